This is an optimization exercise on Yosys and OpenROAD, whose aim is small area and few clock cycles, not a production implementation. Function was checked by simulation only, so behaviour that the tests miss may differ from the original. Order is by start time. A run may have started before the one above it ended, and the first run may already hold edits. Some runs may be left out. An edit can pass the tests and still lose a function that they never use.

--- constraint.sdc ---
create_clock -name core_clock -period 12.0 [get_ports {clk}]
set_input_delay 2.4000 -clock core_clock [delete_from_list [all_inputs] [get_ports {clk}]]
set_output_delay 2.4000 -clock core_clock [all_outputs]
set_load 0.01 [all_outputs]
--- config.mk ---
export PLATFORM = sky130hd
export DESIGN_NAME = chisel_aes_core
export DESIGN_NICKNAME = chisel_aes_core
export VERILOG_FILES = /design/flow/design.v
export SDC_FILE = /design/flow/constraint.sdc
export NUM_CORES = 8
export LEC_CHECK = 0
export CAP_MARGIN = 20
export CORE_MARGIN = 2
export CORE_UTILIZATION = 30
export PLACE_DENSITY = 0.45
export SLEW_MARGIN = 20
--- design.v ---
module aes_sbox (
    input  wire [7:0] a,
    output reg  [7:0] y
);
    always @(*) begin
        case (a)
            8'h00: y = 8'h63;
            8'h01: y = 8'h7c;
            8'h02: y = 8'h77;
            8'h03: y = 8'h7b;
            8'h04: y = 8'hf2;
            8'h05: y = 8'h6b;
            8'h06: y = 8'h6f;
            8'h07: y = 8'hc5;
            8'h08: y = 8'h30;
            8'h09: y = 8'h01;
            8'h0a: y = 8'h67;
            8'h0b: y = 8'h2b;
            8'h0c: y = 8'hfe;
            8'h0d: y = 8'hd7;
            8'h0e: y = 8'hab;
            8'h0f: y = 8'h76;
            8'h10: y = 8'hca;
            8'h11: y = 8'h82;
            8'h12: y = 8'hc9;
            8'h13: y = 8'h7d;
            8'h14: y = 8'hfa;
            8'h15: y = 8'h59;
            8'h16: y = 8'h47;
            8'h17: y = 8'hf0;
            8'h18: y = 8'had;
            8'h19: y = 8'hd4;
            8'h1a: y = 8'ha2;
            8'h1b: y = 8'haf;
            8'h1c: y = 8'h9c;
            8'h1d: y = 8'ha4;
            8'h1e: y = 8'h72;
            8'h1f: y = 8'hc0;
            8'h20: y = 8'hb7;
            8'h21: y = 8'hfd;
            8'h22: y = 8'h93;
            8'h23: y = 8'h26;
            8'h24: y = 8'h36;
            8'h25: y = 8'h3f;
            8'h26: y = 8'hf7;
            8'h27: y = 8'hcc;
            8'h28: y = 8'h34;
            8'h29: y = 8'ha5;
            8'h2a: y = 8'he5;
            8'h2b: y = 8'hf1;
            8'h2c: y = 8'h71;
            8'h2d: y = 8'hd8;
            8'h2e: y = 8'h31;
            8'h2f: y = 8'h15;
            8'h30: y = 8'h04;
            8'h31: y = 8'hc7;
            8'h32: y = 8'h23;
            8'h33: y = 8'hc3;
            8'h34: y = 8'h18;
            8'h35: y = 8'h96;
            8'h36: y = 8'h05;
            8'h37: y = 8'h9a;
            8'h38: y = 8'h07;
            8'h39: y = 8'h12;
            8'h3a: y = 8'h80;
            8'h3b: y = 8'he2;
            8'h3c: y = 8'heb;
            8'h3d: y = 8'h27;
            8'h3e: y = 8'hb2;
            8'h3f: y = 8'h75;
            8'h40: y = 8'h09;
            8'h41: y = 8'h83;
            8'h42: y = 8'h2c;
            8'h43: y = 8'h1a;
            8'h44: y = 8'h1b;
            8'h45: y = 8'h6e;
            8'h46: y = 8'h5a;
            8'h47: y = 8'ha0;
            8'h48: y = 8'h52;
            8'h49: y = 8'h3b;
            8'h4a: y = 8'hd6;
            8'h4b: y = 8'hb3;
            8'h4c: y = 8'h29;
            8'h4d: y = 8'he3;
            8'h4e: y = 8'h2f;
            8'h4f: y = 8'h84;
            8'h50: y = 8'h53;
            8'h51: y = 8'hd1;
            8'h52: y = 8'h00;
            8'h53: y = 8'hed;
            8'h54: y = 8'h20;
            8'h55: y = 8'hfc;
            8'h56: y = 8'hb1;
            8'h57: y = 8'h5b;
            8'h58: y = 8'h6a;
            8'h59: y = 8'hcb;
            8'h5a: y = 8'hbe;
            8'h5b: y = 8'h39;
            8'h5c: y = 8'h4a;
            8'h5d: y = 8'h4c;
            8'h5e: y = 8'h58;
            8'h5f: y = 8'hcf;
            8'h60: y = 8'hd0;
            8'h61: y = 8'hef;
            8'h62: y = 8'haa;
            8'h63: y = 8'hfb;
            8'h64: y = 8'h43;
            8'h65: y = 8'h4d;
            8'h66: y = 8'h33;
            8'h67: y = 8'h85;
            8'h68: y = 8'h45;
            8'h69: y = 8'hf9;
            8'h6a: y = 8'h02;
            8'h6b: y = 8'h7f;
            8'h6c: y = 8'h50;
            8'h6d: y = 8'h3c;
            8'h6e: y = 8'h9f;
            8'h6f: y = 8'ha8;
            8'h70: y = 8'h51;
            8'h71: y = 8'ha3;
            8'h72: y = 8'h40;
            8'h73: y = 8'h8f;
            8'h74: y = 8'h92;
            8'h75: y = 8'h9d;
            8'h76: y = 8'h38;
            8'h77: y = 8'hf5;
            8'h78: y = 8'hbc;
            8'h79: y = 8'hb6;
            8'h7a: y = 8'hda;
            8'h7b: y = 8'h21;
            8'h7c: y = 8'h10;
            8'h7d: y = 8'hff;
            8'h7e: y = 8'hf3;
            8'h7f: y = 8'hd2;
            8'h80: y = 8'hcd;
            8'h81: y = 8'h0c;
            8'h82: y = 8'h13;
            8'h83: y = 8'hec;
            8'h84: y = 8'h5f;
            8'h85: y = 8'h97;
            8'h86: y = 8'h44;
            8'h87: y = 8'h17;
            8'h88: y = 8'hc4;
            8'h89: y = 8'ha7;
            8'h8a: y = 8'h7e;
            8'h8b: y = 8'h3d;
            8'h8c: y = 8'h64;
            8'h8d: y = 8'h5d;
            8'h8e: y = 8'h19;
            8'h8f: y = 8'h73;
            8'h90: y = 8'h60;
            8'h91: y = 8'h81;
            8'h92: y = 8'h4f;
            8'h93: y = 8'hdc;
            8'h94: y = 8'h22;
            8'h95: y = 8'h2a;
            8'h96: y = 8'h90;
            8'h97: y = 8'h88;
            8'h98: y = 8'h46;
            8'h99: y = 8'hee;
            8'h9a: y = 8'hb8;
            8'h9b: y = 8'h14;
            8'h9c: y = 8'hde;
            8'h9d: y = 8'h5e;
            8'h9e: y = 8'h0b;
            8'h9f: y = 8'hdb;
            8'ha0: y = 8'he0;
            8'ha1: y = 8'h32;
            8'ha2: y = 8'h3a;
            8'ha3: y = 8'h0a;
            8'ha4: y = 8'h49;
            8'ha5: y = 8'h06;
            8'ha6: y = 8'h24;
            8'ha7: y = 8'h5c;
            8'ha8: y = 8'hc2;
            8'ha9: y = 8'hd3;
            8'haa: y = 8'hac;
            8'hab: y = 8'h62;
            8'hac: y = 8'h91;
            8'had: y = 8'h95;
            8'hae: y = 8'he4;
            8'haf: y = 8'h79;
            8'hb0: y = 8'he7;
            8'hb1: y = 8'hc8;
            8'hb2: y = 8'h37;
            8'hb3: y = 8'h6d;
            8'hb4: y = 8'h8d;
            8'hb5: y = 8'hd5;
            8'hb6: y = 8'h4e;
            8'hb7: y = 8'ha9;
            8'hb8: y = 8'h6c;
            8'hb9: y = 8'h56;
            8'hba: y = 8'hf4;
            8'hbb: y = 8'hea;
            8'hbc: y = 8'h65;
            8'hbd: y = 8'h7a;
            8'hbe: y = 8'hae;
            8'hbf: y = 8'h08;
            8'hc0: y = 8'hba;
            8'hc1: y = 8'h78;
            8'hc2: y = 8'h25;
            8'hc3: y = 8'h2e;
            8'hc4: y = 8'h1c;
            8'hc5: y = 8'ha6;
            8'hc6: y = 8'hb4;
            8'hc7: y = 8'hc6;
            8'hc8: y = 8'he8;
            8'hc9: y = 8'hdd;
            8'hca: y = 8'h74;
            8'hcb: y = 8'h1f;
            8'hcc: y = 8'h4b;
            8'hcd: y = 8'hbd;
            8'hce: y = 8'h8b;
            8'hcf: y = 8'h8a;
            8'hd0: y = 8'h70;
            8'hd1: y = 8'h3e;
            8'hd2: y = 8'hb5;
            8'hd3: y = 8'h66;
            8'hd4: y = 8'h48;
            8'hd5: y = 8'h03;
            8'hd6: y = 8'hf6;
            8'hd7: y = 8'h0e;
            8'hd8: y = 8'h61;
            8'hd9: y = 8'h35;
            8'hda: y = 8'h57;
            8'hdb: y = 8'hb9;
            8'hdc: y = 8'h86;
            8'hdd: y = 8'hc1;
            8'hde: y = 8'h1d;
            8'hdf: y = 8'h9e;
            8'he0: y = 8'he1;
            8'he1: y = 8'hf8;
            8'he2: y = 8'h98;
            8'he3: y = 8'h11;
            8'he4: y = 8'h69;
            8'he5: y = 8'hd9;
            8'he6: y = 8'h8e;
            8'he7: y = 8'h94;
            8'he8: y = 8'h9b;
            8'he9: y = 8'h1e;
            8'hea: y = 8'h87;
            8'heb: y = 8'he9;
            8'hec: y = 8'hce;
            8'hed: y = 8'h55;
            8'hee: y = 8'h28;
            8'hef: y = 8'hdf;
            8'hf0: y = 8'h8c;
            8'hf1: y = 8'ha1;
            8'hf2: y = 8'h89;
            8'hf3: y = 8'h0d;
            8'hf4: y = 8'hbf;
            8'hf5: y = 8'he6;
            8'hf6: y = 8'h42;
            8'hf7: y = 8'h68;
            8'hf8: y = 8'h41;
            8'hf9: y = 8'h99;
            8'hfa: y = 8'h2d;
            8'hfb: y = 8'h0f;
            8'hfc: y = 8'hb0;
            8'hfd: y = 8'h54;
            8'hfe: y = 8'hbb;
            8'hff: y = 8'h16;
            default: y = 8'h00;
        endcase
    end
endmodule
module aes_inv_sbox (
    input  wire [7:0] a,
    output reg  [7:0] y
);
    always @(*) begin
        case (a)
            8'h00: y = 8'h52;
            8'h01: y = 8'h09;
            8'h02: y = 8'h6a;
            8'h03: y = 8'hd5;
            8'h04: y = 8'h30;
            8'h05: y = 8'h36;
            8'h06: y = 8'ha5;
            8'h07: y = 8'h38;
            8'h08: y = 8'hbf;
            8'h09: y = 8'h40;
            8'h0a: y = 8'ha3;
            8'h0b: y = 8'h9e;
            8'h0c: y = 8'h81;
            8'h0d: y = 8'hf3;
            8'h0e: y = 8'hd7;
            8'h0f: y = 8'hfb;
            8'h10: y = 8'h7c;
            8'h11: y = 8'he3;
            8'h12: y = 8'h39;
            8'h13: y = 8'h82;
            8'h14: y = 8'h9b;
            8'h15: y = 8'h2f;
            8'h16: y = 8'hff;
            8'h17: y = 8'h87;
            8'h18: y = 8'h34;
            8'h19: y = 8'h8e;
            8'h1a: y = 8'h43;
            8'h1b: y = 8'h44;
            8'h1c: y = 8'hc4;
            8'h1d: y = 8'hde;
            8'h1e: y = 8'he9;
            8'h1f: y = 8'hcb;
            8'h20: y = 8'h54;
            8'h21: y = 8'h7b;
            8'h22: y = 8'h94;
            8'h23: y = 8'h32;
            8'h24: y = 8'ha6;
            8'h25: y = 8'hc2;
            8'h26: y = 8'h23;
            8'h27: y = 8'h3d;
            8'h28: y = 8'hee;
            8'h29: y = 8'h4c;
            8'h2a: y = 8'h95;
            8'h2b: y = 8'h0b;
            8'h2c: y = 8'h42;
            8'h2d: y = 8'hfa;
            8'h2e: y = 8'hc3;
            8'h2f: y = 8'h4e;
            8'h30: y = 8'h08;
            8'h31: y = 8'h2e;
            8'h32: y = 8'ha1;
            8'h33: y = 8'h66;
            8'h34: y = 8'h28;
            8'h35: y = 8'hd9;
            8'h36: y = 8'h24;
            8'h37: y = 8'hb2;
            8'h38: y = 8'h76;
            8'h39: y = 8'h5b;
            8'h3a: y = 8'ha2;
            8'h3b: y = 8'h49;
            8'h3c: y = 8'h6d;
            8'h3d: y = 8'h8b;
            8'h3e: y = 8'hd1;
            8'h3f: y = 8'h25;
            8'h40: y = 8'h72;
            8'h41: y = 8'hf8;
            8'h42: y = 8'hf6;
            8'h43: y = 8'h64;
            8'h44: y = 8'h86;
            8'h45: y = 8'h68;
            8'h46: y = 8'h98;
            8'h47: y = 8'h16;
            8'h48: y = 8'hd4;
            8'h49: y = 8'ha4;
            8'h4a: y = 8'h5c;
            8'h4b: y = 8'hcc;
            8'h4c: y = 8'h5d;
            8'h4d: y = 8'h65;
            8'h4e: y = 8'hb6;
            8'h4f: y = 8'h92;
            8'h50: y = 8'h6c;
            8'h51: y = 8'h70;
            8'h52: y = 8'h48;
            8'h53: y = 8'h50;
            8'h54: y = 8'hfd;
            8'h55: y = 8'hed;
            8'h56: y = 8'hb9;
            8'h57: y = 8'hda;
            8'h58: y = 8'h5e;
            8'h59: y = 8'h15;
            8'h5a: y = 8'h46;
            8'h5b: y = 8'h57;
            8'h5c: y = 8'ha7;
            8'h5d: y = 8'h8d;
            8'h5e: y = 8'h9d;
            8'h5f: y = 8'h84;
            8'h60: y = 8'h90;
            8'h61: y = 8'hd8;
            8'h62: y = 8'hab;
            8'h63: y = 8'h00;
            8'h64: y = 8'h8c;
            8'h65: y = 8'hbc;
            8'h66: y = 8'hd3;
            8'h67: y = 8'h0a;
            8'h68: y = 8'hf7;
            8'h69: y = 8'he4;
            8'h6a: y = 8'h58;
            8'h6b: y = 8'h05;
            8'h6c: y = 8'hb8;
            8'h6d: y = 8'hb3;
            8'h6e: y = 8'h45;
            8'h6f: y = 8'h06;
            8'h70: y = 8'hd0;
            8'h71: y = 8'h2c;
            8'h72: y = 8'h1e;
            8'h73: y = 8'h8f;
            8'h74: y = 8'hca;
            8'h75: y = 8'h3f;
            8'h76: y = 8'h0f;
            8'h77: y = 8'h02;
            8'h78: y = 8'hc1;
            8'h79: y = 8'haf;
            8'h7a: y = 8'hbd;
            8'h7b: y = 8'h03;
            8'h7c: y = 8'h01;
            8'h7d: y = 8'h13;
            8'h7e: y = 8'h8a;
            8'h7f: y = 8'h6b;
            8'h80: y = 8'h3a;
            8'h81: y = 8'h91;
            8'h82: y = 8'h11;
            8'h83: y = 8'h41;
            8'h84: y = 8'h4f;
            8'h85: y = 8'h67;
            8'h86: y = 8'hdc;
            8'h87: y = 8'hea;
            8'h88: y = 8'h97;
            8'h89: y = 8'hf2;
            8'h8a: y = 8'hcf;
            8'h8b: y = 8'hce;
            8'h8c: y = 8'hf0;
            8'h8d: y = 8'hb4;
            8'h8e: y = 8'he6;
            8'h8f: y = 8'h73;
            8'h90: y = 8'h96;
            8'h91: y = 8'hac;
            8'h92: y = 8'h74;
            8'h93: y = 8'h22;
            8'h94: y = 8'he7;
            8'h95: y = 8'had;
            8'h96: y = 8'h35;
            8'h97: y = 8'h85;
            8'h98: y = 8'he2;
            8'h99: y = 8'hf9;
            8'h9a: y = 8'h37;
            8'h9b: y = 8'he8;
            8'h9c: y = 8'h1c;
            8'h9d: y = 8'h75;
            8'h9e: y = 8'hdf;
            8'h9f: y = 8'h6e;
            8'ha0: y = 8'h47;
            8'ha1: y = 8'hf1;
            8'ha2: y = 8'h1a;
            8'ha3: y = 8'h71;
            8'ha4: y = 8'h1d;
            8'ha5: y = 8'h29;
            8'ha6: y = 8'hc5;
            8'ha7: y = 8'h89;
            8'ha8: y = 8'h6f;
            8'ha9: y = 8'hb7;
            8'haa: y = 8'h62;
            8'hab: y = 8'h0e;
            8'hac: y = 8'haa;
            8'had: y = 8'h18;
            8'hae: y = 8'hbe;
            8'haf: y = 8'h1b;
            8'hb0: y = 8'hfc;
            8'hb1: y = 8'h56;
            8'hb2: y = 8'h3e;
            8'hb3: y = 8'h4b;
            8'hb4: y = 8'hc6;
            8'hb5: y = 8'hd2;
            8'hb6: y = 8'h79;
            8'hb7: y = 8'h20;
            8'hb8: y = 8'h9a;
            8'hb9: y = 8'hdb;
            8'hba: y = 8'hc0;
            8'hbb: y = 8'hfe;
            8'hbc: y = 8'h78;
            8'hbd: y = 8'hcd;
            8'hbe: y = 8'h5a;
            8'hbf: y = 8'hf4;
            8'hc0: y = 8'h1f;
            8'hc1: y = 8'hdd;
            8'hc2: y = 8'ha8;
            8'hc3: y = 8'h33;
            8'hc4: y = 8'h88;
            8'hc5: y = 8'h07;
            8'hc6: y = 8'hc7;
            8'hc7: y = 8'h31;
            8'hc8: y = 8'hb1;
            8'hc9: y = 8'h12;
            8'hca: y = 8'h10;
            8'hcb: y = 8'h59;
            8'hcc: y = 8'h27;
            8'hcd: y = 8'h80;
            8'hce: y = 8'hec;
            8'hcf: y = 8'h5f;
            8'hd0: y = 8'h60;
            8'hd1: y = 8'h51;
            8'hd2: y = 8'h7f;
            8'hd3: y = 8'ha9;
            8'hd4: y = 8'h19;
            8'hd5: y = 8'hb5;
            8'hd6: y = 8'h4a;
            8'hd7: y = 8'h0d;
            8'hd8: y = 8'h2d;
            8'hd9: y = 8'he5;
            8'hda: y = 8'h7a;
            8'hdb: y = 8'h9f;
            8'hdc: y = 8'h93;
            8'hdd: y = 8'hc9;
            8'hde: y = 8'h9c;
            8'hdf: y = 8'hef;
            8'he0: y = 8'ha0;
            8'he1: y = 8'he0;
            8'he2: y = 8'h3b;
            8'he3: y = 8'h4d;
            8'he4: y = 8'hae;
            8'he5: y = 8'h2a;
            8'he6: y = 8'hf5;
            8'he7: y = 8'hb0;
            8'he8: y = 8'hc8;
            8'he9: y = 8'heb;
            8'hea: y = 8'hbb;
            8'heb: y = 8'h3c;
            8'hec: y = 8'h83;
            8'hed: y = 8'h53;
            8'hee: y = 8'h99;
            8'hef: y = 8'h61;
            8'hf0: y = 8'h17;
            8'hf1: y = 8'h2b;
            8'hf2: y = 8'h04;
            8'hf3: y = 8'h7e;
            8'hf4: y = 8'hba;
            8'hf5: y = 8'h77;
            8'hf6: y = 8'hd6;
            8'hf7: y = 8'h26;
            8'hf8: y = 8'he1;
            8'hf9: y = 8'h69;
            8'hfa: y = 8'h14;
            8'hfb: y = 8'h63;
            8'hfc: y = 8'h55;
            8'hfd: y = 8'h21;
            8'hfe: y = 8'h0c;
            8'hff: y = 8'h7d;
            default: y = 8'h00;
        endcase
    end
endmodule
module chisel_aes_core (
    input  wire         clk,
    input  wire         rst,         
    input  wire         in_valid,
    output wire         in_ready,
    input  wire         in_rekey,
    input  wire [1:0]   in_ksize,
    input  wire [255:0] in_key,
    input  wire         in_dir,      
    input  wire [127:0] in_data,
    output wire         out_valid,
    output wire [127:0] out_data
);
    localparam [1:0] S_IDLE   = 2'd0,
                     S_EXPAND = 2'd1,
                     S_ROUND  = 2'd2,
                     S_DONE   = 2'd3;
    reg  [1:0]   state;
    reg  [127:0] st;           
    reg          dir_q;
    reg  [1:0]   ksize_q;
    reg  [3:0]   rnd;          
    reg  [5:0]   widx;         
    reg  [2:0]   kpos;         
    reg  [7:0]   rcon;
    reg  [31:0]  w [0:59];     
    function [3:0] nk_of(input [1:0] ks);
        case (ks)
            2'd0:    nk_of = 4'd4;
            2'd1:    nk_of = 4'd6;
            default: nk_of = 4'd8;
        endcase
    endfunction
    function [3:0] nr_of(input [1:0] ks);
        case (ks)
            2'd0:    nr_of = 4'd10;
            2'd1:    nr_of = 4'd12;
            default: nr_of = 4'd14;
        endcase
    endfunction
    wire [3:0] nk = nk_of(ksize_q);
    wire [3:0] nr = nr_of(ksize_q);
    wire [5:0] last_word = {nr, 2'b11};    
    wire [31:0] w_prev = w[widx - 6'd1];
    wire [31:0] w_back = w[widx - {2'b00, nk}];
    wire [31:0] rot_prev = {w_prev[7:0], w_prev[31:8]};    
    wire        use_rot  = (kpos == 3'd0);
    wire        use_sub  = use_rot || (nk == 4'd8 && kpos == 3'd4);
    wire [31:0] sub_in   = use_rot ? rot_prev : w_prev;
    wire [31:0] sub_out;
    genvar g;
    generate
        for (g = 0; g < 4; g = g + 1) begin : g_ksbox
            aes_sbox u_sbox (.a(sub_in[8*g +: 8]), .y(sub_out[8*g +: 8]));
        end
    endgenerate
    wire [31:0] temp  = !use_sub ? w_prev :
                        use_rot  ? (sub_out ^ {24'h0, rcon}) : sub_out;
    wire [31:0] w_new = w_back ^ temp;
    wire [3:0]   kidx = dir_q ? (nr - rnd) : rnd;
    wire [127:0] rkey = {w[{kidx, 2'd3}], w[{kidx, 2'd2}],
                         w[{kidx, 2'd1}], w[{kidx, 2'd0}]};
    function [7:0] xtime(input [7:0] b);
        xtime = {b[6:0], 1'b0} ^ (b[7] ? 8'h1b : 8'h00);
    endfunction
    function [7:0] gmul(input [7:0] b, input [3:0] k);
        reg [7:0] b2, b4, b8;
        begin
            b2 = xtime(b);
            b4 = xtime(b2);
            b8 = xtime(b4);
            gmul = (k[0] ? b : 8'h00) ^ (k[1] ? b2 : 8'h00) ^
                   (k[2] ? b4 : 8'h00) ^ (k[3] ? b8 : 8'h00);
        end
    endfunction
    function [127:0] shift_rows(input [127:0] s);
        integer r, c;
        begin
            for (c = 0; c < 4; c = c + 1)
                for (r = 0; r < 4; r = r + 1)
                    shift_rows[8*(r + 4*c) +: 8] = s[8*(r + 4*((c + r) % 4)) +: 8];
        end
    endfunction
    function [127:0] inv_shift_rows(input [127:0] s);
        integer r, c;
        begin
            for (c = 0; c < 4; c = c + 1)
                for (r = 0; r < 4; r = r + 1)
                    inv_shift_rows[8*(r + 4*((c + r) % 4)) +: 8] = s[8*(r + 4*c) +: 8];
        end
    endfunction
    function [127:0] mix_columns(input [127:0] s);
        integer c;
        reg [7:0] a0, a1, a2, a3;
        begin
            for (c = 0; c < 4; c = c + 1) begin
                a0 = s[32*c +: 8];
                a1 = s[32*c + 8 +: 8];
                a2 = s[32*c + 16 +: 8];
                a3 = s[32*c + 24 +: 8];
                mix_columns[32*c +: 8]      = gmul(a0, 4'd2) ^ gmul(a1, 4'd3) ^ a2 ^ a3;
                mix_columns[32*c + 8 +: 8]  = a0 ^ gmul(a1, 4'd2) ^ gmul(a2, 4'd3) ^ a3;
                mix_columns[32*c + 16 +: 8] = a0 ^ a1 ^ gmul(a2, 4'd2) ^ gmul(a3, 4'd3);
                mix_columns[32*c + 24 +: 8] = gmul(a0, 4'd3) ^ a1 ^ a2 ^ gmul(a3, 4'd2);
            end
        end
    endfunction
    function [127:0] inv_mix_columns(input [127:0] s);
        integer c;
        reg [7:0] a0, a1, a2, a3;
        begin
            for (c = 0; c < 4; c = c + 1) begin
                a0 = s[32*c +: 8];
                a1 = s[32*c + 8 +: 8];
                a2 = s[32*c + 16 +: 8];
                a3 = s[32*c + 24 +: 8];
                inv_mix_columns[32*c +: 8]      = gmul(a0, 4'd14) ^ gmul(a1, 4'd11) ^ gmul(a2, 4'd13) ^ gmul(a3, 4'd9);
                inv_mix_columns[32*c + 8 +: 8]  = gmul(a0, 4'd9)  ^ gmul(a1, 4'd14) ^ gmul(a2, 4'd11) ^ gmul(a3, 4'd13);
                inv_mix_columns[32*c + 16 +: 8] = gmul(a0, 4'd13) ^ gmul(a1, 4'd9)  ^ gmul(a2, 4'd14) ^ gmul(a3, 4'd11);
                inv_mix_columns[32*c + 24 +: 8] = gmul(a0, 4'd11) ^ gmul(a1, 4'd13) ^ gmul(a2, 4'd9)  ^ gmul(a3, 4'd14);
            end
        end
    endfunction
    wire [127:0] sb_out;
    wire [127:0] isr_out = inv_shift_rows(st);
    wire [127:0] isb_out;
    generate
        for (g = 0; g < 16; g = g + 1) begin : g_sbox
            aes_sbox     u_sbox  (.a(st[8*g +: 8]),      .y(sb_out[8*g +: 8]));
            aes_inv_sbox u_isbox (.a(isr_out[8*g +: 8]), .y(isb_out[8*g +: 8]));
        end
    endgenerate
    wire [127:0] enc_sr   = shift_rows(sb_out);
    wire [127:0] enc_mid  = mix_columns(enc_sr) ^ rkey;
    wire [127:0] enc_last = enc_sr ^ rkey;
    wire [127:0] dec_ark  = isb_out ^ rkey;
    wire [127:0] dec_mid  = inv_mix_columns(dec_ark);
    wire [127:0] round_out = (rnd == 4'd0) ? (st ^ rkey) :
                             (rnd == nr)   ? (dir_q ? dec_ark : enc_last) :
                                             (dir_q ? dec_mid : enc_mid);
    assign in_ready  = (state == S_IDLE);
    assign out_valid = (state == S_DONE);
    assign out_data  = st;
    wire accept = in_valid && in_ready;
    integer i;
    always @(posedge clk) begin
        if (rst) begin
            state <= S_IDLE;
        end else begin
            case (state)
                S_IDLE: begin
                    if (accept) begin
                        st    <= in_data;
                        dir_q <= in_dir;
                        rnd   <= 4'd0;
                        if (in_rekey) begin
                            ksize_q <= in_ksize;
                            for (i = 0; i < 8; i = i + 1)
                                w[i] <= in_key[32*i +: 32];
                            widx  <= {2'b00, nk_of(in_ksize)};
                            kpos  <= 3'd0;
                            rcon  <= 8'h01;
                            state <= S_EXPAND;
                        end else begin
                            state <= S_ROUND;
                        end
                    end
                end
                S_EXPAND: begin
                    w[widx] <= w_new;
                    widx    <= widx + 6'd1;
                    if (kpos == nk[2:0] - 3'd1)
                        kpos <= 3'd0;
                    else
                        kpos <= kpos + 3'd1;
                    if (use_rot)
                        rcon <= xtime(rcon);
                    if (widx == last_word)
                        state <= S_ROUND;
                end
                S_ROUND: begin
                    st  <= round_out;
                    rnd <= rnd + 4'd1;
                    if (rnd == nr)
                        state <= S_DONE;
                end
                S_DONE: begin
                    state <= S_IDLE;
                end
            endcase
        end
    end
endmodule
--- run.sh ---
#!/bin/bash
# synth_recipe.tcl (not shown) runs the flow's synth.tcl, then flattens the netlist and writes it again
# the make line also repeats each setting of config.mk as NAME=value (left out here)
make -C /OpenROAD-flow-scripts/flow DESIGN_CONFIG=/design/flow/config.mk WORK_HOME=/design/flow/orfs CLKGATE_MAP_FILE= SYNTH_SCRIPT=/design/flow/synth_recipe.tcl finish
==> summary.txt, run 1 <==
SYNTHESIS
-------------------------------------------------------------------------------
Post-Syn Area ....................................................  0.2575 mm^2
Average footprint of a synthesized cell ..........................   9.253 um^2
Multiplexer share of the synthesized area ........................       19.76%
Post-synthesis instance total ....................................        27830
Nets in the synthesized netlist ..................................        28660
Post-synth EDFFs .................................................         2200
Largest family of logic cells by synthesized area ................ compound AO/OA/AOI/OAI gates
Adder and majority cell fraction of the synthesized area .........       2.159%
Compound-cell area share of the yosys netlist ....................       23.72%
Syn. warnings ....................................................            3
Async SR Flop Fraction ...........................................           0%
Number of library cell types mapped by synthesis .................          139
Flip-flop and latch count after synthesis ........................         2458
Xor/xnor cell area share of the yosys netlist ....................       7.301%
Portion of the post-synthesis area used by sequential elements ...       27.67%
Dominant synthesized flop cell ................................... sky130_fd_sc_hd__edfxtp_1
Simple-gate portion of the synthesized area ......................       13.97%

STA
-------------------------------------------------------------------------------
Unrepaired setup endpoints after global routing ..................        false
Number of pins with negative max-slew slack in the final report ..            0
Slew @ Worst Pin .................................................      1332 ps
Largest clock skew in the final design ...........................     85.60 ps
Final Hold Vio Count .............................................            0
Maximum clock frequency ..........................................    88.65 MHz
Tmin final .......................................................     11280 ps
Number of setup violations in the final report ...................            0
Headroom to the max-slew limit ...................................       10.11%
Share of the clock period used by the worst path after layout ....       94.00%
Post-Route Setup TNS .............................................         0 ps

DIE
-------------------------------------------------------------------------------
Initial core utilization .........................................       30.06%
I/O pin count ....................................................          521
Width of the die .................................................     930.4 um
Number of placement rows .........................................          340
Die Ht ...........................................................     930.4 um
Core area ........................................................  0.8563 mm^2
Overall die area .................................................  0.8656 mm^2

SETUP PATH
-------------------------------------------------------------------------------
Worst r2r src .................................................... ksize_q[1]$_DFFE_PP_
Required time at the endpoint of the critical path ...............     12880 ps
Worst setup path endpoint ........................................ g_sbox[15].u_sbox.y[5]$_DFF_P_
Maximum fanout count along the critical path .....................           46
Number of cells on the worst reg-to-reg path .....................           27
Worst reg2reg path endpoint ...................................... g_sbox[15].u_sbox.y[5]$_DFF_P_
Type of origin of the critical path ..............................     register
Worst Setup End Kind .............................................     register
Data arrival, critical path ......................................     12160 ps
Critical path launch point ....................................... ksize_q[1]$_DFFE_PP_
Slack of the worst reg-to-reg path ...............................       720 ps
Crit Path Class ..................................................   reg -> reg

GLOBAL ROUTE
-------------------------------------------------------------------------------
Number of global-route vias before repair ........................       264500
Total global-route track usage ...................................       42.72%
Largest net degree at the start of global routing ................          143
Total congestion overflow after global routing ...................            0
First-pass GRT wire length .......................................   2551000 um
Initial antenna violation count ..................................          171

PLACEMENT
-------------------------------------------------------------------------------
Final HPWL from detailed placement ...............................   1431000 um
Buffers on Ports .................................................          520
Final weighted congestion of routability-driven global placement .        1.076

ROUTING
-------------------------------------------------------------------------------
Residual antenna-violating net count after detailed routing ......            0
Detailed-route vias per instance .................................        7.222
Post-detailed-routing wire length ................................   1944000 um
Wirelength per Cell ..............................................     49.35 um
Initial DRC count ................................................        52790
DRC viols ........................................................            0
Total number of vias .............................................       284500
Pre-Repair DR Iteration Count ....................................           10

CLOCK TREE
-------------------------------------------------------------------------------
H-tree lvl count .................................................            5
Reg clk slew, reported paths .....................................        60 ps
Root buffer selected by CTS ...................................... sky130_fd_sc_hd__clkbuf_16
Hold buffer count at CTS .........................................            0
Resized cells post-CTS ...........................................            0
Max Buffers Root-to-Sink .........................................            4
Skew-Pair Late Insertion Delay ...................................      1070 ps
Num CTS Buffers ..................................................          320
Total setup buffers inserted after CTS ...........................            0
Clock sink total .................................................         2458
Clock tree from TritonCTS ........................................         done

HOLD PATH
-------------------------------------------------------------------------------
Hold path startpoint ............................................. rcon[1]$_SDFFCE_PN0P_
Worst min-delay path class .......................................   reg -> reg

OUTCOME
-------------------------------------------------------------------------------
Result of the run ................................................ finished clean

CELLS AND AREA
-------------------------------------------------------------------------------
Number of nets in the layout .....................................        28380
Highest-count cells in the layout ignoring fill and taps ......... sky130_fd_sc_hd__nand2_1, sky130_fd_sc_hd__edfxtp_1, sky130_fd_sc_hd__nor2_1, sky130_fd_sc_hd__a21oi_1, sky130_fd_sc_hd__o21ai_0
Leading cell type in the layout, fill and taps excluded .......... sky130_fd_sc_hd__nand2_1
Fraction of layout cells with a size suffix above 1 ..............       17.87%
Growth of design area from synthesis to finish ...................       13.39%

JOB
-------------------------------------------------------------------------------
Max cap viols ....................................................            0

-- cells in the mapped netlist (all sizes together) (96+ instances only) --
cell type | count | area share [%]
nor4 | 131 | 0.32
xnor3 | 216 | 1.9
o32ai | 96 | 0.33
nand4 | 138 | 0.35
o21ai | 2137 | 4.2
a211oi | 641 | 1.9
and3 | 143 | 0.35
mux2i | 964 | 4.0
a2111oi | 116 | 0.42
o22ai | 302 | 0.74
nor2 | 2310 | 3.4
o211ai | 557 | 1.6
a311oi | 339 | 1.2
o2111ai | 136 | 0.51
a22oi | 99 | 0.29
a221oi | 274 | 0.95
mux4 | 1609 | 14
xor2 | 435 | 1.7
o31ai | 225 | 0.69
and2 | 195 | 0.47
o311ai | 300 | 1.0
mux2 | 393 | 1.7
ha | 441 | 2.1
clkbuf | 1351 | 2.0
edfxtp | 2200 | 26
a21oi | 2226 | 4.4
buf | 1470 | 3.1
or3 | 139 | 0.34
xnor2 | 981 | 3.5
o221ai | 236 | 0.80
nand2 | 2682 | 3.9
a31oi | 640 | 1.6
nand2b | 191 | 0.47
inv | 204 | 0.30
nor3 | 834 | 1.6
nand3 | 899 | 1.8
dfxtp | 258 | 2.0
-- cell families after synthesis --
group                      Yosys count
buffers and inverters             3040
DFF                               2458
xor gates and xnor gates          1664
AOI/OAI and AO/OA                 9255
adders and majority gates          443
and+or+nand+nor                   7999
muxes                             2966
-- critical path, stage by stage (launching register included) --
cell,delay (ps)
sky130_fd_sc_hd__edfxtp_1,550
sky130_fd_sc_hd__inv_1,220
sky130_fd_sc_hd__nand2_1,170
sky130_fd_sc_hd__fa_1,750
sky130_fd_sc_hd__mux2_8,660
sky130_fd_sc_hd__buf_12,360
sky130_fd_sc_hd__buf_4,410
sky130_fd_sc_hd__mux4_2,390
sky130_fd_sc_hd__mux2i_1,680
sky130_fd_sc_hd__mux2i_2,310
sky130_fd_sc_hd__buf_4,300
sky130_fd_sc_hd__xnor2_1,170
sky130_fd_sc_hd__buf_4,240
sky130_fd_sc_hd__xor3_1,340
sky130_fd_sc_hd__xnor2_1,280
sky130_fd_sc_hd__xnor2_1,170
sky130_fd_sc_hd__nand3b_1,190
sky130_fd_sc_hd__a32o_1,300
sky130_fd_sc_hd__mux2i_2,770
sky130_fd_sc_hd__buf_4,340
sky130_fd_sc_hd__ha_1,530
sky130_fd_sc_hd__buf_4,290
sky130_fd_sc_hd__and2_1,700
sky130_fd_sc_hd__nor3_1,110
sky130_fd_sc_hd__nor4_1,860
sky130_fd_sc_hd__a31oi_1,150
sky130_fd_sc_hd__nand4_1,410
sky130_fd_sc_hd__nand3_1,150
-- sequential cells by signal (all words and copies together), names as in the netlist, 3 cells and up --
name and count:
g_sbox.u_isbox.y 128, g_sbox.u_sbox.y 128, kpos 3, rcon 8, rnd 4, st 128
w 2048, widx 6
-- per-layer routing --
layer / share of wire [%] / vias to the layer above / track usage [%]
met5: 0.036 / - / 0
met4: 9.4 / 76 / 31.37
met2: 41 / 25460 / 61.86
met1: 37 / 144200 / 52.96
met3: 13 / 5941 / 14.16
li1: - / 108800 / -
-- worst min-delay path by stage --
stage	slack, ps	to	cells after the start
after detailed placement	560	rcon[5]$_SDFFCE_PN0P_	1
after floorplan	510	rcon[5]$_SDFFCE_PN0P_	1
final	570	rcon[2]$_SDFFCE_PN0P_	1
after global placement	540	rcon[2]$_SDFFCE_PN0P_	1
after global routing	610	rcon[2]$_SDFFCE_PN0P_	1
after CTS	580	rcon[2]$_SDFFCE_PN0P_	1
-- final cells by class --
class                      count  area, um^2
fill                       88150      564400
multi-input combinational  22330      175300
sequential                  2458       71240
timing repair buffer        2224       19370
tap                        11460       14340
clock buffer                 397        8493
clock inverter               189        2052
inverter                     219       855.8
antenna                      114       285.3
-- stage by stage --
step	worst slack (ps)	instances	util, %	hold WS (ps)	area (um^2)
final	720.1	39390	34.09	570.7	291900
after global routing	822.5	39310	34.07	611.3	291700
after CTS	1205	39260	34.03	576.4	291400
after detailed placement	1238	38680	32.80	561.0	280900
after global placement	985.7	38670	32.77	536.8	280600
after floorplan	1880	27830	-	514.5	257500
Testbench counts, summed over its fixed seeds: cycles 32,195.
Power of run 1 is not shown: default switching activity piles up to over one toggle a cycle in this logic, so the estimate is an artifact.
==> run 2, diff against run 1 <==
==> design.v (replaced) <==
module aes_sbox (input wire [7:0] a, output wire [7:0] y);
    wire L0, L1, L10, L11, L12, L13, L14, L15, L16, L17, L18, L19, L2, L20, L21, L22, L23, L24, L25, L26, L27, L28, L29, L3, L4, L5, L6, L7, L8, L9, M1, M10, M11, M12, M13, M14, M15, M16, M17, M18, M19, M2, M20, M21, M22, M23, M24, M25, M26, M27, M28, M29, M3, M30, M31, M32, M33, M34, M35, M36, M37, M38, M39, M4, M40, M41, M42, M43, M44, M45, M46, M47, M48, M49, M5, M50, M51, M52, M53, M54, M55, M56, M57, M58, M59, M6, M60, M61, M62, M63, M7, M8, M9, S0, S1, S2, S3, S4, S5, S6, S7, T1, T10, T11, T12, T13, T14, T15, T16, T17, T18, T19, T2, T20, T21, T22, T23, T24, T25, T26, T27, T3, T4, T5, T6, T7, T8, T9;
    wire U0 = a[7];
    wire U1 = a[6];
    wire U2 = a[5];
    wire U3 = a[4];
    wire U4 = a[3];
    wire U5 = a[2];
    wire U6 = a[1];
    wire U7 = a[0];
    assign T1 = U0 ^ U3;
    assign T2 = U0 ^ U5;
    assign T3 = U0 ^ U6;
    assign T4 = U3 ^ U5;
    assign T5 = U4 ^ U6;
    assign T6 = T1 ^ T5;
    assign T7 = U1 ^ U2;
    assign T8 = U7 ^ T6;
    assign T9 = U7 ^ T7;
    assign T10 = T6 ^ T7;
    assign T11 = U1 ^ U5;
    assign T12 = U2 ^ U5;
    assign T13 = T3 ^ T4;
    assign T14 = T6 ^ T11;
    assign T15 = T5 ^ T11;
    assign T16 = T5 ^ T12;
    assign T17 = T9 ^ T16;
    assign T18 = U3 ^ U7;
    assign T19 = T7 ^ T18;
    assign T20 = T1 ^ T19;
    assign T21 = U6 ^ U7;
    assign T22 = T7 ^ T21;
    assign T23 = T2 ^ T22;
    assign T24 = T2 ^ T10;
    assign T25 = T20 ^ T17;
    assign T26 = T3 ^ T16;
    assign T27 = T1 ^ T12;
    assign M1 = T13 & T6;
    assign M2 = T23 & T8;
    assign M3 = T14 ^ M1;
    assign M4 = T19 & U7;
    assign M5 = M4 ^ M1;
    assign M6 = T3 & T16;
    assign M7 = T22 & T9;
    assign M8 = T26 ^ M6;
    assign M9 = T20 & T17;
    assign M10 = M9 ^ M6;
    assign M11 = T1 & T15;
    assign M12 = T4 & T27;
    assign M13 = M12 ^ M11;
    assign M14 = T2 & T10;
    assign M15 = M14 ^ M11;
    assign M16 = M3 ^ M2;
    assign M17 = M5 ^ T24;
    assign M18 = M8 ^ M7;
    assign M19 = M10 ^ M15;
    assign M20 = M16 ^ M13;
    assign M21 = M17 ^ M15;
    assign M22 = M18 ^ M13;
    assign M23 = M19 ^ T25;
    assign M24 = M22 ^ M23;
    assign M25 = M22 & M20;
    assign M26 = M21 ^ M25;
    assign M27 = M20 ^ M21;
    assign M28 = M23 ^ M25;
    assign M29 = M28 & M27;
    assign M30 = M26 & M24;
    assign M31 = M20 & M23;
    assign M32 = M27 & M31;
    assign M33 = M27 ^ M25;
    assign M34 = M21 & M22;
    assign M35 = M24 & M34;
    assign M36 = M24 ^ M25;
    assign M37 = M21 ^ M29;
    assign M38 = M32 ^ M33;
    assign M39 = M23 ^ M30;
    assign M40 = M35 ^ M36;
    assign M41 = M38 ^ M40;
    assign M42 = M37 ^ M39;
    assign M43 = M37 ^ M38;
    assign M44 = M39 ^ M40;
    assign M45 = M42 ^ M41;
    assign M46 = M44 & T6;
    assign M47 = M40 & T8;
    assign M48 = M39 & U7;
    assign M49 = M43 & T16;
    assign M50 = M38 & T9;
    assign M51 = M37 & T17;
    assign M52 = M42 & T15;
    assign M53 = M45 & T27;
    assign M54 = M41 & T10;
    assign M55 = M44 & T13;
    assign M56 = M40 & T23;
    assign M57 = M39 & T19;
    assign M58 = M43 & T3;
    assign M59 = M38 & T22;
    assign M60 = M37 & T20;
    assign M61 = M42 & T1;
    assign M62 = M45 & T4;
    assign M63 = M41 & T2;
    assign L0 = M61 ^ M62;
    assign L1 = M50 ^ M56;
    assign L2 = M46 ^ M48;
    assign L3 = M47 ^ M55;
    assign L4 = M54 ^ M58;
    assign L5 = M49 ^ M61;
    assign L6 = M62 ^ L5;
    assign L7 = M46 ^ L3;
    assign L8 = M51 ^ M59;
    assign L9 = M52 ^ M53;
    assign L10 = M53 ^ L4;
    assign L11 = M60 ^ L2;
    assign L12 = M48 ^ M51;
    assign L13 = M50 ^ L0;
    assign L14 = M52 ^ M61;
    assign L15 = M55 ^ L1;
    assign L16 = M56 ^ L0;
    assign L17 = M57 ^ L1;
    assign L18 = M58 ^ L8;
    assign L19 = M63 ^ L4;
    assign L20 = L0 ^ L1;
    assign L21 = L1 ^ L7;
    assign L22 = L3 ^ L12;
    assign L23 = L18 ^ L2;
    assign L24 = L15 ^ L9;
    assign L25 = L6 ^ L10;
    assign L26 = L7 ^ L9;
    assign L27 = L8 ^ L10;
    assign L28 = L11 ^ L14;
    assign L29 = L11 ^ L17;
    assign S0 = L6 ^ L24;
    assign S1 = ~(L16 ^ L26);
    assign S2 = ~(L19 ^ L28);
    assign S3 = L6 ^ L21;
    assign S4 = L20 ^ L22;
    assign S5 = L25 ^ L29;
    assign S6 = ~(L13 ^ L27);
    assign S7 = ~(L6 ^ L23);
    assign y = {S0, S1, S2, S3, S4, S5, S6, S7};
endmodule
module aes_sbox_ed (input wire [7:0] a, input wire d, output wire [7:0] y);
    function [7:0] ainv(input [7:0] x);
        integer i;
        for (i = 0; i < 8; i = i + 1)
            ainv[i] = x[(i + 2) % 8] ^ x[(i + 5) % 8] ^ x[(i + 7) % 8];
    endfunction
    wire [7:0] u = d ? (ainv(a) ^ 8'h05) : a;
    wire L0, L1, L10, L11, L12, L13, L14, L15, L16, L17, L18, L19, L2, L20, L21, L22, L23, L24, L25, L26, L27, L28, L29, L3, L4, L5, L6, L7, L8, L9, M1, M10, M11, M12, M13, M14, M15, M16, M17, M18, M19, M2, M20, M21, M22, M23, M24, M25, M26, M27, M28, M29, M3, M30, M31, M32, M33, M34, M35, M36, M37, M38, M39, M4, M40, M41, M42, M43, M44, M45, M46, M47, M48, M49, M5, M50, M51, M52, M53, M54, M55, M56, M57, M58, M59, M6, M60, M61, M62, M63, M7, M8, M9, S0, S1, S2, S3, S4, S5, S6, S7, T1, T10, T11, T12, T13, T14, T15, T16, T17, T18, T19, T2, T20, T21, T22, T23, T24, T25, T26, T27, T3, T4, T5, T6, T7, T8, T9;
    wire U0 = u[7];
    wire U1 = u[6];
    wire U2 = u[5];
    wire U3 = u[4];
    wire U4 = u[3];
    wire U5 = u[2];
    wire U6 = u[1];
    wire U7 = u[0];
    assign T1 = U0 ^ U3;
    assign T2 = U0 ^ U5;
    assign T3 = U0 ^ U6;
    assign T4 = U3 ^ U5;
    assign T5 = U4 ^ U6;
    assign T6 = T1 ^ T5;
    assign T7 = U1 ^ U2;
    assign T8 = U7 ^ T6;
    assign T9 = U7 ^ T7;
    assign T10 = T6 ^ T7;
    assign T11 = U1 ^ U5;
    assign T12 = U2 ^ U5;
    assign T13 = T3 ^ T4;
    assign T14 = T6 ^ T11;
    assign T15 = T5 ^ T11;
    assign T16 = T5 ^ T12;
    assign T17 = T9 ^ T16;
    assign T18 = U3 ^ U7;
    assign T19 = T7 ^ T18;
    assign T20 = T1 ^ T19;
    assign T21 = U6 ^ U7;
    assign T22 = T7 ^ T21;
    assign T23 = T2 ^ T22;
    assign T24 = T2 ^ T10;
    assign T25 = T20 ^ T17;
    assign T26 = T3 ^ T16;
    assign T27 = T1 ^ T12;
    assign M1 = T13 & T6;
    assign M2 = T23 & T8;
    assign M3 = T14 ^ M1;
    assign M4 = T19 & U7;
    assign M5 = M4 ^ M1;
    assign M6 = T3 & T16;
    assign M7 = T22 & T9;
    assign M8 = T26 ^ M6;
    assign M9 = T20 & T17;
    assign M10 = M9 ^ M6;
    assign M11 = T1 & T15;
    assign M12 = T4 & T27;
    assign M13 = M12 ^ M11;
    assign M14 = T2 & T10;
    assign M15 = M14 ^ M11;
    assign M16 = M3 ^ M2;
    assign M17 = M5 ^ T24;
    assign M18 = M8 ^ M7;
    assign M19 = M10 ^ M15;
    assign M20 = M16 ^ M13;
    assign M21 = M17 ^ M15;
    assign M22 = M18 ^ M13;
    assign M23 = M19 ^ T25;
    assign M24 = M22 ^ M23;
    assign M25 = M22 & M20;
    assign M26 = M21 ^ M25;
    assign M27 = M20 ^ M21;
    assign M28 = M23 ^ M25;
    assign M29 = M28 & M27;
    assign M30 = M26 & M24;
    assign M31 = M20 & M23;
    assign M32 = M27 & M31;
    assign M33 = M27 ^ M25;
    assign M34 = M21 & M22;
    assign M35 = M24 & M34;
    assign M36 = M24 ^ M25;
    assign M37 = M21 ^ M29;
    assign M38 = M32 ^ M33;
    assign M39 = M23 ^ M30;
    assign M40 = M35 ^ M36;
    assign M41 = M38 ^ M40;
    assign M42 = M37 ^ M39;
    assign M43 = M37 ^ M38;
    assign M44 = M39 ^ M40;
    assign M45 = M42 ^ M41;
    assign M46 = M44 & T6;
    assign M47 = M40 & T8;
    assign M48 = M39 & U7;
    assign M49 = M43 & T16;
    assign M50 = M38 & T9;
    assign M51 = M37 & T17;
    assign M52 = M42 & T15;
    assign M53 = M45 & T27;
    assign M54 = M41 & T10;
    assign M55 = M44 & T13;
    assign M56 = M40 & T23;
    assign M57 = M39 & T19;
    assign M58 = M43 & T3;
    assign M59 = M38 & T22;
    assign M60 = M37 & T20;
    assign M61 = M42 & T1;
    assign M62 = M45 & T4;
    assign M63 = M41 & T2;
    assign L0 = M61 ^ M62;
    assign L1 = M50 ^ M56;
    assign L2 = M46 ^ M48;
    assign L3 = M47 ^ M55;
    assign L4 = M54 ^ M58;
    assign L5 = M49 ^ M61;
    assign L6 = M62 ^ L5;
    assign L7 = M46 ^ L3;
    assign L8 = M51 ^ M59;
    assign L9 = M52 ^ M53;
    assign L10 = M53 ^ L4;
    assign L11 = M60 ^ L2;
    assign L12 = M48 ^ M51;
    assign L13 = M50 ^ L0;
    assign L14 = M52 ^ M61;
    assign L15 = M55 ^ L1;
    assign L16 = M56 ^ L0;
    assign L17 = M57 ^ L1;
    assign L18 = M58 ^ L8;
    assign L19 = M63 ^ L4;
    assign L20 = L0 ^ L1;
    assign L21 = L1 ^ L7;
    assign L22 = L3 ^ L12;
    assign L23 = L18 ^ L2;
    assign L24 = L15 ^ L9;
    assign L25 = L6 ^ L10;
    assign L26 = L7 ^ L9;
    assign L27 = L8 ^ L10;
    assign L28 = L11 ^ L14;
    assign L29 = L11 ^ L17;
    assign S0 = L6 ^ L24;
    assign S1 = ~(L16 ^ L26);
    assign S2 = ~(L19 ^ L28);
    assign S3 = L6 ^ L21;
    assign S4 = L20 ^ L22;
    assign S5 = L25 ^ L29;
    assign S6 = ~(L13 ^ L27);
    assign S7 = ~(L6 ^ L23);
    wire [7:0] s = {S0, S1, S2, S3, S4, S5, S6, S7};
    assign y = d ? ainv(s ^ 8'h63) : s;
endmodule
module chisel_aes_core (
    input  wire         clk,
    input  wire         rst,         
    input  wire         in_valid,
    output wire         in_ready,
    input  wire         in_rekey,
    input  wire [1:0]   in_ksize,
    input  wire [255:0] in_key,
    input  wire         in_dir,      
    input  wire [127:0] in_data,
    output wire         out_valid,
    output wire [127:0] out_data
);
    reg          run;        
    reg          kpass;      
    reg  [3:0]   cnt;        
    reg          save;       
    reg  [1:0]   ksize_q;
    reg          dir_q;      
    reg          lastdir;    
    reg  [127:0] st;
    reg  [255:0] kw;
    reg  [255:0] ks_save;
    wire [3:0] nlast = (ksize_q == 2'd0) ? 4'd10 : (ksize_q == 2'd1) ? 4'd12 : 4'd14;
    wire last = (cnt == nlast);
    wire bwd = run & dir_q;
    reg  s_en, s_at2, s_rot, z0;
    reg  [7:0] rc;
    always @(*) begin
        s_en = 1'b0; s_at2 = 1'b0; s_rot = 1'b0; z0 = 1'b0; rc = 8'h00;
        case ({ksize_q, bwd, cnt})
            {2'd0, 1'b0, 4'd1}: begin s_en = 1'b1; s_at2 = 1'b0; s_rot = 1'b1; z0 = 1'b0; rc = 8'h01; end
            {2'd0, 1'b0, 4'd2}: begin s_en = 1'b1; s_at2 = 1'b0; s_rot = 1'b1; z0 = 1'b0; rc = 8'h02; end
            {2'd0, 1'b0, 4'd3}: begin s_en = 1'b1; s_at2 = 1'b0; s_rot = 1'b1; z0 = 1'b0; rc = 8'h04; end
            {2'd0, 1'b0, 4'd4}: begin s_en = 1'b1; s_at2 = 1'b0; s_rot = 1'b1; z0 = 1'b0; rc = 8'h08; end
            {2'd0, 1'b0, 4'd5}: begin s_en = 1'b1; s_at2 = 1'b0; s_rot = 1'b1; z0 = 1'b0; rc = 8'h10; end
            {2'd0, 1'b0, 4'd6}: begin s_en = 1'b1; s_at2 = 1'b0; s_rot = 1'b1; z0 = 1'b0; rc = 8'h20; end
            {2'd0, 1'b0, 4'd7}: begin s_en = 1'b1; s_at2 = 1'b0; s_rot = 1'b1; z0 = 1'b0; rc = 8'h40; end
            {2'd0, 1'b0, 4'd8}: begin s_en = 1'b1; s_at2 = 1'b0; s_rot = 1'b1; z0 = 1'b0; rc = 8'h80; end
            {2'd0, 1'b0, 4'd9}: begin s_en = 1'b1; s_at2 = 1'b0; s_rot = 1'b1; z0 = 1'b0; rc = 8'h1b; end
            {2'd0, 1'b0, 4'd10}: begin s_en = 1'b1; s_at2 = 1'b0; s_rot = 1'b1; z0 = 1'b0; rc = 8'h36; end
            {2'd0, 1'b1, 4'd1}: begin s_en = 1'b1; s_at2 = 1'b0; s_rot = 1'b1; z0 = 1'b0; rc = 8'h1b; end
            {2'd0, 1'b1, 4'd2}: begin s_en = 1'b1; s_at2 = 1'b0; s_rot = 1'b1; z0 = 1'b0; rc = 8'h80; end
            {2'd0, 1'b1, 4'd3}: begin s_en = 1'b1; s_at2 = 1'b0; s_rot = 1'b1; z0 = 1'b0; rc = 8'h40; end
            {2'd0, 1'b1, 4'd4}: begin s_en = 1'b1; s_at2 = 1'b0; s_rot = 1'b1; z0 = 1'b0; rc = 8'h20; end
            {2'd0, 1'b1, 4'd5}: begin s_en = 1'b1; s_at2 = 1'b0; s_rot = 1'b1; z0 = 1'b0; rc = 8'h10; end
            {2'd0, 1'b1, 4'd6}: begin s_en = 1'b1; s_at2 = 1'b0; s_rot = 1'b1; z0 = 1'b0; rc = 8'h08; end
            {2'd0, 1'b1, 4'd7}: begin s_en = 1'b1; s_at2 = 1'b0; s_rot = 1'b1; z0 = 1'b0; rc = 8'h04; end
            {2'd0, 1'b1, 4'd8}: begin s_en = 1'b1; s_at2 = 1'b0; s_rot = 1'b1; z0 = 1'b0; rc = 8'h02; end
            {2'd0, 1'b1, 4'd9}: begin s_en = 1'b1; s_at2 = 1'b0; s_rot = 1'b1; z0 = 1'b0; rc = 8'h01; end
            {2'd0, 1'b1, 4'd10}: begin s_en = 1'b1; s_at2 = 1'b0; s_rot = 1'b1; z0 = 1'b0; rc = 8'h00; end
            {2'd1, 1'b0, 4'd1}: begin s_en = 1'b1; s_at2 = 1'b1; s_rot = 1'b1; z0 = 1'b0; rc = 8'h01; end
            {2'd1, 1'b0, 4'd3}: begin s_en = 1'b1; s_at2 = 1'b0; s_rot = 1'b1; z0 = 1'b0; rc = 8'h02; end
            {2'd1, 1'b0, 4'd4}: begin s_en = 1'b1; s_at2 = 1'b1; s_rot = 1'b1; z0 = 1'b0; rc = 8'h04; end
            {2'd1, 1'b0, 4'd6}: begin s_en = 1'b1; s_at2 = 1'b0; s_rot = 1'b1; z0 = 1'b0; rc = 8'h08; end
            {2'd1, 1'b0, 4'd7}: begin s_en = 1'b1; s_at2 = 1'b1; s_rot = 1'b1; z0 = 1'b0; rc = 8'h10; end
            {2'd1, 1'b0, 4'd9}: begin s_en = 1'b1; s_at2 = 1'b0; s_rot = 1'b1; z0 = 1'b0; rc = 8'h20; end
            {2'd1, 1'b0, 4'd10}: begin s_en = 1'b1; s_at2 = 1'b1; s_rot = 1'b1; z0 = 1'b0; rc = 8'h40; end
            {2'd1, 1'b0, 4'd12}: begin s_en = 1'b1; s_at2 = 1'b0; s_rot = 1'b1; z0 = 1'b0; rc = 8'h80; end
            {2'd1, 1'b1, 4'd1}: begin s_en = 1'b1; s_at2 = 1'b1; s_rot = 1'b1; z0 = 1'b0; rc = 8'h80; end
            {2'd1, 1'b1, 4'd2}: begin s_en = 1'b1; s_at2 = 1'b0; s_rot = 1'b1; z0 = 1'b0; rc = 8'h40; end
            {2'd1, 1'b1, 4'd4}: begin s_en = 1'b1; s_at2 = 1'b1; s_rot = 1'b1; z0 = 1'b0; rc = 8'h20; end
            {2'd1, 1'b1, 4'd5}: begin s_en = 1'b1; s_at2 = 1'b0; s_rot = 1'b1; z0 = 1'b0; rc = 8'h10; end
            {2'd1, 1'b1, 4'd7}: begin s_en = 1'b1; s_at2 = 1'b1; s_rot = 1'b1; z0 = 1'b0; rc = 8'h08; end
            {2'd1, 1'b1, 4'd8}: begin s_en = 1'b1; s_at2 = 1'b0; s_rot = 1'b1; z0 = 1'b0; rc = 8'h04; end
            {2'd1, 1'b1, 4'd10}: begin s_en = 1'b1; s_at2 = 1'b1; s_rot = 1'b1; z0 = 1'b0; rc = 8'h02; end
            {2'd1, 1'b1, 4'd11}: begin s_en = 1'b1; s_at2 = 1'b0; s_rot = 1'b1; z0 = 1'b0; rc = 8'h01; end
            {2'd2, 1'b0, 4'd1}: begin s_en = 1'b0; s_at2 = 1'b0; s_rot = 1'b0; z0 = 1'b1; rc = 8'h00; end
            {2'd2, 1'b0, 4'd2}: begin s_en = 1'b1; s_at2 = 1'b0; s_rot = 1'b1; z0 = 1'b0; rc = 8'h01; end
            {2'd2, 1'b0, 4'd3}: begin s_en = 1'b1; s_at2 = 1'b0; s_rot = 1'b0; z0 = 1'b0; rc = 8'h00; end
            {2'd2, 1'b0, 4'd4}: begin s_en = 1'b1; s_at2 = 1'b0; s_rot = 1'b1; z0 = 1'b0; rc = 8'h02; end
            {2'd2, 1'b0, 4'd5}: begin s_en = 1'b1; s_at2 = 1'b0; s_rot = 1'b0; z0 = 1'b0; rc = 8'h00; end
            {2'd2, 1'b0, 4'd6}: begin s_en = 1'b1; s_at2 = 1'b0; s_rot = 1'b1; z0 = 1'b0; rc = 8'h04; end
            {2'd2, 1'b0, 4'd7}: begin s_en = 1'b1; s_at2 = 1'b0; s_rot = 1'b0; z0 = 1'b0; rc = 8'h00; end
            {2'd2, 1'b0, 4'd8}: begin s_en = 1'b1; s_at2 = 1'b0; s_rot = 1'b1; z0 = 1'b0; rc = 8'h08; end
            {2'd2, 1'b0, 4'd9}: begin s_en = 1'b1; s_at2 = 1'b0; s_rot = 1'b0; z0 = 1'b0; rc = 8'h00; end
            {2'd2, 1'b0, 4'd10}: begin s_en = 1'b1; s_at2 = 1'b0; s_rot = 1'b1; z0 = 1'b0; rc = 8'h10; end
            {2'd2, 1'b0, 4'd11}: begin s_en = 1'b1; s_at2 = 1'b0; s_rot = 1'b0; z0 = 1'b0; rc = 8'h00; end
            {2'd2, 1'b0, 4'd12}: begin s_en = 1'b1; s_at2 = 1'b0; s_rot = 1'b1; z0 = 1'b0; rc = 8'h20; end
            {2'd2, 1'b0, 4'd13}: begin s_en = 1'b1; s_at2 = 1'b0; s_rot = 1'b0; z0 = 1'b0; rc = 8'h00; end
            {2'd2, 1'b0, 4'd14}: begin s_en = 1'b1; s_at2 = 1'b0; s_rot = 1'b1; z0 = 1'b0; rc = 8'h40; end
            {2'd2, 1'b1, 4'd1}: begin s_en = 1'b1; s_at2 = 1'b0; s_rot = 1'b1; z0 = 1'b0; rc = 8'h40; end
            {2'd2, 1'b1, 4'd2}: begin s_en = 1'b1; s_at2 = 1'b0; s_rot = 1'b0; z0 = 1'b0; rc = 8'h00; end
            {2'd2, 1'b1, 4'd3}: begin s_en = 1'b1; s_at2 = 1'b0; s_rot = 1'b1; z0 = 1'b0; rc = 8'h20; end
            {2'd2, 1'b1, 4'd4}: begin s_en = 1'b1; s_at2 = 1'b0; s_rot = 1'b0; z0 = 1'b0; rc = 8'h00; end
            {2'd2, 1'b1, 4'd5}: begin s_en = 1'b1; s_at2 = 1'b0; s_rot = 1'b1; z0 = 1'b0; rc = 8'h10; end
            {2'd2, 1'b1, 4'd6}: begin s_en = 1'b1; s_at2 = 1'b0; s_rot = 1'b0; z0 = 1'b0; rc = 8'h00; end
            {2'd2, 1'b1, 4'd7}: begin s_en = 1'b1; s_at2 = 1'b0; s_rot = 1'b1; z0 = 1'b0; rc = 8'h08; end
            {2'd2, 1'b1, 4'd8}: begin s_en = 1'b1; s_at2 = 1'b0; s_rot = 1'b0; z0 = 1'b0; rc = 8'h00; end
            {2'd2, 1'b1, 4'd9}: begin s_en = 1'b1; s_at2 = 1'b0; s_rot = 1'b1; z0 = 1'b0; rc = 8'h04; end
            {2'd2, 1'b1, 4'd10}: begin s_en = 1'b1; s_at2 = 1'b0; s_rot = 1'b0; z0 = 1'b0; rc = 8'h00; end
            {2'd2, 1'b1, 4'd11}: begin s_en = 1'b1; s_at2 = 1'b0; s_rot = 1'b1; z0 = 1'b0; rc = 8'h02; end
            {2'd2, 1'b1, 4'd12}: begin s_en = 1'b1; s_at2 = 1'b0; s_rot = 1'b0; z0 = 1'b0; rc = 8'h00; end
            {2'd2, 1'b1, 4'd13}: begin s_en = 1'b1; s_at2 = 1'b0; s_rot = 1'b1; z0 = 1'b0; rc = 8'h01; end
            {2'd2, 1'b1, 4'd14}: begin s_en = 1'b0; s_at2 = 1'b0; s_rot = 1'b0; z0 = 1'b1; rc = 8'h00; end
            default: ;
        endcase
    end
    wire [127:0] nw;
    wire [255:0] nwin;
    aes_kstep u_kstep (
        .win(kw), .nk(ksize_q), .bwd(bwd),
        .s_en(s_en), .s_at2(s_at2), .s_rot(s_rot), .z0(z0), .rc(rc),
        .nw(nw), .nwin(nwin)
    );
    wire [127:0] rnd_out;
    aes_round u_round (
        .x(st), .kd(kw[127:0] & {128{dir_q}}), .ke(nw & {128{~dir_q}}),
        .dec(dir_q), .last(last), .y(rnd_out)
    );
    wire done  = run & last;
    wire kdone = kpass & last;
    wire free  = ~(run | kpass) | done;      
    wire kstart = free & in_valid & in_rekey & in_dir;
    assign in_ready  = (free & ~(in_rekey & in_dir)) | kdone;
    reg          out_v;
    reg  [127:0] out_q;
    assign out_valid = out_v;
    assign out_data  = out_q;
    always @(posedge clk) begin
        out_v <= done & ~rst;
        out_q <= rnd_out;
    end
    wire accept = in_valid & in_ready;
    wire [31:0] k0 = in_key[31:0],    k1 = in_key[63:32],   k2 = in_key[95:64],   k3 = in_key[127:96];
    wire [31:0] k4 = in_key[159:128], k5 = in_key[191:160], k6 = in_key[223:192], k7 = in_key[255:224];
    wire [255:0] kload = (in_ksize == 2'd1) ? {k3, k2, k1, k0, k5 ^ k4, k4 ^ k3, k5 ^ k4, k4}
                                            : {k3, k2, k1, k0, k7 ^ k6, k6 ^ k5, k5 ^ k4, k4};
    wire same = (in_dir == (done ? dir_q : lastdir));
    wire [255:0] kw_acc = kdone ? nwin :
                          in_rekey ? kload :
                          same ? ks_save :
                          done ? nwin : kw;
    always @(posedge clk)
        st <= accept ? (in_data ^ kw_acc[255:128]) : rnd_out;
    always @(posedge clk) begin
        if (rst) begin
            run   <= 1'b0;
            kpass <= 1'b0;
        end else begin
            save <= 1'b0;
            if (save)
                ks_save <= kw;
            if (run | kpass) begin
                kw  <= nwin;
                cnt <= cnt + 4'd1;
            end
            if (done) begin
                run     <= 1'b0;
                lastdir <= dir_q;
            end
            if (kdone)
                kpass <= 1'b0;
            if (kstart) begin
                kpass   <= 1'b1;
                cnt     <= 4'd1;
                ksize_q <= in_ksize;
                kw      <= kload;
            end
            if (accept) begin
                run   <= 1'b1;
                cnt   <= 4'd1;
                dir_q <= in_dir;
                kw    <= kw_acc;
                save  <= kdone | in_rekey | ~same;
                if (in_rekey & ~kdone)
                    ksize_q <= in_ksize;
            end
        end
    end
endmodule
module aes_round (
    input  wire [127:0] x,
    input  wire [127:0] kd,      
    input  wire [127:0] ke,      
    input  wire         dec,
    input  wire         last,
    output wire [127:0] y
);
    function [7:0] xt(input [7:0] b);
        xt = {b[6:0], 1'b0} ^ (b[7] ? 8'h1b : 8'h00);
    endfunction
    wire [127:0] t;
    genvar r, c;
    generate
        for (c = 0; c < 4; c = c + 1) begin : g_sr
            for (r = 0; r < 4; r = r + 1) begin : g_row
                assign t[8*(r + 4*c) +: 8] = dec ? x[8*(r + 4*((c + 4 - r) % 4)) +: 8]
                                                 : x[8*(r + 4*((c + r) % 4)) +: 8];
            end
        end
    endgenerate
    wire [127:0] s;
    generate
        for (c = 0; c < 16; c = c + 1) begin : g_sb
            aes_sbox_ed u_sb (.a(t[8*c +: 8]), .d(dec), .y(s[8*c +: 8]));
        end
    endgenerate
    wire [127:0] z  = s ^ kd;
    wire         pe = dec & ~last;
    wire [127:0] y_mc;
    wire [127:0] z2;
    generate
        for (c = 0; c < 4; c = c + 1) begin : g_col
            wire [7:0] a0 = z[32*c +: 8], a1 = z[32*c + 8 +: 8];
            wire [7:0] a2 = z[32*c + 16 +: 8], a3 = z[32*c + 24 +: 8];
            wire [7:0] q0 = xt(xt(a0 ^ a2)) & {8{pe}};
            wire [7:0] q1 = xt(xt(a1 ^ a3)) & {8{pe}};
            wire [7:0] b0 = a0 ^ q0, b1 = a1 ^ q1, b2 = a2 ^ q0, b3 = a3 ^ q1;
            assign z2[32*c +: 32] = {b3, b2, b1, b0};
            wire [7:0] d0 = b0 ^ b1, d1 = b1 ^ b2, d2 = b2 ^ b3, d3 = b3 ^ b0;
            assign y_mc[32*c +: 32] = {xt(d3) ^ d1 ^ b0, xt(d2) ^ d0 ^ b3,
                                       xt(d1) ^ d3 ^ b2, xt(d0) ^ d2 ^ b1};
        end
    endgenerate
    assign y = (last ? z2 : y_mc) ^ ke;
endmodule
module aes_kstep (
    input  wire [255:0] win,
    input  wire [1:0]   nk,
    input  wire         bwd,
    input  wire         s_en,    
    input  wire         s_at2,   
    input  wire         s_rot,   
    input  wire         z0,      
    input  wire [7:0]   rc,
    output wire [127:0] nw,
    output wire [255:0] nwin
);
    wire [31:0] w0 = win[31:0],    w1 = win[63:32],   w2 = win[95:64],   w3 = win[127:96];
    wire [31:0] w4 = win[159:128], w5 = win[191:160], w6 = win[223:192], w7 = win[255:224];
    wire n4 = (nk == 2'd0), n6 = (nk == 2'd1);
    wire off4 = bwd ? ~(n4 | n6) : n4;
    wire [31:0] b0 = off4 ? w4 : n6 ? w2 : w0;
    wire [31:0] b1 = off4 ? w5 : n6 ? w3 : w1;
    wire [31:0] b2 = off4 ? w6 : n6 ? w4 : w2;
    wire [31:0] b3 = off4 ? w7 : n6 ? w5 : w3;
    wire [31:0] y3 = b2, y2 = b1, y1 = b0;
    wire [31:0] y0 = n4 ? (b3 ^ b2) : n6 ? w1 : w3;
    wire [31:0] s_in = bwd ? (s_at2 ? y2 : y0) : (s_at2 ? (b1 ^ b0 ^ w7) : w7);
    wire [31:0] s_sub;
    genvar g;
    generate
        for (g = 0; g < 4; g = g + 1) begin : g_sb
            aes_sbox u_sb (.a(s_in[8*g +: 8]), .y(s_sub[8*g +: 8]));
        end
    endgenerate
    wire [31:0] s = s_rot ? ({s_sub[7:0], s_sub[31:8]} ^ {24'h0, rc}) : s_sub;
    wire sub0 = s_en & ~s_at2, sub2 = s_en & s_at2;
    wire [31:0] n0 = b0 ^ (z0 ? 32'h0 : sub0 ? s : bwd ? y0 : w7);
    wire [31:0] n1 = b1 ^ (bwd ? y1 : n0);
    wire [31:0] n2 = b2 ^ (sub2 ? s : bwd ? y2 : n1);
    wire [31:0] n3 = b3 ^ (bwd ? y3 : n2);
    assign nw   = {n3, n2, n1, n0};
    assign nwin = bwd ? {win[127:0], nw} : {nw, win[255:128]};
endmodule
==> flow/run.sh (new file) <==
#!/bin/bash
# Layout flow: the standard flow (standard.sh), with one change in
# synthesis: ABC maps the logic with an area-oriented script (flow/abc_map.script)
# in place of ORFS's. Registers, naming and every later step are the standard ones.
# Logs: synth.log (synthesis), layout.log (floorplan to final), and ORFS's own
# logs under orfs/logs/.
set -euo pipefail
W=$(pwd)
rm -rf "$W/scripts_abc"
mkdir -p "$W/scripts_abc"
cp -r "$FLOW_HOME/scripts/." "$W/scripts_abc/"
cp "$W/flow/abc_map.script" "$W/scripts_abc/abc_area.script"
cp "$W/flow/abc_map.script" "$W/scripts_abc/abc_speed.script"
SCRIPTS_DIR="$W/scripts_abc" bash "$W/standard.sh" synth > "$W/synth.log" 2>&1
bash "$W/standard.sh" > "$W/layout.log" 2>&1
==> flow/abc_map.script (new file) <==
&get -n
&st
&dch
&nf -R 1000
&put
==> standard.sh (new file) <==
#!/bin/bash
# synth_recipe.tcl (not shown) runs the flow's synth.tcl, then flattens the netlist and writes it again
# the make line also repeats each setting of config.mk as NAME=value (left out here)
make -C /OpenROAD-flow-scripts/flow DESIGN_CONFIG=/design/flow/config.mk WORK_HOME=/design/flow/orfs CLKGATE_MAP_FILE= SYNTH_SCRIPT=/design/flow/synth_recipe.tcl "${@:-finish}"
--- a/config.mk
+++ b/config.mk
@@ -7,6 +7,6 @@
 export LEC_CHECK = 0
 export CAP_MARGIN = 20
 export CORE_MARGIN = 2
-export CORE_UTILIZATION = 30
-export PLACE_DENSITY = 0.45
+export CORE_UTILIZATION = 55
+export PLACE_DENSITY = 0.7
 export SLEW_MARGIN = 20
removed: run.sh
==> run 2 against run 1 <==
  * Still clean on timing, DRC and antenna
  * Sequential share of layout area down 1.3 points
  * Register-to-register slack better by 80 ps
  * Utilization up 31 points
  * Clock-buffer cell count down 265
  * Synthesized cell count down 66%
  * Global-route usage up 4.4 points
  * First-iteration DRC count down 76%
  * Critical path depth up 13
  * Via count down 72%
  * Critical path type unchanged
  * Critical endpoint is now st[119]$_DFF_P_
  * Largest cell class unchanged
  * Highest routed layer unchanged
==> summary.txt, run 2 <==
OUTCOME
-------------------------------------------------------------------------------
Result of the run ................................................ finished clean   unchanged

STA
-------------------------------------------------------------------------------
Number of setup violations in the final report ...................            0   unchanged
Final Hold Vio Count .............................................            0   unchanged
Share of the clock period used by the worst path after layout ....       93.34%   was 94.00%
Slew @ Worst Pin .................................................      1370 ps   was 1332 ps
Post-Route Setup TNS .............................................         0 ps   unchanged
Number of pins with negative max-slew slack in the final report ..            0   unchanged
Largest clock skew in the final design ...........................     29.01 ps   was 85.60 ps
Headroom to the max-slew limit ...................................       8.653%   was 10.11%
Unrepaired setup endpoints after global routing ..................        false   unchanged
Tmin final .......................................................     11200 ps   was 11280 ps
Maximum clock frequency ..........................................    89.28 MHz   was 88.65 MHz

CELLS AND AREA
-------------------------------------------------------------------------------
Highest-count cells in the layout ignoring fill and taps ......... sky130_fd_sc_hd__xnor2_1, sky130_fd_sc_hd__nor2_1, sky130_fd_sc_hd__nand2_1, sky130_fd_sc_hd__xor2_1, sky130_fd_sc_hd__o21ai_0   was sky130_fd_sc_hd__nand2_1, sky130_fd_sc_hd__edfxtp_1, sky130_fd_sc_hd__nor2_1, sky130_fd_sc_hd__a21oi_1, sky130_fd_sc_hd__o21ai_0
Number of nets in the layout .....................................        10770   was 28380
# fillers ........................................................        11870   was 88150
Leading registers by flop count .................................. ks_save (256), kw (256)
Leading cell type in the layout, fill and taps excluded .......... sky130_fd_sc_hd__xnor2_1   was sky130_fd_sc_hd__nand2_1
Fraction of layout cells with a size suffix above 1 ..............       4.921%   was 17.87%
Growth of design area from synthesis to finish ...................       17.84%   was 13.39%

SYNTHESIS
-------------------------------------------------------------------------------
Dominant synthesized flop cell ................................... sky130_fd_sc_hd__edfxtp_1   unchanged
Nets in the synthesized netlist ..................................         9894   was 28660
Main area contributors after synthesis ........................... sky130_fd_sc_hd__xnor2_1, sky130_fd_sc_hd__edfxtp_1, sky130_fd_sc_hd__xor2_1   was sky130_fd_sc_hd__edfxtp_1, sky130_fd_sc_hd__mux4_2, sky130_fd_sc_hd__a21oi_1
Syn. warnings ....................................................            3   unchanged
Top-area cell type share of the netlist area .....................       23.84%   was 25.66%
Flip-flop and latch count after synthesis ........................          780   was 2458
Post-Syn Area .................................................... 0.07636 mm^2   was 0.2575 mm^2
Top post-synthesis cells by count ................................ sky130_fd_sc_hd__xnor2_1, sky130_fd_sc_hd__nor2_1, sky130_fd_sc_hd__nand2_1, sky130_fd_sc_hd__xor2_1, sky130_fd_sc_hd__o21ai_0   was sky130_fd_sc_hd__nand2_1, sky130_fd_sc_hd__nor2_1, sky130_fd_sc_hd__a21oi_1, sky130_fd_sc_hd__edfxtp_1, sky130_fd_sc_hd__o21ai_0
Post-synth EDFFs .................................................          521   was 2200
Number of library cell types mapped by synthesis .................           49   was 139
Post-synth top area cell ......................................... sky130_fd_sc_hd__xnor2_1   was sky130_fd_sc_hd__edfxtp_1
Portion of the post-synthesis area used by sequential elements ...       27.28%   was 27.67%
Average footprint of a synthesized cell ..........................   8.078 um^2   was 9.253 um^2
Async SR Flop Fraction ...........................................           0%   unchanged
Post-synthesis instance total ....................................         9453   was 27830
Cell with the most instances after synthesis ..................... sky130_fd_sc_hd__xnor2_1   was sky130_fd_sc_hd__nand2_1

GLOBAL ROUTE
-------------------------------------------------------------------------------
First-pass GRT wire length .......................................    497200 um   was 2551000 um
Total global-route track usage ...................................       47.16%   was 42.72%
Largest net degree at the start of global routing ................          178   was 143
Number of global-route vias before repair ........................        75360   was 264500
Total congestion overflow after global routing ...................            0   unchanged
Initial antenna violation count ..................................           12   was 171

SETUP PATH
-------------------------------------------------------------------------------
Number of cells on the worst reg-to-reg path .....................           40   was 27
CP Buf/Inv Count .................................................            3   was 7
Slack of the worst reg-to-reg path ...............................       800 ps   was 720 ps
Required time at the endpoint of the critical path ...............     12590 ps   was 12880 ps
Worst r2r src .................................................... cnt[2]$_SDFFCE_PP0P_   was ksize_q[1]$_DFFE_PP_
Largest stage delay on the critical path .........................       850 ps   was 860 ps
Crit Path Class ..................................................   reg -> reg   unchanged
Data arrival, critical path ......................................     11790 ps   was 12160 ps
Worst reg2reg path endpoint ...................................... st[119]$_DFF_P_   was g_sbox[15].u_sbox.y[5]$_DFF_P_
Type of origin of the critical path ..............................     register   unchanged
Maximum fanout count along the critical path .....................           23   was 46
CP delay by family, top .......................................... XOR/XNOR gates   was multiplexers
Worst Setup End Kind .............................................     register   unchanged
Slowest cell on crit path ........................................ sky130_fd_sc_hd__edfxtp_1   was sky130_fd_sc_hd__nor4_1

PLACEMENT
-------------------------------------------------------------------------------
Final weighted congestion of routability-driven global placement .        1.060   was 1.076
Final HPWL from detailed placement ...............................    255300 um   was 1431000 um
Buffers on Ports .................................................          520   unchanged

CLOCK TREE
-------------------------------------------------------------------------------
Skew-Pair Late Insertion Delay ...................................       750 ps   was 1070 ps
H-tree lvl count .................................................            3   was 5
Hold buffer count at CTS .........................................            0   unchanged
Clock sink total .................................................          780   was 2458
Reg clk slew, reported paths .....................................        60 ps   about the same
Num CTS Buffers ..................................................           93   was 320
Root buffer selected by CTS ...................................... sky130_fd_sc_hd__clkbuf_16   unchanged
Max Buffers Root-to-Sink .........................................            3   was 4
Clock tree from TritonCTS ........................................         done   unchanged

HOLD PATH
-------------------------------------------------------------------------------
Hold Path Cell Cnt ...............................................            2   was 1
Worst min-delay path class .......................................   reg -> reg   unchanged
Worst-case hold path end point ................................... kpass$_SDFFE_PP0P_   was rcon[2]$_SDFFCE_PN0P_
Hold path startpoint ............................................. kpass$_SDFFE_PP0P_   was rcon[1]$_SDFFCE_PN0P_

DIE
-------------------------------------------------------------------------------
Initial core utilization .........................................       55.47%   was 30.06%
Number of placement rows .........................................          136   was 340
Width of the die .................................................     376.6 um   was 930.4 um
I/O pin count ....................................................          521   unchanged
Core area ........................................................  0.1377 mm^2   was 0.8563 mm^2
Overall die area .................................................  0.1418 mm^2   was 0.8656 mm^2
Die Ht ...........................................................     376.6 um   was 930.4 um

ROUTING
-------------------------------------------------------------------------------
DR WL met3 .......................................................     52310 um   was 247700 um
Initial DRC count ................................................        12640   was 52790
Post-detailed-routing wire length ................................    348000 um   was 1944000 um
M1 wire length ...................................................    122000 um   was 712300 um
Wirelength per Cell ..............................................     28.51 um   was 49.35 um
Met2 wire len ....................................................    141700 um   was 799600 um
Pre-Repair DR Iteration Count ....................................           13   was 10
Total number of vias .............................................        79390   was 284500
Residual antenna-violating net count after detailed routing ......            0   unchanged
Top Metal Used ...................................................         met5   unchanged
DRC viols ........................................................            0   unchanged
Detailed-route vias per instance .................................        6.504   was 7.222

JOB
-------------------------------------------------------------------------------
Max cap viols ....................................................            0   unchanged

==> run 2: cell types whose count changed in the layout (fill, tap and decap cells not counted), sizes merged, moves of 998 or more <==
cell | before | now
o21ai | 2137 | 959
edfxtp | 2200 | 521
a21oi | 2226 | 669
xnor2 | 981 | 2078
mux4 | 1609 | 0
buf | 1703 | 256
nand2 | 2682 | 1183
nor2 | 2310 | 1312
==> run 2: worst max path at each step <==
stage | from | endpoint | slack, ps | cells after the start
after floorplan | dir_q$_DFFE_PP_ | kw[230]$_DFFE_PP_ | -20040 | 36
after global routing | dir_q$_DFFE_PP_ | st[43]$_DFF_P_ | 180 | 37
after global placement | dir_q$_DFFE_PP_ | st[17]$_DFF_P_ | 660 | 36
after detailed placement | dir_q$_DFFE_PP_ | st[17]$_DFF_P_ | 740 | 36
final | cnt[2]$_SDFFCE_PP0P_ | st[119]$_DFF_P_ | 800 | 40
after CTS | dir_q$_DFFE_PP_ | st[17]$_DFF_P_ | 610 | 36
==> run 2: metrics by stage <==
stage                     cell area, um^2  hold WS, ps  setup WS [ps]  cells  util [%]
after detailed placement            86620        485.5          744.3  12020     62.92
after global placement              86570        479.0          656.7  12020     62.88
after global routing                89970        529.3          177.8  12200     65.35
after CTS                           89920        492.5          612.6  12200     65.32
after floorplan                     76770        453.1         -20040   9453         -
final                               89980        493.2          799.5  12210     65.36
==> run 2: area by class of cell <==
class	instances	area, um^2	share of cell area [%]
antenna	7	17.52	0.01947
inverter	73	284.0	0.3156
tap	1794	2245	2.495
clock inverter	44	580.6	0.6452
timing repair buffer	776	7380	8.201
sequential	780	20830	23.15
clock buffer	132	2720	3.023
multi-input combinational	8600	55930	62.15
==> run 2: logic make-up (layout without fill, tap and decap cells) <==
kind of cell | count (synthesis) | in the layout | synth area share (%)
xor+xnor | 3236 | 3236 | 37.14
simple gates | 2766 | 2766 | 14.38
compound gates | 2474 | 2474 | 19.04
fa+ha+maj | 50 | 50 | 0.8193
flops | 780 | 780 | 27.28
other cells | 0 | 7 | 0
buf+inv | 73 | 1025 | 0.3589
mux | 74 | 74 | 0.9864
==> run 2: per-layer routing <==
| layer | vias up | GRT usage (%) |
|---|---|---|
| met5 | - | 0 |
| met2 | 6369 | 68.39 |
| met1 | 36720 | 57.53 |
| li1 | 34550 | - |
| met3 | 1746 | 16.76 |
| met4 | 8 | 34.61 |
==> run 2: tightest hold or removal path: stages, from the launching register on <==
cell                      delay [ps]
sky130_fd_sc_hd__dfxtp_1         330
sky130_fd_sc_hd__nand2_1          60
sky130_fd_sc_hd__a21oi_1          60
==> run 2: timing repair <==
item	in CTS	in global routing
endpoints found under the setup margin	0	16
setup buffers	0	2
gates resized for setup	0	5
Testbench counts for the RTL of run 2, summed over its fixed seeds: cycles 19,748.
Power of run 2 is left out for the same reason.
==> run 3, diff against run 2 <==
--- a/design.v
+++ b/design.v
@@ -138,13 +138,14 @@
     assign S7 = ~(L6 ^ L23);
     assign y = {S0, S1, S2, S3, S4, S5, S6, S7};
 endmodule
-module aes_sbox_ed (input wire [7:0] a, input wire d, output wire [7:0] y);
+module aes_sbox_ed (input wire [7:0] ae, input wire [7:0] ad, input wire d,
+                    input wire [7:0] kd, output wire [7:0] y);
     function [7:0] ainv(input [7:0] x);
         integer i;
         for (i = 0; i < 8; i = i + 1)
             ainv[i] = x[(i + 2) % 8] ^ x[(i + 5) % 8] ^ x[(i + 7) % 8];
     endfunction
-    wire [7:0] u = d ? (ainv(a) ^ 8'h05) : a;
+    wire [7:0] u = d ? (ainv(ad) ^ 8'h05) : ae;
     wire L0, L1, L10, L11, L12, L13, L14, L15, L16, L17, L18, L19, L2, L20, L21, L22, L23, L24, L25, L26, L27, L28, L29, L3, L4, L5, L6, L7, L8, L9, M1, M10, M11, M12, M13, M14, M15, M16, M17, M18, M19, M2, M20, M21, M22, M23, M24, M25, M26, M27, M28, M29, M3, M30, M31, M32, M33, M34, M35, M36, M37, M38, M39, M4, M40, M41, M42, M43, M44, M45, M46, M47, M48, M49, M5, M50, M51, M52, M53, M54, M55, M56, M57, M58, M59, M6, M60, M61, M62, M63, M7, M8, M9, S0, S1, S2, S3, S4, S5, S6, S7, T1, T10, T11, T12, T13, T14, T15, T16, T17, T18, T19, T2, T20, T21, T22, T23, T24, T25, T26, T27, T3, T4, T5, T6, T7, T8, T9;
     wire U0 = u[7];
     wire U1 = u[6];
@@ -283,7 +284,7 @@
     assign S6 = ~(L13 ^ L27);
     assign S7 = ~(L6 ^ L23);
     wire [7:0] s = {S0, S1, S2, S3, S4, S5, S6, S7};
-    assign y = d ? ainv(s ^ 8'h63) : s;
+    assign y = d ? (ainv(s ^ 8'h63) ^ kd) : s;
 endmodule
 module chisel_aes_core (
     input  wire         clk,
@@ -392,7 +393,7 @@
     );
     wire [127:0] rnd_out;
     aes_round u_round (
-        .x(st), .kd(kw[127:0] & {128{dir_q}}), .ke(nw & {128{~dir_q}}),
+        .x(st), .kd(kw[127:0]), .ke(nw & {128{~dir_q}}),
         .dec(dir_q), .last(last), .y(rnd_out)
     );
     wire done  = run & last;
@@ -467,23 +468,19 @@
     function [7:0] xt(input [7:0] b);
         xt = {b[6:0], 1'b0} ^ (b[7] ? 8'h1b : 8'h00);
     endfunction
-    wire [127:0] t;
+    wire [127:0] z;
     genvar r, c;
     generate
-        for (c = 0; c < 4; c = c + 1) begin : g_sr
+        for (c = 0; c < 4; c = c + 1) begin : g_col_sb
             for (r = 0; r < 4; r = r + 1) begin : g_row
-                assign t[8*(r + 4*c) +: 8] = dec ? x[8*(r + 4*((c + 4 - r) % 4)) +: 8]
-                                                 : x[8*(r + 4*((c + r) % 4)) +: 8];
+                aes_sbox_ed u_sb (
+                    .ae(x[8*(r + 4*((c + r) % 4)) +: 8]),
+                    .ad(x[8*(r + 4*((c + 4 - r) % 4)) +: 8]),
+                    .d(dec), .kd(kd[8*(r + 4*c) +: 8]), .y(z[8*(r + 4*c) +: 8])
+                );
             end
         end
     endgenerate
-    wire [127:0] s;
-    generate
-        for (c = 0; c < 16; c = c + 1) begin : g_sb
-            aes_sbox_ed u_sb (.a(t[8*c +: 8]), .d(dec), .y(s[8*c +: 8]));
-        end
-    endgenerate
-    wire [127:0] z  = s ^ kd;
     wire         pe = dec & ~last;
     wire [127:0] y_mc;
     wire [127:0] z2;
==> flow/run.sh (replaced) <==
#!/bin/bash
# Layout flow: the standard flow (standard.sh), with two changes:
# - synthesis: ABC maps the logic with an area-oriented script
#   (flow/abc_map.script) in place of ORFS's; registers and naming are the
#   standard ones;
# - placement: every input and output port still gets its buffer, but the
#   smallest buffer cell (buf_1); repair_design resizes it where needed.
# Logs: synth.log (synthesis), layout.log (floorplan to final), and ORFS's own
# logs under orfs/logs/.
set -euo pipefail
W=$(pwd)
export BUFFER_PORTS_ARGS="-buffer_cell sky130_fd_sc_hd__buf_1"
rm -rf "$W/scripts_abc"
mkdir -p "$W/scripts_abc"
cp -r "$FLOW_HOME/scripts/." "$W/scripts_abc/"
cp "$W/flow/abc_map.script" "$W/scripts_abc/abc_area.script"
cp "$W/flow/abc_map.script" "$W/scripts_abc/abc_speed.script"
SCRIPTS_DIR="$W/scripts_abc" bash "$W/standard.sh" synth > "$W/synth.log" 2>&1
bash "$W/standard.sh" > "$W/layout.log" 2>&1
--- a/config.mk
+++ b/config.mk
@@ -8,5 +8,6 @@
 export CAP_MARGIN = 20
 export CORE_MARGIN = 2
 export CORE_UTILIZATION = 55
+export CTS_BUF_LIST = sky130_fd_sc_hd__clkbuf_4 sky130_fd_sc_hd__clkbuf_8
 export PLACE_DENSITY = 0.7
 export SLEW_MARGIN = 20
==> run 3 against run 2 <==
  * Cell count is 0.57% lower
  * Worst setup slack better by 27 ps
  * Largest cell class unchanged
  * Critical endpoint is now kw[200]$_DFFE_PP_
  * Sequential share of layout area increased by 1.2 points
  * Still clean on timing, DRC and antenna
  * Via count fell by 3.4%
  * Register-to-register slack gained 30 ps
  * First-iteration DRC count fell by 12%
==> summary.txt, run 3 <==
DIE
-------------------------------------------------------------------------------
Number of placement rows .........................................          136   unchanged
Die Ht ...........................................................     375.0 um   was 376.6 um
Core area ........................................................  0.1370 mm^2   was 0.1377 mm^2
I/O pin count ....................................................          521   unchanged
Overall die area .................................................  0.1406 mm^2   was 0.1418 mm^2
Initial core utilization .........................................       55.26%   was 55.47%
Width of the die .................................................     375.0 um   was 376.6 um

SETUP PATH
-------------------------------------------------------------------------------
Required time at the endpoint of the critical path ...............     12670 ps   was 12590 ps
Largest stage delay on the critical path .........................       840 ps   was 850 ps
Data arrival, critical path ......................................     11840 ps   was 11790 ps
CP delay by family, top .......................................... XOR/XNOR gates   unchanged
CP Buf/Inv Count .................................................            2   was 3
Worst Setup End Kind .............................................     register   unchanged
Slowest cell on crit path ........................................ sky130_fd_sc_hd__edfxtp_1   unchanged
Crit Path Class ..................................................   reg -> reg   unchanged
Maximum fanout count along the critical path .....................           42   was 23
Type of origin of the critical path ..............................     register   unchanged

CELLS AND AREA
-------------------------------------------------------------------------------
Leading registers by flop count .................................. ks_save (256), kw (256)   unchanged
Fraction of layout cells with a size suffix above 1 ..............       5.178%   was 4.921%
Highest-count cells in the layout ignoring fill and taps ......... sky130_fd_sc_hd__xnor2_1, sky130_fd_sc_hd__nand2_1, sky130_fd_sc_hd__nor2_1, sky130_fd_sc_hd__xor2_1, sky130_fd_sc_hd__o21ai_0   was sky130_fd_sc_hd__xnor2_1, sky130_fd_sc_hd__nor2_1, sky130_fd_sc_hd__nand2_1, sky130_fd_sc_hd__xor2_1, sky130_fd_sc_hd__o21ai_0
Growth of design area from synthesis to finish ...................       12.94%   was 17.84%
Leading cell type in the layout, fill and taps excluded .......... sky130_fd_sc_hd__xnor2_1   unchanged
# fillers ........................................................        12350   was 11870
Sequential cell area ............................................. 0.02083 mm^2   unchanged
Area used by multi-input combinational logic ..................... 0.05521 mm^2   was 0.05593 mm^2
Number of nets in the layout .....................................        10650   was 10770

CLOCK TREE
-------------------------------------------------------------------------------
Root buffer selected by CTS ...................................... sky130_fd_sc_hd__clkbuf_8   was sky130_fd_sc_hd__clkbuf_16
Skew-Pair Late Insertion Delay ...................................       970 ps   was 750 ps
Reg clk slew, reported paths .....................................        60 ps   about the same
Num CTS Buffers ..................................................          150   was 93
Hold buffer count at CTS .........................................            0   unchanged
Clock sink total .................................................          780   unchanged
Total setup buffers inserted after CTS ...........................            0   unchanged
Resized cells post-CTS ...........................................            0   unchanged
H-tree lvl count .................................................            4   was 3
Clock tree from TritonCTS ........................................         done   unchanged
Max Buffers Root-to-Sink .........................................            3   unchanged

STA
-------------------------------------------------------------------------------
Slew @ Worst Pin .................................................      1420 ps   was 1370 ps
Share of the clock period used by the worst path after layout ....       93.11%   was 93.34%
Tmin final .......................................................     11170 ps   was 11200 ps
Number of setup violations in the final report ...................            0   unchanged
Final Hold Vio Count .............................................            0   unchanged
Post-Route Setup TNS .............................................         0 ps   unchanged
Headroom to the max-slew limit ...................................       5.343%   was 8.653%
Unrepaired setup endpoints after global routing ..................        false   unchanged
Largest clock skew in the final design ...........................     44.80 ps   was 29.01 ps
Maximum clock frequency ..........................................    89.50 MHz   was 89.28 MHz
Number of pins with negative max-slew slack in the final report ..            0   unchanged

SYNTHESIS
-------------------------------------------------------------------------------
Top post-synthesis cells by count ................................ sky130_fd_sc_hd__xnor2_1, sky130_fd_sc_hd__nand2_1, sky130_fd_sc_hd__nor2_1, sky130_fd_sc_hd__xor2_1, sky130_fd_sc_hd__o21ai_0   was sky130_fd_sc_hd__xnor2_1, sky130_fd_sc_hd__nor2_1, sky130_fd_sc_hd__nand2_1, sky130_fd_sc_hd__xor2_1, sky130_fd_sc_hd__o21ai_0
Average footprint of a synthesized cell ..........................   8.091 um^2   was 8.078 um^2
Top-area cell type share of the netlist area .....................       24.91%   was 23.84%
Flip-flop and latch count after synthesis ........................          780   unchanged
Number of library cell types mapped by synthesis .................           51   was 49
Post-Syn Area .................................................... 0.07570 mm^2   was 0.07636 mm^2
Post-synth top area cell ......................................... sky130_fd_sc_hd__xnor2_1   unchanged
Dominant synthesized flop cell ................................... sky130_fd_sc_hd__edfxtp_1   unchanged
Post-synthesis instance total ....................................         9356   was 9453
Main area contributors after synthesis ........................... sky130_fd_sc_hd__xnor2_1, sky130_fd_sc_hd__edfxtp_1, sky130_fd_sc_hd__xor2_1   unchanged
Nets in the synthesized netlist ..................................         9797   was 9894
Cell with the most instances after synthesis ..................... sky130_fd_sc_hd__xnor2_1   unchanged
Post-synth EDFFs .................................................          521   unchanged
Syn. warnings ....................................................            3   unchanged
Portion of the post-synthesis area used by sequential elements ...       27.52%   was 27.28%
Async SR Flop Fraction ...........................................           0%   unchanged

GLOBAL ROUTE
-------------------------------------------------------------------------------
Largest net degree at the start of global routing ................          186   was 178
Initial antenna violation count ..................................           19   was 12
Total global-route track usage ...................................       46.07%   was 47.16%
Number of global-route vias before repair ........................        71910   was 75360
First-pass GRT wire length .......................................    480800 um   was 497200 um
Total congestion overflow after global routing ...................            0   unchanged

HOLD PATH
-------------------------------------------------------------------------------
Worst min-delay path class .......................................   reg -> reg   unchanged

PLACEMENT
-------------------------------------------------------------------------------
Final weighted congestion of routability-driven global placement .        1.069   was 1.060
Buffers on Ports .................................................          520   unchanged
Final HPWL from detailed placement ...............................    249000 um   was 255300 um

OUTCOME
-------------------------------------------------------------------------------
Result of the run ................................................ finished clean   unchanged

ROUTING
-------------------------------------------------------------------------------
Pre-Repair DR Iteration Count ....................................           10   was 13
M1 wire length ...................................................    125600 um   was 122000 um
Detailed-route vias per instance .................................        6.316   was 6.504
Wirelength per Cell ..............................................     27.65 um   was 28.51 um
Top Metal Used ...................................................         met5   unchanged
Residual antenna-violating net count after detailed routing ......            0   unchanged
DRC viols ........................................................            0   unchanged
Post-detailed-routing wire length ................................    335600 um   was 348000 um
Initial DRC count ................................................        11180   was 12640
DR WL met3 .......................................................     46000 um   was 52310 um
Met2 wire len ....................................................    140100 um   was 141700 um
Total number of vias .............................................        76660   was 79390

JOB
-------------------------------------------------------------------------------
Max cap viols ....................................................            0   unchanged

run 3: worst paths after layout:
check                  endpoint  slack (ps)  cells after the start            startpoint
max           kw[200]$_DFFE_PP_         830                     41  ksize_q[0]$_DFFE_PN_
min          kpass$_SDFFE_PP0P_         490                      2    kpass$_SDFFE_PP0P_
max reg2reg   kw[200]$_DFFE_PP_         830                     41  ksize_q[0]$_DFFE_PN_
min reg2reg  kpass$_SDFFE_PP0P_         490                      2    kpass$_SDFFE_PP0P_
run 3: area by class of cell:
type,instances,area share (%)
Inverter,68,0.3000
Sequential cell,780,24.36
Tap cell,1794,2.625
Clock buffer,219,3.218
Multi-Input combinational cell,8508,64.58
Clock inverter,61,0.8005
Timing Repair Buffer,696,4.082
Antenna cell,11,0.03220
run 3: worst min-delay path, stage by stage, from the launching register on:
cell	delay [ps]
sky130_fd_sc_hd__dfxtp_1	330
sky130_fd_sc_hd__nand2_1	60
sky130_fd_sc_hd__a21oi_1	50
run 3: layer usage:
layer / vias up / GRT usage, %
met2: 5462 / 67.94
met1: 35890 / 58.78
li1: 34070 / -
met3: 1212 / 14.31
met5: - / 0
met4: 20 / 28.01
run 3: per-stage QoR:
stage                     utilization (%)  setup WS (ps)  hold WS [ps]  cells  area, um^2
after global routing                62.41          62.97         504.8  12130       85490
after global placement              59.85           1291         472.9  11840       81990
after CTS                           62.38           1253         491.4  12130       85440
after detailed placement            59.87           1280         479.8  11850       82010
final                               62.41          826.4         494.8  12140       85490
after floorplan                         -         -35950         453.1   9356       75990
run 3: cell families (layout without fill, tap and decap cells):
family	count (synthesis)	count (layout)	share of synthesized area [%]
xor gates and xnor gates	3291	3291	38.12
and+or+nand+nor	2773	2773	14.55
AOI/OAI and AO/OA	2355	2355	18.12
DFF	780	780	27.52
buffers and inverters	68	1044	0.3372
adders and majority gates	50	50	0.8265
muxes	39	39	0.5306
other	0	11	0
Testbench counts for the RTL of run 3, summed over its fixed seeds: cycles 19,748.
Power of run 3 is left out for the same reason.
==> run 4, diff against run 3 <==
--- a/design.v
+++ b/design.v
@@ -385,12 +385,12 @@
         endcase
     end
     wire [127:0] nw;
-    wire [255:0] nwin;
     aes_kstep u_kstep (
         .win(kw), .nk(ksize_q), .bwd(bwd),
         .s_en(s_en), .s_at2(s_at2), .s_rot(s_rot), .z0(z0), .rc(rc),
-        .nw(nw), .nwin(nwin)
+        .nw(nw)
     );
+    wire [255:0] nwin = bwd ? {kw[127:0], nw} : {nw, kw[255:128]};
     wire [127:0] rnd_out;
     aes_round u_round (
         .x(st), .kd(kw[127:0]), .ke(nw & {128{~dir_q}}),
@@ -508,8 +508,7 @@
     input  wire         s_rot,   
     input  wire         z0,      
     input  wire [7:0]   rc,
-    output wire [127:0] nw,
-    output wire [255:0] nwin
+    output wire [127:0] nw
 );
     wire [31:0] w0 = win[31:0],    w1 = win[63:32],   w2 = win[95:64],   w3 = win[127:96];
     wire [31:0] w4 = win[159:128], w5 = win[191:160], w6 = win[223:192], w7 = win[255:224];
@@ -535,6 +534,5 @@
     wire [31:0] n1 = b1 ^ (bwd ? y1 : n0);
     wire [31:0] n2 = b2 ^ (sub2 ? s : bwd ? y2 : n1);
     wire [31:0] n3 = b3 ^ (bwd ? y3 : n2);
-    assign nw   = {n3, n2, n1, n0};
-    assign nwin = bwd ? {win[127:0], nw} : {nw, win[255:128]};
+    assign nw = {n3, n2, n1, n0};
 endmodule
==> flow/abc_map.script (replaced) <==
&get -n
&st
&dch
&nf -R 1000
&put
&get -n
&st
&dch
&nf -R 1000
&put
&get -n
&st
&dch
&nf -R 1000
&put
==> config.mk (replaced) <==
export PLATFORM = sky130hd
export DESIGN_NAME = chisel_aes_core
export DESIGN_NICKNAME = chisel_aes_core
export VERILOG_FILES = /design/flow/design.v
export SDC_FILE = /design/flow/constraint.sdc
export NUM_CORES = 8
export LEC_CHECK = 0
export ABC_AREA = 1
export CAP_MARGIN = 10
export CORE_MARGIN = 2
export CORE_UTILIZATION = 55
export CTS_BUF_LIST = sky130_fd_sc_hd__clkbuf_8
export CTS_CLUSTER_SIZE = 24
export PLACE_DENSITY = 0.7
export SLEW_MARGIN = 10
==> run 4 against run 3 <==
  * Worst setup slack worse by 190 ps
  * Global-route usage up 2.8 points
  * Cell count down 0.54%
  * Critical endpoint is now st[76]$_DFF_P_
  * Fmax down 1.7%
  * Die area down 0.28%
  * Utilization up 0.30 points
  * Still clean
  * Clock skew up 27 ps
  * Highest routed layer unchanged
  * Clock-buffer cell count down 47
  * Via count up 2.7%
  * Sequential cell count unchanged
  * Hold slack better by 26 ps
==> summary.txt, run 4 <==
OUTCOME
-------------------------------------------------------------------------------
Result of the run ................................................ finished clean   unchanged

STA
-------------------------------------------------------------------------------
Slew @ Worst Pin .................................................      1372 ps   was 1420 ps
Number of pins with negative max-slew slack in the final report ..            0   unchanged
Share of the clock period used by the worst path after layout ....       94.70%   was 93.11%
Worst Slack Setup Final ..........................................     635.4 ps   was 826.4 ps
Tmin final .......................................................     11360 ps   was 11170 ps
Largest clock skew in the final design ...........................     71.66 ps   was 44.80 ps
Maximum clock frequency ..........................................    87.99 MHz   was 89.50 MHz
Unrepaired setup endpoints after global routing ..................        false   unchanged
Headroom to the max-slew limit ...................................       7.569%   was 5.343%
Number of setup violations in the final report ...................            0   unchanged
Final Hold Vio Count .............................................            0   unchanged
Post-Route Setup TNS .............................................         0 ps   unchanged

SETUP PATH
-------------------------------------------------------------------------------
Crit Path Class ..................................................   reg -> reg   unchanged
Maximum fanout count along the critical path .....................          170   was 42
Most used cell along the critical path ........................... sky130_fd_sc_hd__xor2_1
Data arrival, critical path ......................................     12220 ps   was 11840 ps
Required time at the endpoint of the critical path ...............     12850 ps   was 12670 ps
Worst Setup End Kind .............................................     register   unchanged
Type of origin of the critical path ..............................     register   unchanged
Largest stage delay on the critical path .........................       630 ps   was 840 ps
Slowest cell on crit path ........................................ sky130_fd_sc_hd__buf_12   was sky130_fd_sc_hd__edfxtp_1

GLOBAL ROUTE
-------------------------------------------------------------------------------
Largest net degree at the start of global routing ................          177   was 186
First-pass GRT wire length .......................................    503000 um   was 480800 um
Number of global-route vias before repair ........................        72980   was 71910
Total congestion overflow after global routing ...................            0   unchanged
Initial antenna violation count ..................................           18   was 19
Total global-route track usage ...................................       48.88%   was 46.07%

DIE
-------------------------------------------------------------------------------
Die Ht ...........................................................     374.5 um   was 375.0 um
Overall die area .................................................  0.1402 mm^2   was 0.1406 mm^2
Core area ........................................................  0.1358 mm^2   was 0.1370 mm^2
Width of the die .................................................     374.5 um   was 375.0 um
I/O pin count ....................................................          521   unchanged
Initial core utilization .........................................       55.58%   was 55.26%
Number of placement rows .........................................          135   was 136

SYNTHESIS
-------------------------------------------------------------------------------
Syn. warnings ....................................................            3   unchanged
Nets in the synthesized netlist ..................................         9731   was 9797
Post-synth top area cell ......................................... sky130_fd_sc_hd__xnor2_1   unchanged
Portion of the post-synthesis area used by sequential elements ...       27.60%   was 27.52%
Post-synth EDFFs .................................................          521   unchanged
Async SR Flop Fraction ...........................................           0%   unchanged
Flip-flop and latch count after synthesis ........................          780   unchanged
Top-area cell type share of the netlist area .....................       25.20%   was 24.91%
Post-Syn Area .................................................... 0.07548 mm^2   was 0.07570 mm^2
Top post-synthesis cells by count ................................ sky130_fd_sc_hd__xnor2_1, sky130_fd_sc_hd__nor2_1, sky130_fd_sc_hd__nand2_1, sky130_fd_sc_hd__xor2_1, sky130_fd_sc_hd__a21oi_1   was sky130_fd_sc_hd__xnor2_1, sky130_fd_sc_hd__nand2_1, sky130_fd_sc_hd__nor2_1, sky130_fd_sc_hd__xor2_1, sky130_fd_sc_hd__o21ai_0
Dominant synthesized flop cell ................................... sky130_fd_sc_hd__edfxtp_1   unchanged
Main area contributors after synthesis ........................... sky130_fd_sc_hd__xnor2_1, sky130_fd_sc_hd__edfxtp_1, sky130_fd_sc_hd__xor2_1   unchanged
Post-synthesis instance total ....................................         9290   was 9356
Cell with the most instances after synthesis ..................... sky130_fd_sc_hd__xnor2_1   unchanged
Average footprint of a synthesized cell ..........................   8.125 um^2   was 8.091 um^2
Number of library cell types mapped by synthesis .................           54   was 51

CELLS AND AREA
-------------------------------------------------------------------------------
Leading cell type in the layout, fill and taps excluded .......... sky130_fd_sc_hd__xnor2_1   unchanged
Highest-count cells in the layout ignoring fill and taps ......... sky130_fd_sc_hd__xnor2_1, sky130_fd_sc_hd__nor2_1, sky130_fd_sc_hd__nand2_1, sky130_fd_sc_hd__xor2_1, sky130_fd_sc_hd__a21oi_1   was sky130_fd_sc_hd__xnor2_1, sky130_fd_sc_hd__nand2_1, sky130_fd_sc_hd__nor2_1, sky130_fd_sc_hd__xor2_1, sky130_fd_sc_hd__o21ai_0
Number of nets in the layout .....................................        10600   was 10650
Growth of design area from synthesis to finish ...................       12.83%   was 12.94%
Fraction of layout cells with a size suffix above 1 ..............       5.195%   was 5.178%
# fillers ........................................................        12300   was 12350
Leading registers by flop count .................................. ks_save (256), kw (256)   unchanged

PLACEMENT
-------------------------------------------------------------------------------
Final HPWL from detailed placement ...............................    262900 um   was 249000 um
Buffers on Ports .................................................          520   unchanged
Pre-CTS worst setup slack ........................................      1122 ps   was 1280 ps
Final weighted congestion of routability-driven global placement .        1.091   was 1.069

CLOCK TREE
-------------------------------------------------------------------------------
Clock sink total .................................................          780   unchanged
Resized cells post-CTS ...........................................            0   unchanged
Total setup buffers inserted after CTS ...........................            0   unchanged
Num CTS Buffers ..................................................          149   was 150
Reg clk slew, reported paths .....................................        60 ps   about the same
Skew-Pair Late Insertion Delay ...................................       960 ps   was 970 ps
Max Buffers Root-to-Sink .........................................            3   unchanged
Hold buffer count at CTS .........................................            0   unchanged
Clock tree from TritonCTS ........................................         done   unchanged
Root buffer selected by CTS ...................................... sky130_fd_sc_hd__clkbuf_8   unchanged
H-tree lvl count .................................................            4   unchanged

ROUTING
-------------------------------------------------------------------------------
Total number of vias .............................................        78730   was 76660
Pre-Repair DR Iteration Count ....................................            9   was 10
Wirelength per Cell ..............................................     29.64 um   was 27.65 um
DRC viols ........................................................            0   unchanged
Detailed-route vias per instance .................................        6.522   was 6.316
Initial DRC count ................................................        12390   was 11180
Residual antenna-violating net count after detailed routing ......            0   unchanged
Post-detailed-routing wire length ................................    357800 um   was 335600 um

HOLD PATH
-------------------------------------------------------------------------------
Worst min-delay path class .......................................   reg -> reg   unchanged

JOB
-------------------------------------------------------------------------------
Max cap viols ....................................................            0   unchanged

==> run 4: critical path: cells and delay by family, from the launching register on <==
| kind | cells | cell delay [ps] |
|---|---|---|
| compound gates | 7 | 2430 |
| xor+xnor | 18 | 6240 |
| fa+ha+maj | 1 | 210 |
| buf+inv | 2 | 1170 |
| flops | 1 | 440 |
| simple gates | 6 | 730 |
==> run 4: cell families (layout without fill, tap and decap cells) <==
logic type                 Yosys count  count (layout)  share of synthesized area [%]
buffers and inverters               87            1077                         0.4326
AOI/OAI and AO/OA                 2406            2406                          18.41
adders and majority gates           50              50                         0.8288
muxes                               78              78                          1.049
and+or+nand+nor                   2659            2659                          14.19
xor gates and xnor gates          3230            3230                          37.50
other                                0              11                              0
DFF                                780             780                          27.60
==> run 4: worst paths after layout <==
kind,start,to,slack (ps),cells past startpoint
max reg2reg,dir_q$_DFFE_PP_,st[76]$_DFF_P_,640,34
min,kpass$_SDFFE_PP0P_,kpass$_SDFFE_PP0P_,520,2
max,dir_q$_DFFE_PP_,st[76]$_DFF_P_,640,34
min reg2reg,kpass$_SDFFE_PP0P_,kpass$_SDFFE_PP0P_,520,2
==> run 4: per-stage QoR <==
| step | std cells | utilization, % | hold WS [ps] | cell area [um^2] |
|---|---|---|---|---|
| 3_3_place_gp | 11790 | 60.46 | 506.6 | 82100 |
| 6_report | 12070 | 62.71 | 520.9 | 85170 |
| 3_5_place_dp | 11790 | 60.46 | 505.7 | 82100 |
| 2_1_floorplan | 9290 | - | 462.1 | 75910 |
| 5_1_grt | 12070 | 62.70 | 552.1 | 85150 |
| 4_1_cts | 12060 | 62.69 | 517.3 | 85140 |
==> run 4: cell type report <==
type                       count  area (um^2)  area share, %
timing repair buffer         714         3659          4.296
inverter                      87        326.6         0.3834
clock buffer                 172         2367          2.779
clock inverter               104        673.1         0.7904
antenna                       11        27.53        0.03232
tap                         1781         2228          2.616
sequential                   780        20830          24.46
multi-input combinational   8423        55060          64.65
==> run 4: per-layer routing <==
metal	track usage, %	vias to the layer above	share of wire [%]
li1	-	33970	-
met3	18.14	1592	16
met2	68.32	6567	39
met4	34.53	14	8.6
met5	0	-	0.036
met1	61.76	36590	36
Testbench counts for the RTL of run 4, summed over its fixed seeds: cycles 19,748.
Power of run 4 is left out for the same reason.
==> run 5, diff against run 4 <==
==> flow/abc_map.script (replaced) <==
&get -n
&st
&b
&dch
&nf -R 1000
&put
&get -n
&st
&b
&dch
&nf -R 1000
&put
&get -n
&st
&b
&dch
&nf -R 1000
&put
--- a/config.mk
+++ b/config.mk
@@ -6,10 +6,10 @@
 export NUM_CORES = 8
 export LEC_CHECK = 0
 export ABC_AREA = 1
-export CAP_MARGIN = 10
+export CAP_MARGIN = 20
 export CORE_MARGIN = 2
 export CORE_UTILIZATION = 55
 export CTS_BUF_LIST = sky130_fd_sc_hd__clkbuf_8
 export CTS_CLUSTER_SIZE = 24
 export PLACE_DENSITY = 0.7
-export SLEW_MARGIN = 10
+export SLEW_MARGIN = 20
==> run 5 against run 4 <==
  * Utilization down 0.17 points
  * Area after synthesis fell by 1.1%
  * Clock-buffer cell count down 5
  * First-iteration DRC count fell by 3.8%
  * Global-route usage decreased by 2.0 points
  * Design area fell by 0.77%
  * Non-clock buffer count rose by 47
  * Clock skew grew 9.8 ps
  * Sequential cell count unchanged
  * Fmax rose by 1.4%
  * Cell count fell by 1.6%
  * Die area shrank 1.1%
  * Critical path type unchanged
  * Critical endpoint is now kw[215]$_DFFE_PP_
  * Highest routed layer unchanged
==> summary.txt, run 5 <==
ROUTING
-------------------------------------------------------------------------------
DRC viols ........................................................            0   unchanged
Total number of vias .............................................        75180   was 78730
Initial DRC count ................................................        11920   was 12390
Wirelength per Cell ..............................................     28.48 um   was 29.64 um
Detailed-route vias per instance .................................        6.329   was 6.522
Pre-Repair DR Iteration Count ....................................            9   unchanged
Post-detailed-routing wire length ................................    338300 um   was 357800 um
Residual antenna-violating net count after detailed routing ......            0   unchanged

STA
-------------------------------------------------------------------------------
Number of pins with negative max-slew slack in the final report ..            0   unchanged
Largest clock skew in the final design ...........................     81.46 ps   was 71.66 ps
Share of the clock period used by the worst path after layout ....       93.38%   was 94.70%
Unrepaired setup endpoints after global routing ..................        false   unchanged
Number of setup violations in the final report ...................            0   unchanged
Slew @ Worst Pin .................................................      1317 ps   was 1372 ps
Tmin final .......................................................     11210 ps   was 11360 ps
Final Hold Vio Count .............................................            0   unchanged
Post-Route Setup TNS .............................................         0 ps   unchanged
Maximum clock frequency ..........................................    89.24 MHz   was 87.99 MHz
Tightest hold margin .............................................     503.5 ps   was 520.9 ps
Headroom to the max-slew limit ...................................       12.18%   was 7.569%

SETUP PATH
-------------------------------------------------------------------------------
Data arrival, critical path ......................................     11800 ps   was 12220 ps
Worst Setup End Kind .............................................     register   unchanged
Most used cell along the critical path ........................... sky130_fd_sc_hd__xor2_1   unchanged
Critical path launch point ....................................... ksize_q[1]$_DFFE_PN_   was dir_q$_DFFE_PP_
Crit Path Class ..................................................   reg -> reg   unchanged
Largest stage delay on the critical path .........................       770 ps   was 630 ps
Required time at the endpoint of the critical path ...............     12600 ps   was 12850 ps
Type of origin of the critical path ..............................     register   unchanged
Slowest cell on crit path ........................................ sky130_fd_sc_hd__edfxtp_1   was sky130_fd_sc_hd__buf_12
Maximum fanout count along the critical path .....................           42   was 170
Worst r2r src .................................................... ksize_q[1]$_DFFE_PN_   was dir_q$_DFFE_PP_

GLOBAL ROUTE
-------------------------------------------------------------------------------
First-pass GRT wire length .......................................    477000 um   was 503000 um
Total congestion overflow after global routing ...................            0   unchanged
Largest net degree at the start of global routing ................          149   was 177
Initial antenna violation count ..................................           21   was 18
Layer carrying the most global-route usage .......................         met2   unchanged
GRT met3 Usage ...................................................       18.44%   was 18.14%
Number of global-route vias before repair ........................        70880   was 72980
Total global-route track usage ...................................       46.89%   was 48.88%
Global routing usage on met1 .....................................       59.45%   was 61.76%
Met2 Resource Use GR .............................................       65.80%   was 68.32%

SYNTHESIS
-------------------------------------------------------------------------------
Post-synthesis instance total ....................................         9052   was 9290
Top post-synthesis cells by count ................................ sky130_fd_sc_hd__xnor2_1, sky130_fd_sc_hd__nand2_1, sky130_fd_sc_hd__xor2_1, sky130_fd_sc_hd__nor2_1, sky130_fd_sc_hd__a21oi_1   was sky130_fd_sc_hd__xnor2_1, sky130_fd_sc_hd__nor2_1, sky130_fd_sc_hd__nand2_1, sky130_fd_sc_hd__xor2_1, sky130_fd_sc_hd__a21oi_1
Post-synth EDFFs .................................................          521   unchanged
Nets in the synthesized netlist ..................................         9493   was 9731
Cell with the most instances after synthesis ..................... sky130_fd_sc_hd__xnor2_1   unchanged
Async SR Flop Fraction ...........................................           0%   unchanged
Post-Syn Area .................................................... 0.07467 mm^2   was 0.07548 mm^2
Dominant synthesized flop cell ................................... sky130_fd_sc_hd__edfxtp_1   unchanged
Number of library cell types mapped by synthesis .................           43   was 54
Flip-flop and latch count after synthesis ........................          780   unchanged
Average footprint of a synthesized cell ..........................   8.249 um^2   was 8.125 um^2
Portion of the post-synthesis area used by sequential elements ...       27.90%   was 27.60%
Top-area cell type share of the netlist area .....................       24.41%   was 25.20%
Post-synth top area cell ......................................... sky130_fd_sc_hd__xnor2_1   unchanged
Main area contributors after synthesis ........................... sky130_fd_sc_hd__xnor2_1, sky130_fd_sc_hd__edfxtp_1, sky130_fd_sc_hd__xor2_1   unchanged
Syn. warnings ....................................................            3   unchanged

CLOCK TREE
-------------------------------------------------------------------------------
Total setup buffers inserted after CTS ...........................            0   unchanged
Root buffer selected by CTS ...................................... sky130_fd_sc_hd__clkbuf_8   unchanged
Clock tree from TritonCTS ........................................         done   unchanged
Clock sink total .................................................          780   unchanged
Skew-Pair Late Insertion Delay ...................................       940 ps   was 960 ps
H-tree lvl count .................................................            4   unchanged
Max Buffers Root-to-Sink .........................................            3   unchanged
Num CTS Buffers ..................................................          147   was 149
Resized cells post-CTS ...........................................            0   unchanged
Hold buffer count at CTS .........................................            0   unchanged
Reg clk slew, reported paths .....................................        60 ps   about the same

CELLS AND AREA
-------------------------------------------------------------------------------
Leading cell type in the layout, fill and taps excluded .......... sky130_fd_sc_hd__xnor2_1   unchanged
# fillers ........................................................        12000   was 12300
Highest-count cells in the layout ignoring fill and taps ......... sky130_fd_sc_hd__xnor2_1, sky130_fd_sc_hd__nand2_1, sky130_fd_sc_hd__xor2_1, sky130_fd_sc_hd__nor2_1, sky130_fd_sc_hd__a21oi_1   was sky130_fd_sc_hd__xnor2_1, sky130_fd_sc_hd__nor2_1, sky130_fd_sc_hd__nand2_1, sky130_fd_sc_hd__xor2_1, sky130_fd_sc_hd__a21oi_1
Count of non-filler cells in the finished layout .................        11880   was 12070
Number of nets in the layout .....................................        10400   was 10600
Leading registers by flop count .................................. ks_save (256), kw (256)   unchanged
Growth of design area from synthesis to finish ...................       13.18%   was 12.83%
Fraction of layout cells with a size suffix above 1 ..............       5.295%   was 5.195%

PLACEMENT
-------------------------------------------------------------------------------
Final weighted congestion of routability-driven global placement .        1.062   was 1.091
Total instance count after detailed placement ....................        11590   was 11790
Buffers on Ports .................................................          520   unchanged
Final HPWL from detailed placement ...............................    252500 um   was 262900 um

DIE
-------------------------------------------------------------------------------
I/O pin count ....................................................          521   unchanged
Width of the die .................................................     372.5 um   was 374.5 um
Overall die area .................................................  0.1387 mm^2   was 0.1402 mm^2
Die Ht ...........................................................     372.5 um   was 374.5 um
Initial core utilization .........................................       55.26%   was 55.58%
Number of placement rows .........................................          135   unchanged
Core area ........................................................  0.1351 mm^2   was 0.1358 mm^2

OUTCOME
-------------------------------------------------------------------------------
Result of the run ................................................ finished clean   unchanged

HOLD PATH
-------------------------------------------------------------------------------
Hold path startpoint ............................................. kpass$_SDFFE_PP0P_   unchanged
Worst min-delay path class .......................................   reg -> reg   unchanged

JOB
-------------------------------------------------------------------------------
Max cap viols ....................................................            0   unchanged

run 5: cell count changes after synthesis, moves of 30 or more:
cell,before,now
sky130_fd_sc_hd__a221oi_1,93,63
sky130_fd_sc_hd__nand2_1,1082,1275
sky130_fd_sc_hd__nand3_1,79,13
sky130_fd_sc_hd__nor2_1,1220,951
sky130_fd_sc_hd__nor3_1,58,13
sky130_fd_sc_hd__o21ai_0,858,770
sky130_fd_sc_hd__o221ai_1,26,98
sky130_fd_sc_hd__o22a_1,6,59
sky130_fd_sc_hd__xnor2_1,2172,2081
sky130_fd_sc_hd__xor2_1,1057,1219
run 5: final timing paths:
| check | cells after the start | slack [ps] | end |
|---|---|---|---|
| worst max-delay path | 43 | 790 | kw[215]$_DFFE_PP_ |
| worst min-delay path | 2 | 500 | kpass$_SDFFE_PP0P_ |
| worst max register to register | 43 | 790 | kw[215]$_DFFE_PP_ |
| worst min register to register | 2 | 500 | kpass$_SDFFE_PP0P_ |
run 5: stage by stage:
step	utilization (%)	setup WS (ps)	cell area, um^2
6_report	62.54	794.6	84510
3_3_place_gp	60.17	924.9	81310
5_1_grt	62.52	205.4	84490
3_5_place_dp	60.17	1001	81310
4_1_cts	62.48	910.9	84430
2_1_floorplan	-	-35070	74960
run 5: worst max-delay path: cells and delay by family (launching register included):
family                   cells  cell delay [ps]
AND/OR/NAND/NOR             12             1890
XOR/XNOR                    16             5090
flip-flops                   1              770
AO/OA/AOI/OAI               12             1980
buffers and inverters        2              740
adder cells (fa/ha/maj)      1              320
run 5: cell families after synthesis:
logic type	after synthesis	share of synthesized area [%]
xor gates and xnor gates	3300	38.71
AOI/OAI and AO/OA	2330	18.14
and+or+nand+nor	2458	13.10
DFF	780	27.90
buffers and inverters	59	0.2966
adders and majority gates	50	0.8379
muxes	75	1.015
run 5: per-layer routing:
layer	routed length (um)	share of wire, %	up-vias
met2	135200	40	5765
met4	25970	7.7	24
li1	-	-	33160
met3	52830	16	1299
met5	670	0.20	-
met1	123600	37	34940
run 5: final cells by class:
cell class	count	area (um^2)	area share, %
antenna	14	35.03	0.04145
clock buffer	167	2298	2.720
clock inverter	105	818.3	0.9683
inverter	59	222.7	0.2635
multi-input combinational	8213	54130	64.06
sequential	780	20830	24.65
tap	1781	2228	2.637
timing repair buffer	761	3944	4.667
Power of run 5 is left out for the same reason.
==> run 6, diff against run 5 <==
==> run.sh (new file) <==
#!/bin/bash
# synth_recipe.tcl (not shown) runs the flow's synth.tcl, then flattens the netlist and writes it again
# the make line also repeats each setting of config.mk as NAME=value (left out here)
make -C /OpenROAD-flow-scripts/flow DESIGN_CONFIG=/design/flow/config.mk WORK_HOME=/design/flow/orfs CLKGATE_MAP_FILE= SYNTH_SCRIPT=/design/flow/synth_recipe.tcl finish
==> config.mk (replaced) <==
export PLATFORM = sky130hd
export DESIGN_NAME = chisel_aes_core
export DESIGN_NICKNAME = chisel_aes_core
export VERILOG_FILES = /design/flow/design.v
export SDC_FILE = /design/flow/constraint.sdc
export NUM_CORES = 8
export LEC_CHECK = 0
export CAP_MARGIN = 35
export CORE_MARGIN = 2
export CORE_UTILIZATION = 40
export PLACE_DENSITY = 0.55
export SLEW_MARGIN = 35
removed: flow/run.sh
removed: flow/abc_map.script
removed: standard.sh
==> run 6 against run 5 <==
  * Critical path type unchanged
  * Die area is 110% higher
  * Clock skew is essentially flat
  * Largest cell class unchanged
  * Global-route usage is 1.3 points lower
==> summary.txt, run 6 <==
OUTCOME
-------------------------------------------------------------------------------
Result of the run ................................................ finished clean   unchanged

DIE
-------------------------------------------------------------------------------
Number of placement rows .........................................          195   was 135
Overall die area .................................................  0.2888 mm^2   was 0.1387 mm^2
Die Ht ...........................................................     537.4 um   was 372.5 um
Core area ........................................................  0.2825 mm^2   was 0.1351 mm^2
I/O pin count ....................................................          521   unchanged
Width of the die .................................................     537.4 um   was 372.5 um
Initial core utilization .........................................       40.27%   was 55.26%

STA
-------------------------------------------------------------------------------
Tightest hold margin .............................................     466.2 ps   was 503.5 ps
Largest clock skew in the final design ...........................     81.30 ps   was 81.46 ps
Headroom to the max-slew limit ...................................       21.96%   was 12.18%
Slew @ Worst Pin .................................................      1168 ps   was 1317 ps
Worst Slack Setup Final ..........................................     542.7 ps   was 794.6 ps
Tmin final .......................................................     11460 ps   was 11210 ps
Maximum clock frequency ..........................................    87.28 MHz   was 89.24 MHz
Number of setup violations in the final report ...................            0   unchanged
Number of pins with negative max-slew slack in the final report ..            0   unchanged
Unrepaired setup endpoints after global routing ..................        false   unchanged
Share of the clock period used by the worst path after layout ....       95.48%   was 93.38%
Final Hold Vio Count .............................................            0   unchanged

GLOBAL ROUTE
-------------------------------------------------------------------------------
Total congestion overflow after global routing ...................            0   unchanged
Total global-route track usage ...................................       45.61%   was 46.89%
Number of global-route vias before repair ........................       110700   was 70880
Initial antenna violation count ..................................           94   was 21
First-pass GRT wire length .......................................    924100 um   was 477000 um
Largest net degree at the start of global routing ................          131   was 149

PLACEMENT
-------------------------------------------------------------------------------
Final HPWL from detailed placement ...............................    544200 um   was 252500 um
Buffers on Ports .................................................          520   unchanged
Pre-CTS worst setup slack ........................................     811.2 ps   was 1001 ps
Final weighted congestion of routability-driven global placement .        1.124   was 1.062

CELLS AND AREA
-------------------------------------------------------------------------------
# fillers ........................................................        27700   was 12000
Highest-count cells in the layout ignoring fill and taps ......... sky130_fd_sc_hd__xnor2_1, sky130_fd_sc_hd__nand2_1, sky130_fd_sc_hd__nor2_1, sky130_fd_sc_hd__a21oi_1, sky130_fd_sc_hd__buf_4   was sky130_fd_sc_hd__xnor2_1, sky130_fd_sc_hd__nand2_1, sky130_fd_sc_hd__xor2_1, sky130_fd_sc_hd__nor2_1, sky130_fd_sc_hd__a21oi_1
Number of nets in the layout .....................................        14780   was 10400
Fraction of layout cells with a size suffix above 1 ..............       13.09%   was 5.295%
Leading cell type in the layout, fill and taps excluded .......... sky130_fd_sc_hd__xnor2_1   unchanged
Leading registers by flop count .................................. ks_save (256), kw (256)   unchanged
Growth of design area from synthesis to finish ...................       15.96%   was 13.18%

SYNTHESIS
-------------------------------------------------------------------------------
Number of library cell types mapped by synthesis .................          153   was 43
Top post-synthesis cells by count ................................ sky130_fd_sc_hd__xnor2_1, sky130_fd_sc_hd__nand2_1, sky130_fd_sc_hd__nor2_1, sky130_fd_sc_hd__a21oi_1, sky130_fd_sc_hd__xor2_1   was sky130_fd_sc_hd__xnor2_1, sky130_fd_sc_hd__nand2_1, sky130_fd_sc_hd__xor2_1, sky130_fd_sc_hd__nor2_1, sky130_fd_sc_hd__a21oi_1
Post-synthesis instance total ....................................        13730   was 9052
Dominant synthesized flop cell ................................... sky130_fd_sc_hd__edfxtp_1   unchanged
Cell with the most instances after synthesis ..................... sky130_fd_sc_hd__xnor2_1   unchanged
Async SR Flop Fraction ...........................................           0%   unchanged
Average footprint of a synthesized cell ..........................   8.286 um^2   was 8.249 um^2
Main area contributors after synthesis ........................... sky130_fd_sc_hd__edfxtp_1, sky130_fd_sc_hd__xnor2_1, sky130_fd_sc_hd__xor2_1   was sky130_fd_sc_hd__xnor2_1, sky130_fd_sc_hd__edfxtp_1, sky130_fd_sc_hd__xor2_1
Nets in the synthesized netlist ..................................        14170   was 9493
Post-Syn Area ....................................................  0.1138 mm^2   was 0.07467 mm^2
Portion of the post-synthesis area used by sequential elements ...       18.31%   was 27.90%
Flip-flop and latch count after synthesis ........................          780   unchanged
Post-synth EDFFs .................................................          521   unchanged
Syn. warnings ....................................................            3   unchanged
Post-synth top area cell ......................................... sky130_fd_sc_hd__edfxtp_1   was sky130_fd_sc_hd__xnor2_1
Top-area cell type share of the netlist area .....................       13.75%   was 24.41%

CLOCK TREE
-------------------------------------------------------------------------------
Root buffer selected by CTS ...................................... sky130_fd_sc_hd__clkbuf_16   was sky130_fd_sc_hd__clkbuf_8
Resized cells post-CTS ...........................................            0   unchanged
Clock tree from TritonCTS ........................................         done   unchanged
H-tree lvl count .................................................            3   was 4
Num CTS Buffers ..................................................          109   was 147
Skew-Pair Late Insertion Delay ...................................       910 ps   was 940 ps
Total setup buffers inserted after CTS ...........................            0   unchanged
Hold buffer count at CTS .........................................            0   unchanged
Reg clk slew, reported paths .....................................        60 ps   about the same
Clock sink total .................................................          780   unchanged
Max Buffers Root-to-Sink .........................................            4   was 3

SETUP PATH
-------------------------------------------------------------------------------
Largest stage delay on the critical path .........................       780 ps   was 770 ps
Worst Setup End Kind .............................................     register   unchanged
CP Buf/Inv Count .................................................            2   unchanged
Required time at the endpoint of the critical path ...............     12640 ps   was 12600 ps
CP delay by family, top .......................................... compound AO/OA/AOI/OAI gates   was XOR/XNOR gates
Type of origin of the critical path ..............................     register   unchanged
Maximum fanout count along the critical path .....................           55   was 42
Slowest cell on crit path ........................................ sky130_fd_sc_hd__a21oi_2   was sky130_fd_sc_hd__edfxtp_1
Most used cell along the critical path ........................... sky130_fd_sc_hd__xnor2_1   was sky130_fd_sc_hd__xor2_1
Crit Path Class ..................................................   reg -> reg   unchanged
Data arrival, critical path ......................................     12100 ps   was 11800 ps

ROUTING
-------------------------------------------------------------------------------
Residual antenna-violating net count after detailed routing ......            0   unchanged
DRC viols ........................................................            0   unchanged
Total number of vias .............................................       122200   was 75180
Detailed-route vias per instance .................................        6.697   was 6.329
Pre-Repair DR Iteration Count ....................................           10   was 9
Post-detailed-routing wire length ................................    687500 um   was 338300 um
Initial DRC count ................................................        19420   was 11920
Wirelength per Cell ..............................................     37.67 um   was 28.48 um

JOB
-------------------------------------------------------------------------------
Max cap viols ....................................................            0   unchanged

HOLD PATH
-------------------------------------------------------------------------------
Worst min-delay path class .......................................   reg -> reg   unchanged

## run 6: cell count changes in the layout (fill, tap and decap cells not counted), moves of 219 or more
cell,delta
sky130_fd_sc_hd__xor2_1,-333
sky130_fd_sc_hd__nor2_1,+326
sky130_fd_sc_hd__xnor2_1,-432
sky130_fd_sc_hd__xnor3_1,+310
sky130_fd_sc_hd__clkdlybuf4s50_1,+520
sky130_fd_sc_hd__buf_4,+716
sky130_fd_sc_hd__nor3_1,+231
sky130_fd_sc_hd__buf_1,-520
sky130_fd_sc_hd__mux2i_1,+336
sky130_fd_sc_hd__nand3_1,+290
sky130_fd_sc_hd__a211oi_1,+219
## run 6: logic make-up (layout without fill, tap and decap cells)
logic type	Yosys count	count (layout)	synth area share, %
DFF	780	780	18.31
other	0	83	0
AOI/OAI and AO/OA	4028	4028	23.73
and+or+nand+nor	3947	3947	15.77
muxes	636	636	6.113
adders and majority gates	71	71	0.7356
xor gates and xnor gates	3140	3140	31.03
buffers and inverters	1131	1823	4.307
## run 6: per-stage QoR
step	utilization [%]	instance area, um^2	setup TNS, ps	std cells
after floorplan	-	113800	-332580	13730
after global placement	45.09	127400	0	17950
after detailed placement	45.23	127800	0	17970
after CTS	46.53	131500	0	18160
after global routing	46.66	131800	0	18210
final	46.70	131900	0	18250
## run 6: metal layers
layer  share of wire, %  track usage (%)
met1                 38            56.85
met2                 40            64.37
met3                 13            15.96
met4                9.3            34.27
met5              0.054                0
## run 6: final timing paths
check | from | to | slack (ps) | cells past startpoint
min | kw[65]$_DFFE_PP_ | ks_save[65]$_DFFE_PP_ | 470 | 0
max reg2reg | dir_q$_DFFE_PP_ | st[77]$_DFF_P_ | 540 | 29
max | dir_q$_DFFE_PP_ | st[77]$_DFF_P_ | 540 | 29
min reg2reg | kw[65]$_DFFE_PP_ | ks_save[65]$_DFFE_PP_ | 470 | 0
## run 6: area by class of cell
type	count	area (um^2)	area share [%]
Sequential cell	780	20830	15.79
Clock buffer	129	2865	2.172
Tap cell	3743	4683	3.549
Antenna cell	83	207.7	0.1574
Inverter	105	399.1	0.3025
Multi-Input combinational cell	11820	88810	67.31
Timing Repair Buffer	1520	13350	10.12
Clock inverter	69	799.5	0.6060
Power of run 6 is left out for the same reason.

port drivers added, routing unchanged:
How much do the figures lean on ideal ports? The routed layouts below were timed once more, with nothing changed but the port constraints.
Step 1 (the two cells are an assumption about what drives the block):
set clk [get_ports {clk}]
set_driving_cell -lib_cell sky130_fd_sc_hd__clkbuf_16 $clk
set_driving_cell -lib_cell sky130_fd_sc_hd__buf_2 [delete_from_list [all_inputs] $clk]
Step 2 moves the port delays by t, midway between the first and last clock arrival at a register: inputs arrive t later, outputs are due t later. That takes back most of the time a late clock gives input paths.
a / b / c = ideal ports / drivers / drivers and shift; a / b = the first two.
| run | t (ns) | setup WS [ns] | hold WS [ns] | worst register clock-pin slew, ns | worst slew at a driven data input, ns |
|---|---|---|---|---|---|
| run 1 | 1.200 | 0.720 / 0.720 / 0.720 | 0.571 / 0.571 / 0.571 | 0.09 / 0.09 | 0.34 |
| run 2 | 0.814 | 0.799 / 0.799 / 0.799 | 0.493 / 0.493 / 0.493 | 0.07 / 0.07 | 0.06 |
| run 3 | 1.035 | 0.826 / 0.826 / 0.826 | 0.495 / 0.495 / 0.495 | 0.07 / 0.07 | 0.12 |
| run 4 | 1.007 | 0.635 / 0.635 / 0.635 | 0.521 / 0.521 / 0.521 | 0.08 / 0.08 | 0.17 |
| run 5 | 0.976 | 0.795 / 0.795 / 0.795 | 0.503 / 0.503 / 0.503 | 0.08 / 0.08 | 0.12 |
| run 6 | 0.960 | 0.543 / 0.543 / 0.543 | 0.466 / 0.466 / 0.466 | 0.09 / 0.09 | 0.17 |
After both steps every run listed still meets setup and hold.
